Background: an optimization exercise with open tools, aiming at small area, a short achievable clock period and few clock cycles per item. Do not read the settings as production practice. In this exercise RTL edits were held to simulation tests only and were not proved equivalent to the original. The runs stand in the order in which they began. Some may have run side by side, so a run need not build on the results above it, and the first need not be the original design. The series may have gaps, and a smaller design here may also do less where the tests do not look. No activity file was given, so power comes from the tool's default toggle rates.

`flow/config.mk`:
```
export PLATFORM = sky130hd
export DESIGN_NAME = rs_linecode_dec
export DESIGN_NICKNAME = rs_linecode_dec
export VERILOG_FILES = /design/flow/design.v
export SDC_FILE = /design/flow/constraint.sdc
export NUM_CORES = 4
export LEC_CHECK = 0
export CAP_MARGIN = 40
export CORE_MARGIN = 2
export CORE_UTILIZATION = 40
export SLEW_MARGIN = 30
```
`flow/constraint.sdc`:
```
create_clock -name core_clock -period 17.0 [get_ports {clk}]
set_input_delay 3.4000 -clock core_clock [delete_from_list [all_inputs] [get_ports {clk}]]
set_output_delay 3.4000 -clock core_clock [all_outputs]
set_load 0.01 [all_outputs]
```
`flow/design.v`:
```
module rs_linecode_dec (
    input  wire       clk,
    input  wire       rst,
    input  wire       in_valid,
    output wire       in_ready,
    input  wire [7:0] in_sym,
    input  wire       in_era_valid,
    input  wire [3:0] in_era_dev,
    output reg        out_valid,
    output reg  [7:0] out_sym,
    output reg        out_last,
    output reg        out_ue,
    output reg        out_ce,
    output reg  [3:0] out_nerr,
    output reg  [9:0] out_devmask
);
    function [7:0] gf_mul;
        input [7:0] a;
        input [7:0] b;
        integer i;
        reg [7:0] p;
        reg [7:0] aa;
        begin
            p  = 8'd0;
            aa = a;
            for (i = 0; i < 8; i = i + 1) begin
                if (b[i]) p = p ^ aa;
                aa = {aa[6:0], 1'b0} ^ (aa[7] ? 8'h1d : 8'h00);
            end
            gf_mul = p;
        end
    endfunction
    function [7:0] gf_pow;
        input integer n;
        integer i;
        reg [7:0] p;
        begin
            p = 8'd1;
            for (i = 0; i < n % 255; i = i + 1)
                p = {p[6:0], 1'b0} ^ (p[7] ? 8'h1d : 8'h00);
            gf_pow = p;
        end
    endfunction
    function [3:0] g16_mul;
        input [3:0] a;
        input [3:0] b;
        integer i;
        reg [3:0] p;
        reg [3:0] aa;
        begin
            p = 4'd0;
            aa = a;
            for (i = 0; i < 4; i = i + 1) begin
                if (b[i]) p = p ^ aa;
                aa = {aa[2:0], 1'b0} ^ (aa[3] ? 4'h3 : 4'h0);
            end
            g16_mul = p;
        end
    endfunction
    function [3:0] g16_inv;
        input [3:0] a;
        begin
            case (a)
            4'd0: g16_inv = 4'd0;
            4'd1: g16_inv = 4'd1;
            4'd2: g16_inv = 4'd9;
            4'd3: g16_inv = 4'd14;
            4'd4: g16_inv = 4'd13;
            4'd5: g16_inv = 4'd11;
            4'd6: g16_inv = 4'd7;
            4'd7: g16_inv = 4'd6;
            4'd8: g16_inv = 4'd15;
            4'd9: g16_inv = 4'd2;
            4'd10: g16_inv = 4'd12;
            4'd11: g16_inv = 4'd5;
            4'd12: g16_inv = 4'd10;
            4'd13: g16_inv = 4'd4;
            4'd14: g16_inv = 4'd3;
            4'd15: g16_inv = 4'd8;
            endcase
        end
    endfunction
    function [11:0] inv_a;
        input [7:0] a;
        reg [7:0] c;
        reg [3:0] h, l, d;
        begin
            c = {a[5], a[2] ^ a[5] ^ a[6], a[1] ^ a[3] ^ a[4], a[4] ^ a[7], a[3] ^ a[4] ^ a[5] ^ a[6], a[2] ^ a[4] ^ a[6], a[2] ^ a[3] ^ a[6] ^ a[7], a[0] ^ a[1] ^ a[2] ^ a[3] ^ a[4] ^ a[6] ^ a[7]};
            h = c[7:4];
            l = c[3:0];
            d = g16_mul(g16_mul(h, h), 4'd8) ^ g16_mul(h, l) ^ g16_mul(l, l);
            inv_a = {h, l, d};
        end
    endfunction
    function [7:0] inv_b;
        input [11:0] x;
        reg [3:0] h, l, di;
        reg [7:0] r;
        begin
            h  = x[11:8];
            l  = x[7:4];
            di = g16_inv(x[3:0]);
            r  = {g16_mul(h, di), g16_mul(h ^ l, di)};
            inv_b = {r[2] ^ r[4] ^ r[6] ^ r[7], r[1] ^ r[3] ^ r[4] ^ r[6], r[7], r[2] ^ r[6] ^ r[7], r[1] ^ r[2] ^ r[4], r[1] ^ r[3] ^ r[4] ^ r[7], r[1] ^ r[4] ^ r[5] ^ r[6] ^ r[7], r[0] ^ r[2] ^ r[4] ^ r[5]};
        end
    endfunction
    integer k;
    reg        rdy;
    reg [1:0]  skn;
    reg [12:0] sk0, sk1;                  
    wire       push = in_valid & rdy;
    wire       pop;
    wire [12:0] skin = {in_era_valid, in_era_dev, in_sym};
    wire [1:0] skn_nx = skn + {1'b0, push} - {1'b0, pop};
    assign in_ready = rdy;
    always @(posedge clk) begin
        if (rst) begin
            skn <= 2'd0;
            rdy <= 1'b1;
        end else begin
            skn <= skn_nx;
            rdy <= (skn_nx != 2'd2);
        end
        if (push) sk1 <= skin;
        if (pop) sk0 <= (skn == 2'd2) ? sk1 : skin;
        else if (skn == 2'd0) sk0 <= skin;
    end
    reg  [6:0] ipos;                      
    reg        pend;                      
    reg        era_in;
    reg  [3:0] edev_in;
    reg  [7:0] bufm [0:67];
    reg  [7:0] acc  [0:11];
    wire       launch;                    
    wire       acc_scale, acc_rot;
    reg        w_v;
    reg        w_first;                   
    reg  [7:0] w_sym;
    reg  [6:0] w_pos;
    reg        w_era;
    reg  [3:0] w_dev;
    wire       w_last = w_v && (w_pos == 7'd79);
    wire       go_clean;
    assign pop = (skn != 2'd0) && ((ipos != 7'd0) || !(pend || w_last) || launch);
    always @(posedge clk) begin
        if (rst) begin
            ipos <= 7'd0;
            pend <= 1'b0;
            w_v  <= 1'b0;
        end else begin
            if (pop) ipos <= (ipos == 7'd79) ? 7'd0 : ipos + 7'd1;
            w_v  <= pop;
            pend <= (pend && !launch) || w_last;
        end
        w_first <= (ipos == 7'd0);
        w_sym <= sk0[7:0];
        w_pos <= ipos;
        w_era <= sk0[12] && (sk0[11:8] <= 4'd9);
        w_dev <= sk0[11:8];
    end
    always @(posedge clk) begin
        if (w_v && w_pos < 7'd68) bufm[w_pos] <= w_sym;
        if (w_v && w_pos == 7'd0) begin
            era_in  <= w_era;
            edev_in <= w_dev;
        end
    end
    reg [7:0] acc_in [0:11];
    reg       last_zero;                  
    always @(*) begin
        last_zero = 1'b1;
        for (k = 0; k < 12; k = k + 1) begin
            acc_in[k] = (w_first ? 8'd0 : gf_mul(acc[k], gf_pow(k))) ^ w_sym;
            if (acc_in[k] != 8'd0) last_zero = 1'b0;
        end
    end
    reg acc_zero;                         
    always @(posedge clk)
        if (w_last) acc_zero <= last_zero;
    always @(posedge clk) begin
        for (k = 0; k < 12; k = k + 1) begin
            if (w_v)
                acc[k] <= acc_in[k];
            else if (acc_scale)
                acc[k] <= gf_mul(acc[k], gf_pow(176 * k));
            else if (acc_rot)
                acc[k] <= acc[(k + 1) % 12];
        end
    end
    localparam [3:0] S_IDLE = 4'd0,
                     S_ROT  = 4'd1,
                     S_BM   = 4'd2,       
                     S_BMU  = 4'd3,       
                     S_OMG  = 4'd5,
                     S_SIG1 = 4'd6,
                     S_SIG2 = 4'd7,
                     S_CNT  = 4'd8,
                     S_CEND = 4'd9,
                     S_DEC  = 4'd10,
                     S_RLD2 = 4'd11,
                     S_LEAD = 4'd12;
    reg  [3:0] st, st_n;
    reg  [3:0] r;                         
    reg  [3:0] rc;                        
    reg        dz;                        
    reg  [3:0] L;
    reg        d_era;
    reg  [3:0] d_dev;
    reg  [7:0] lam [0:10];                
    reg  [7:0] bp  [0:10];                
    reg  [7:0] gam, gtmp, dlt;
    reg        swp;
    reg  [3:0] cc;                        
    reg [10:0] mk;                        
    reg  [7:0] cl  [0:6];                 
    reg  [7:0] co  [0:9];                 
    reg  [7:0] cla [0:4];                 
    reg  [6:0] cp;                        
    reg  [3:0] nroot;
    reg  [9:0] dmask;
    reg        rf;                        
    reg  [3:0] rfdev;
    wire [3:0] rho   = d_era ? 4'd8 : 4'd0;
    wire [3:0] limit = d_era ? 4'd10 : 4'd6;
    reg [71:0] rom;
    always @(*) begin
        case (d_dev)
        4'd0: rom = 72'hf59029599645dc12fc;
        4'd1: rom = 72'hef63a3bf84576351e6;
        4'd2: rom = 72'h0e869c3e11d5428249;
        4'd3: rom = 72'hc49cfb61b9337ce3a8;
        4'd4: rom = 72'h7e48ab2db4b6a3e64f;
        4'd5: rom = 72'haabfec24eb6fc2a885;
        4'd6: rom = 72'ha94361db643077853b;
        4'd7: rom = 72'h934e741772ad5a8181;
        4'd8: rom = 72'h8824a2e77cac6cd90d;
        4'd9: rom = 72'h7fd192270fa548fdd9;
        default: rom = 72'h0;
        endcase
    end
    reg [71:0] rom_in;
    always @(*) begin
        case (edev_in)
        4'd0: rom_in = 72'hf59029599645dc12fc;
        4'd1: rom_in = 72'hef63a3bf84576351e6;
        4'd2: rom_in = 72'h0e869c3e11d5428249;
        4'd3: rom_in = 72'hc49cfb61b9337ce3a8;
        4'd4: rom_in = 72'h7e48ab2db4b6a3e64f;
        4'd5: rom_in = 72'haabfec24eb6fc2a885;
        4'd6: rom_in = 72'ha94361db643077853b;
        4'd7: rom_in = 72'h934e741772ad5a8181;
        4'd8: rom_in = 72'h8824a2e77cac6cd90d;
        4'd9: rom_in = 72'h7fd192270fa548fdd9;
        default: rom_in = 72'h0;
        endcase
    end
    wire [7:0]  g1     = rom[7:0];
    wire [7:0]  g2     = rom[71:64];
    reg md_b;                             
    reg use_com;                          
    reg [7:0] com;
    reg hi;
    reg [7:0] dpart;
    reg       o_we;                       
    reg [3:0] o_idx;
    reg [7:0] o_val;                      
    reg  [7:0] la [0:6];
    reg  [7:0] ly [0:6];
    reg  [7:0] lp [0:6];
    reg  [7:0] lamv, bpv, accv;
    reg        mkv;
    reg  [7:0] dsum, dsumt;
    always @(*) begin
        for (k = 0; k < 7; k = k + 1) begin
            if (hi && k < 4) begin
                lamv = lam[k + 7];
                bpv  = bp[k + 7];
                accv = acc[(17 - k) % 12];
                mkv  = mk[k + 7];
            end else begin
                lamv = lam[k];
                bpv  = bp[k];
                accv = acc[(12 - k) % 12];
                mkv  = mk[k];
            end
            la[k] = md_b ? ((k == 0 && !hi) ? gam : bpv) : lamv;
            if (hi && k >= 4)
                ly[k] = 8'd0;
            else if (use_com)
                ly[k] = com;
            else
                ly[k] = mkv ? accv : 8'd0;
            lp[k] = gf_mul(la[k], ly[k]);
        end
        dsum = 8'd0;
        for (k = 0; k < 7; k = k + 1)
            dsum = dsum ^ lp[k];
        dsumt = dsum ^ (hi ? dpart : 8'd0);
    end
    reg [7:0] cv0;
    reg [7:0] cl1 [0:6];                  
    always @(*) begin
        cv0 = 8'd0;
        for (k = 0; k < 7; k = k + 1) begin
            cl1[k] = gf_mul(cl[k], gf_pow(k));
            cv0 = cv0 ^ cl[k];
        end
    end
    wire in_e    = d_era && (cp[6:3] == d_dev);
    reg  [3:0] need_r;                    
    reg        lim_r;                     
    wire [3:0] nroot_p = nroot + {3'd0, rf};
    reg  [7:0] f1_ov, f1_lo;
    reg        f1_rt;
    reg [11:0] f2_ia;
    reg  [7:0] f2_ov;
    reg        f2_rt;
    reg  [7:0] f3_iv, f3_ov;
    reg        f3_rt;
    reg  [7:0] f4_err;
    reg        f4_rt;
    reg  [7:0] ov_now, lo_now;
    always @(*) begin
        ov_now = 8'd0;
        for (k = 0; k < 10; k = k + 1) ov_now = ov_now ^ co[k];
        lo_now = 8'd0;
        for (k = 0; k < 5; k = k + 1) lo_now = lo_now ^ cla[k];
    end
    always @(posedge clk) begin
        f1_ov  <= ov_now;
        f1_lo  <= lo_now;
        f1_rt  <= (cv0 == 8'd0) || in_e;
        f2_ia  <= inv_a(f1_lo);
        f2_ov  <= f1_ov;
        f2_rt  <= f1_rt;
        f3_iv  <= inv_b(f2_ia);
        f3_ov  <= f2_ov;
        f3_rt  <= f2_rt;
        f4_err <= gf_mul(f3_ov, f3_iv);
        f4_rt  <= f3_rt;
    end
    reg        oact;
    reg  [6:0] rp;
    reg        corr;
    reg        l_ue, l_corr;
    reg  [3:0] l_nerr;
    reg  [9:0] l_dm;
    assign go_clean = (st == S_IDLE) && pend && acc_zero;
    reg  go_dec;
    assign launch = go_clean || go_dec;
    always @(*) begin
        l_ue   = 1'b0;
        l_corr = 1'b0;
        l_nerr = 4'd0;
        l_dm   = 10'd0;
        go_dec = 1'b0;
        if (st == S_DEC && ((nroot != need_r) || lim_r)) begin
            go_dec = 1'b1;
            l_ue   = 1'b1;
        end else if (st == S_LEAD && cc == 4'd4) begin
            go_dec = 1'b1;
            l_corr = 1'b1;
            l_nerr = nroot;
            l_dm   = dmask;
        end
    end
    wire corr_now = launch ? l_corr : corr;
    always @(posedge clk) begin
        if (rst) begin
            oact      <= 1'b0;
            rp        <= 7'd0;
            out_valid <= 1'b0;
            out_last  <= 1'b0;
        end else begin
            out_valid <= launch || oact;
            out_last  <= oact && (rp == 7'd67);
            if (launch || oact) begin
                rp   <= (rp == 7'd67) ? 7'd0 : rp + 7'd1;
                oact <= (rp != 7'd67);
            end
        end
        out_sym <= bufm[rp] ^ ((corr_now && f4_rt) ? f4_err : 8'd0);
        if (launch) begin
            corr        <= l_corr;
            out_ue      <= l_ue;
            out_ce      <= !l_ue && (l_nerr != 4'd0);
            out_nerr    <= l_nerr;
            out_devmask <= l_dm;
        end
    end
    assign acc_scale = (st == S_IDLE) && pend && !acc_zero;
    wire two = d_era;                     
    wire adv = !two || hi;                
    wire dact = (st == S_BM) && dz && (rc != 4'd11);    
    assign acc_rot   = (st == S_ROT) || (dact && adv) || (st == S_OMG && adv);
    reg dz_n;
    always @(*) begin
        st_n = st;
        case (st)
        S_IDLE: if (pend && !acc_zero) st_n = era_in ? S_ROT : S_BM;
        S_ROT:  if (cc == 4'd7) st_n = S_BM;
        S_BM:   if (dz) begin
                    if (rc == 4'd11) st_n = S_OMG;
                end else if (adv) st_n = S_BMU;
        S_BMU:  if (adv) st_n = (rc == 4'd11) ? S_OMG : S_BM;
        S_OMG:  if (adv && cc == L - 4'd1) st_n = d_era ? S_SIG1 : S_CNT;
        S_SIG1: st_n = S_SIG2;
        S_SIG2: st_n = S_CNT;
        S_CNT:  if (cp == 7'd79 || nroot_p == need_r) st_n = S_CEND;
        S_CEND: st_n = S_DEC;
        S_DEC:  st_n = go_dec ? S_IDLE : (d_era ? S_RLD2 : S_LEAD);
        S_RLD2: st_n = S_LEAD;
        S_LEAD: if (cc == 4'd4) st_n = S_IDLE;
        default: st_n = S_IDLE;
        endcase
        if (rst) st_n = S_IDLE;
        dz_n = dz;
        if (st == S_IDLE) dz_n = 1'b1;
        if (dact && adv) dz_n = (dsumt == 8'd0);
        if (st == S_BMU && adv) dz_n = 1'b1;
    end
    always @(posedge clk) begin
        st     <= st_n;
        dz     <= dz_n;
        md_b    <= (st_n == S_BM) && !dz_n;
        use_com <= ((st_n == S_BM) && !dz_n) || (st_n == S_BMU) ||
                   (st_n == S_SIG1) || (st_n == S_DEC) ||
                   (st_n == S_SIG2) || (st_n == S_RLD2);
        if (st_n == S_BM)
            com <= (dact && adv) ? dsumt : dlt;
        else if (st_n == S_BMU)
            com <= gam;
        else if (st_n == S_SIG1 || st_n == S_DEC)
            com <= g1;
        else
            com <= g2;
        if (st == S_OMG) begin
            need_r <= L - rho;
            lim_r  <= (L > limit);
        end
        hi     <= two && !hi && !rst &&
                  (dact || (st == S_BM && !dz) || st == S_BMU || st == S_OMG);
        o_val <= dsumt;
        o_idx <= cc;
        if (st != S_OMG) o_we <= 1'b0;
        if (o_we && o_idx < 4'd10) co[o_idx] <= o_val;
        case (st)
        S_IDLE: if (pend && !acc_zero) begin
            d_era <= era_in;
            d_dev <= edev_in;
            lam[0] <= 8'd1;
            bp[0]  <= 8'd1;
            for (k = 1; k < 9; k = k + 1) begin
                lam[k] <= era_in ? rom_in[8*k-1 -: 8] : 8'd0;
                bp[k]  <= era_in ? rom_in[8*k-1 -: 8] : 8'd0;
            end
            lam[9]  <= 8'd0;
            lam[10] <= 8'd0;
            bp[9]   <= 8'd0;
            bp[10]  <= 8'd0;
            gam <= 8'd1;
            L   <= era_in ? 4'd8 : 4'd0;
            r   <= era_in ? 4'd8 : 4'd0;
            rc  <= 4'd0;
            dlt <= 8'd0;
            cc  <= 4'd0;
            mk  <= 11'h7ff;
            for (k = 0; k < 10; k = k + 1) co[k] <= 8'd0;
        end
        S_ROT: cc <= cc + 4'd1;
        S_BM: if (dz) begin
            if (rc == 4'd11) begin
                cc <= 4'd0;
                mk <= 11'h001;
            end else if (!adv) begin
                dpart <= dsum;
            end else begin
                dlt   <= dsumt;
                rc    <= r;
                r     <= r + 4'd1;
                bp[0] <= 8'd0;
                for (k = 1; k < 11; k = k + 1) bp[k] <= bp[k - 1];
            end
        end else begin
            if (!hi) begin
                gtmp <= lp[0];
                for (k = 1; k < 7; k = k + 1) bp[k] <= lp[k];
                swp <= ({L, 1'b0} <= {1'b0, rc} + {1'b0, rho});
            end else begin
                for (k = 0; k < 4; k = k + 1) bp[k + 7] <= lp[k];
            end
        end
        S_BMU: begin
            if (!hi) begin
                lam[0] <= lp[0];
                for (k = 1; k < 7; k = k + 1) lam[k] <= lp[k] ^ bp[k];
                if (swp)
                    for (k = 0; k < 7; k = k + 1) bp[k] <= lam[k];
            end else begin
                for (k = 0; k < 4; k = k + 1) lam[k + 7] <= lp[k] ^ bp[k + 7];
                if (swp)
                    for (k = 7; k < 11; k = k + 1) bp[k] <= lam[k];
            end
            if (adv) begin
                if (swp) begin
                    gam <= dlt;
                    L   <= rc + 4'd1 + rho - L;
                end else begin
                    gam <= gtmp;
                end
                dlt <= 8'd0;
                if (rc == 4'd11) begin
                    cc <= 4'd0;
                    mk <= 11'h001;
                end
            end
        end
        S_OMG: if (!adv) begin
            o_we  <= 1'b0;
            dpart <= dsum;
        end else begin
            o_we  <= 1'b1;
            cc <= cc + 4'd1;
            mk <= {mk[9:0], 1'b1};
            if (cc == L - 4'd1) begin
                for (k = 0; k < 5; k = k + 1) cla[k] <= lam[2 * k + 1];
                for (k = 0; k < 7; k = k + 1) cl[k] <= lam[k];
            end
        end
        S_SIG1: begin
            cl[1] <= lam[1] ^ lp[0];
            cl[2] <= lam[2] ^ lp[1];
            for (k = 3; k < 7; k = k + 1) cl[k] <= 8'd0;
        end
        S_SIG2: cl[2] <= cl[2] ^ lp[0];
        S_DEC: begin
            for (k = 0; k < 7; k = k + 1) cl[k] <= lam[k];
            if (d_era) begin
                cl[1] <= lam[1] ^ lp[0];
                cl[2] <= lam[2] ^ lp[1];
                for (k = 3; k < 7; k = k + 1) cl[k] <= 8'd0;
            end
            cc <= 4'd0;
        end
        S_RLD2: cl[2] <= cl[2] ^ lp[0];
        S_LEAD: cc <= cc + 4'd1;
        default: ;
        endcase
        if (st == S_CNT || st == S_LEAD || oact) begin
            for (k = 0; k < 7; k = k + 1) cl[k] <= cl1[k];
            cp <= cp + 7'd1;
        end else begin
            cp <= 7'd0;
        end
        if (st == S_LEAD || oact) begin
            for (k = 0; k < 10; k = k + 1) co[k] <= gf_mul(co[k], gf_pow(k));
            for (k = 0; k < 5; k = k + 1) cla[k] <= gf_mul(cla[k], gf_pow(2 * k + 1));
        end
    end
    always @(posedge clk) begin
        rf    <= (st == S_CNT) && (cv0 == 8'd0) && !in_e;
        rfdev <= cp[6:3];
        if (st == S_IDLE) begin
            nroot <= 4'd0;
            dmask <= 10'd0;
        end else if (rf) begin
            nroot <= nroot + 4'd1;
            dmask[rfdev] <= 1'b1;
        end
    end
endmodule
```
`flow/run.sh`:
```
#!/bin/bash
# synth_recipe.tcl (not shown) runs the flow's synth.tcl, then flattens the netlist and writes it again
# the make line also repeats each setting of config.mk as NAME=value (left out here)
make -C /OpenROAD-flow-scripts/flow DESIGN_CONFIG=/design/flow/config.mk WORK_HOME=/design/flow/orfs CLKGATE_MAP_FILE= SYNTH_SCRIPT=/design/flow/synth_recipe.tcl finish
```
==> results of run 1 <==
-- final cells by class --
type                       count  area, µm²
antenna                        3       7.51
clock buffer                 196       4140
clock inverter                85        744
fill                       17900     109000
inverter                      84        315
multi-input combinational   4887      37700
sequential                  1363      38400
tap                         2624       3280
timing repair buffer         190       1690
-- final timing paths --
kind | cells after the start | slack [ps] | start | end
worst max register to register | 14 | 11090 | hi | use_com
worst max-delay path | 14 | 11090 | hi | use_com
worst min register to register | 0 | 320 | f2_ov[6] | f3_ov[6]
worst min-delay path | 0 | 320 | f2_ov[6] | f3_ov[6]
-- cell usage in the layout (no fill, tap or decap), types with 49 or more instances in the layout --
cell	count
edfxtp_1	1109
xnor2_1	1052
nand2_1	610
nor2_1	599
xor2_1	392
a21oi_1	315
o21ai_0	299
dfxtp_1	236
mux4_2	207
nand3_1	160
clkbuf_16	155
mux2i_1	132
buf_4	113
a211oi_1	97
inv_1	79
nor2b_1	78
xnor3_1	74
ha_1	58
and2_1	56
nor3_1	55
a22oi_1	49
-- sequential cells by signal, indices dropped and copies added (netlist names), 10 cells and up, named ones only --
register / cells
bufm: 544
acc: 96
bp: 88
lam: 88
co: 80
rom_in: 60
cl: 56
cla: 40
rom: 16
sk0: 13
sk1: 13
dmask: 10
mk: 10
out_devmask: 10
-- through the flow --
step | util [%] | area, µm² | hold WS [ps] | power (mW)
global placement | 41.5 | 80800 | 311 | 7.59
detailed placement | 41.6 | 81100 | 312 | 7.66
finish | 44.3 | 86300 | 319 | 10.9
floorplan | - | 78400 | 310 | 6.60
global route | 44.3 | 86300 | 326 | 11.3
CTS | 44.2 | 86000 | 319 | 10.9
-- logic make-up after synthesis --
group           count (synthesis)  share of synthesized area (%)
fa+ha+maj                      59                          0.952
xor+xnor                     1575                           19.7
simple gates                 1805                           10.3
compound gates               1068                           8.55
flops                        1363                           49.0
mux                           380                           8.33
buf+inv                       562                           3.18
-- power groups by stage --
stage	clock network (mW)	logic, mW	registers, mW
6_report	3.27	3.30	4.36
5_1_grt	3.44	3.51	4.37
4_1_cts	3.32	3.26	4.35
3_5_place_dp	0	3.24	4.42
3_3_place_gp	0	3.18	4.41
2_1_floorplan	0	2.42	4.18
-- per-layer routing --
metal / wire (µm) / vias up / global-route usage [%]
li1: - / 23900 / -
met1: 99700 / 26500 / 31.6
met2: 111000 / 2190 / 37.5
met3: 16900 / 508 / 3.92
met4: 14500 / 2 / 13.0
met5: 11 / - / 0
==> results by group, run 1 <==
Floorplanning
  – Die ar.: roughly 200000 µm²
  – Initial Util: about two fifths
  – IO Count: 43
  – Die Y-Extent: around 450 µm
  – Placeable Area: around 190000 µm²
  – Chip width: 447 µm
  – FP Rows: approximately 160

Route
  – Detailed Route WL: 242 mm
  – Drt wl/cell: approximately 26 µm
  – Routed vias: 53100
  – Vias/cell: around 5.6
  – Iter 0 DRT Violations: 5872
  – Remaining DRCs: 0
  – ANT nets after route: 0
  – Drt first pass iters: 8

Power
  – Leakage: about 29 nW
  – VDD IR-drop max: 0.000113 V
  – Reg power frac: 39.9%
  – Power Density: between 100 and 150 nW/µm²
  – Comb power frac: 30.2%
  – Power share of the clock group: between 20 and 30%
  – Sw Pwr: approximately 3.7 mW
  – Power Internal: ~7.2 mW
  – Sw Ratio: 34.1%

Place
  – DP Cell Count: 9117
  – Post-DP HPWL: between 150 and 200 mm
  – Pre-CTS setup slack: around 11000 ps
  – GP Congestion: roughly 0.97
  – IO Port Bufs: 42

Synthesis
  – Synth Instances: 6812
  – Yosys top cell area share: 42.5%
  – Post-Syn Area: between 70000 and 80000 µm²
  – Post-synth EDFFs: about 1100
  – Post-synth ARST share: 0%
  – Library cell with the highest instance count after synthesis: edfxtp_1
  – Register area share after synthesis: between 40% and 50%
  – Avg Cell Area, Syn: between 10 and 15 µm²
  – Most frequent cells after synthesis: 1109 x edfxtp_1, 1053 x xnor2_1, 612 x nand2_1
  – Synth Net Count: between 6000 and 7000
  – Most used DFF post-synth: edfxtp_1
  – Synth top area cells: edfxtp_1 42%, xnor2_1 12%, dfxtp_1 6.5%, mux4_2 5.9%, xor2_1 4.4%
  – Yosys top cell by area: edfxtp_1
  – Ys Warns: 14
  – Post-synth cell types: 116
  – Yosys reg bits: between 1000 and 1500

Run
  – Max_cap viols: 0

STA
  – Setup TNS: 0 ps
  – Crit path time final: 5910 ps
  – # setup viols final: 0
  – F_max: ~170 MHz
  – Worst Tran Pin Value: around 1000 ps
  – Unrepaired setup endpoints after global routing: no
  – Fin. max-slew vios: 0
  – Worst Setup Slack, final: 11090 ps
  – Clk_skew: around 32 ps
  – Tcrit/Tclk final: between 30% and 40%
  – Rel. slew slack: 33.2%
  – Fin. Hold Viols: 0

Clock network
  – CTS H-tree lvls: 4
  – Setup bufs post-CTS: 0
  – Root Buffer: clkbuf_16
  – Clock edge transition at the registers on the reported setup and hold paths: ~60 ps
  – Max Buffers Root-to-Sink: 3
  – CTS tree: done
  – Hold_buf cts: 0
  – CTS-repair resized insts: 0
  – TritonCTS buffer count: approximately 150
  – Worst-skew pair later-pin latency: between 800 and 900 ps
  – # clock sinks: 1363

Critical path
  – CP top delay family: XOR/XNOR gates
  – Worst setup SP type: flop
  – Worst setup path class: flop to flop
  – Buf/Inv on CP: 2
  – Worst EP required: between 15000 and 20000 ps
  – Critical Path Fanout Max: 61
  – Crit path cell chain: buf_4 -> buf_12 -> mux4_2 -> xor2_1 -> xnor2_1 -> nand2_1 -> xnor2_1 -> xnor3_2 -> xnor3_1 -> xnor3_2 -> xor2_1 -> nand3b_2 -> o41ai_4 -> a21boi_2
  – Critical Path Sink Type: flop
  – Max incr delay on CP: between 800 and 900 ps
  – Critical path's slowest cell: dfxtp_4
  – Arrival @ worst endpoint: 6590 ps

Layout
  – Layout cell share with drive strength beyond 1: a little under an eighth
  – Final #Nets: 6753
  – Area grow syn2layout: 10.1%
  – Non-filler cells in the finished layout: 9432

Global route
  – GR Overflow Total: 0
  – First-pass GRT wire length: between 300 and 400 mm
  – Initial antenna violation count: 4
  – Via count of the first global-routing pass: approximately 51000
  – Overall Global Routing Usage: a little under a quarter
  – Largest net degree at the start of global routing: roughly 110

Status
  – Status: finished clean

Min path
  – HP Class: flop to flop
Testbench counts, summed over its fixed seeds: cycles 108,835, items 800.
==> inputs of run 2 (changes only) <==
--- a/flow/config.mk
+++ b/flow/config.mk
@@ -8,4 +8,4 @@
 export CAP_MARGIN = 40
 export CORE_MARGIN = 2
-export CORE_UTILIZATION = 40
+export CORE_UTILIZATION = 55
 export SLEW_MARGIN = 30
==> run 2 against run 1 <==
Count of clock-buffer cells in the layout rose by 17. Combinational power is 2% higher. Via count is 1.2% higher. Global-route usage increased by 9.9 points. Largest power group unchanged. Highest routed layer is now met4. First-iteration DRC count rose by 15%. Critical endpoint unchanged. Critical path depth fell by 1. Sequential share of layout area grew 0.30 points. Area after synthesis is the same. Wire length up 2.5%.
==> results by group, run 2 <==
Status
  – Status: finished clean (unchanged)

STA
  – F_max: 167 MHz (was 169 MHz)
  – Fin. max-slew vios: 0 (unchanged)
  – Tcrit/Tclk final: 35.3% (was 34.8%)
  – Min Hold Slack: 327 ps (was 319 ps)
  – Crit path time final: 6000 ps (was 5910 ps)
  – Fin. Hold Viols: 0 (unchanged)
  – # setup viols final: 0 (unchanged)
  – Clk_skew: 36.1 ps (was 31.5 ps)
  – Rel. slew slack: 35.5% (was 33.2%)
  – Worst Tran Pin Value: 967 ps (was 991 ps)
  – Setup TNS: 0 ps (unchanged)
  – Unrepaired setup endpoints after global routing: no (unchanged)

Critical path
  – Worst EP required: 17640 ps (was 17680 ps)
  – Critical Path Sink Type: flop (unchanged)
  – Worst setup path class: flop to flop (unchanged)
  – Critical path's slowest cell: a221oi_2 (was dfxtp_4)
  – Buf/Inv on CP: 1 (was 2)
  – Stages on the worst setup path: 13 (was 14)
  – Worst setup SP type: flop (unchanged)
  – Critical Path Fanout Max: 54 (was 61)
  – CP top delay family: XOR/XNOR gates (unchanged)
  – Crit path cell chain: buf_4 -> nor2_2 -> a221oi_2 -> nand2_1 -> xor2_1 -> xnor3_1 -> xnor2_2 -> xor2_1 -> xnor3_1 -> xnor2_1 -> nand4_1 -> o41ai_4 -> a21boi_2 (was buf_4 -> buf_12 -> mux4_2 -> xor2_1 -> xnor2_1 -> nand2_1 -> xnor2_1 -> xnor3_2 -> xnor3_1 -> xnor3_2 -> xor2_1 -> nand3b_2 -> o41ai_4 -> a21boi_2)
  – Worst-case reg-to-reg path depth: 13 (was 14)
  – Critical path origin: hi (unchanged)
  – Arrival @ worst endpoint: 6640 ps (was 6590 ps)
  – Worst r2r src: hi (unchanged)
  – Max incr delay on CP: 880 ps (was 810 ps)
  – Setup crit end: use_com (unchanged)
  – FF-to-FF setup slack: 11000 ps (was 11090 ps)
  – Capturing point of the worst reg2reg path: use_com (unchanged)

Min path
  – HP Class: flop to flop (unchanged)
  – Worst hold path depth: 0 (unchanged)
  – Beginning of the worst hold path: f3_rt (was f2_ov[6])

Route
  – Iter 0 DRT Violations: 6780 (was 5872)
  – Drt wl/cell: 28.4 µm (was 25.6 µm)
  – ANT nets after route: 0 (unchanged)
  – Detailed Route WL: 248 mm (was 242 mm)
  – Remaining DRCs: 0 (unchanged)
  – Vias/cell: 6.16 (was 5.63)
  – Drt first pass iters: 6 (was 8)
  – Routed vias: 53700 (was 53100)

Synthesis
  – Avg Cell Area, Syn: 11.5 µm² (unchanged)
  – Synth Instances: 6812 (unchanged)
  – Yosys top cell area share: 42.5% (unchanged)
  – Library cell with the highest instance count after synthesis: edfxtp_1 (unchanged)
  – Synth top area cells: edfxtp_1 42%, xnor2_1 12%, dfxtp_1 6.5%, mux4_2 5.9%, xor2_1 4.4% (unchanged)
  – Most used DFF post-synth: edfxtp_1 (unchanged)
  – Post-synth cell types: 116 (unchanged)
  – Post-Syn Area: 78400 µm² (unchanged)
  – Most frequent cells after synthesis: 1109 x edfxtp_1, 1053 x xnor2_1, 612 x nand2_1 (unchanged)
  – Yosys reg bits: 1363 (unchanged)
  – Yosys top cell by area: edfxtp_1 (unchanged)
  – Synth Net Count: 6887 (unchanged)
  – Ys Warns: 14 (unchanged)
  – Register area share after synthesis: 49.0% (unchanged)
  – Post-synth EDFFs: 1109 (unchanged)
  – Post-synth ARST share: 0% (unchanged)

Layout
  – Commonest non-fill, non-tap cell in the layout: edfxtp_1 (unchanged)
  – Area grow syn2layout: 9.35% (was 10.1%)
  – Final #Nets: 6775 (was 6753)
  – Largest registers: bufm: 544 flops, acc: 96 flops (unchanged)
  – Most frequent cells in the layout: 1109 x edfxtp_1, 1053 x xnor2_1, 610 x nand2_1, 597 x nor2_1, 392 x xor2_1 (was 1109 x edfxtp_1, 1052 x xnor2_1, 610 x nand2_1, 599 x nor2_1, 392 x xor2_1)
  – Non-filler cells in the finished layout: 8719 (was 9432)
  – Finished Cell Area: 85700 µm² (was 86300 µm²)
  – Layout cell share with drive strength beyond 1: 11.7% (was 11.3%)
  – Max reg flops: 544 (unchanged)
  – Largest reg by FF count: bufm (unchanged)

Clock network
  – TritonCTS buffer count: 151 (was 152)
  – CTS H-tree lvls: 4 (unchanged)
  – Max Buffers Root-to-Sink: 3 (unchanged)
  – Root Buffer: clkbuf_16 (unchanged)
  – CTS tree: done (unchanged)
  – # clock sinks: 1363 (unchanged)
  – Clock edge transition at the registers on the reported setup and hold paths: 60 ps (about the same)
  – Setup bufs post-CTS: 0 (unchanged)
  – Hold_buf cts: 0 (unchanged)
  – CTS-repair resized insts: 0 (unchanged)
  – Worst-skew pair later-pin latency: 790 ps (was 820 ps)

Place
  – DP Cell Count: 8402 (was 9117)
  – GP Congestion: 1.02 (was 0.966)
  – IO Port Bufs: 42 (unchanged)
  – Post-DP HPWL: 176 mm (was 171 mm)
  – Placed instance area: 80400 µm² (was 81100 µm²)

Global route
  – Overall Global Routing Usage: 33.8% (was 23.9%)
  – GR Overflow Total: 0 (unchanged)
  – Via count of the first global-routing pass: 51300 (about the same)
  – Largest net degree at the start of global routing: 179 (was 112)
  – First-pass GRT wire length: 361 mm (was 353 mm)
  – Initial antenna violation count: 2 (was 4)

Power
  – Sw Ratio: 34.1% (about the same)
  – Power Internal: 7.24 mW (was 7.20 mW)
  – Reg power frac: 39.6% (was 39.9%)
  – VDD IR-drop max: 0.000128 V (was 0.000113 V)
  – Comb power frac: 30.7% (was 30.2%)
  – Sw Pwr: 3.75 mW (was 3.73 mW)
  – Power Density: 128 nW/µm² (was 127 nW/µm²)
  – Power share of the clock group: 29.7% (was 29.9%)
  – Leakage: 29.2 nW (was 29.0 nW)
  – Tot Pwr: 11.0 mW (was 10.9 mW)

Floorplanning
  – Initial Util: 55.4% (was 40.2%)
  – FP Rows: 138 (was 162)
  – Chip width: 381 µm (was 447 µm)
  – Die Y-Extent: 381 µm (was 447 µm)
  – Die ar.: 146000 µm² (was 199000 µm²)
  – Placeable Area: 141000 µm² (was 195000 µm²)
  – IO Count: 43 (unchanged)

Run
  – Max_cap viols: 0 (unchanged)
-- run 2: cell counts after synthesis --
Identical to the previous run, type by type.
-- run 2: power by group through the flow --
stage,Clock (mW),Combinational (mW),Sequential (mW)
finish,3.27,3.37,4.35
global route,3.43,3.57,4.35
CTS,3.30,3.28,4.33
detailed placement,0,3.26,4.40
global placement,0,3.20,4.41
floorplan,0,2.42,4.18
-- run 2: area by class of cell --
cell class / count / area (µm²)
Antenna cell: 3 / 7.51
Clock buffer: 213 / 4310
Clock inverter: 66 / 632
Fill cell: 11400 / 55700
Inverter: 84 / 315
Multi-Input combinational cell: 4887 / 37700
Sequential cell: 1363 / 38400
Tap cell: 1890 / 2360
Timing Repair Buffer: 213 / 1970
-- run 2: logic make-up after synthesis --
| group | after synthesis | synth area share, % |
|---|---|---|
| AND/OR/NAND/NOR | 1805 | 10.3 |
| XOR/XNOR | 1575 | 19.7 |
| flip-flops | 1363 | 49.0 |
| AO/OA/AOI/OAI | 1068 | 8.55 |
| buffers and inverters | 562 | 3.18 |
| multiplexers | 380 | 8.33 |
| adder cells (fa/ha/maj) | 59 | 0.952 |
-- run 2: through the flow --
stage,util [%],setup WS [ps]
final,60.6,11000
after detailed placement,56.9,10930
after global routing,60.6,10740
after global placement,56.5,10960
after floorplan,-,10720
after CTS,60.4,11080
-- run 2: how the worst min path moves through the flow --
stage               endpoint  slack [ps]
global route        f3_ov[1]         340
global placement    f3_ov[6]         310
CTS                    f2_rt         330
floorplan           f2_ov[0]         310
detailed placement     f4_rt         310
finish                 f4_rt         330
-- run 2: routing by layer --
layer	share of wire [%]	wire [µm]	global-route usage (%)	up-vias
li1	-	-	-	24000
met1	41	101000	46.6	26600
met2	45	112000	52.0	2556
met3	7.9	19600	4.95	533
met4	5.9	14600	17.4	0
met5	0	0	0	-
==> inputs of run 3 (changes only) <==
--- a/flow/design.v
+++ b/flow/design.v
@@ -239,20 +239,4 @@
         endcase
     end
-    reg [71:0] rom_in;
-    always @(*) begin
-        case (edev_in)
-        4'd0: rom_in = 72'hf59029599645dc12fc;
-        4'd1: rom_in = 72'hef63a3bf84576351e6;
-        4'd2: rom_in = 72'h0e869c3e11d5428249;
-        4'd3: rom_in = 72'hc49cfb61b9337ce3a8;
-        4'd4: rom_in = 72'h7e48ab2db4b6a3e64f;
-        4'd5: rom_in = 72'haabfec24eb6fc2a885;
-        4'd6: rom_in = 72'ha94361db643077853b;
-        4'd7: rom_in = 72'h934e741772ad5a8181;
-        4'd8: rom_in = 72'h8824a2e77cac6cd90d;
-        4'd9: rom_in = 72'h7fd192270fa548fdd9;
-        default: rom_in = 72'h0;
-        endcase
-    end
     wire [7:0]  g1     = rom[7:0];
     wire [7:0]  g2     = rom[71:64];
@@ -260,5 +244,6 @@
     reg use_com;                          
     reg [7:0] com;
-    reg hi;
+    reg hi;                               
+    reg hi_a, hi_b;                       
     reg [7:0] dpart;
     reg       o_we;                       
@@ -273,5 +258,5 @@
     always @(*) begin
         for (k = 0; k < 7; k = k + 1) begin
-            if (hi && k < 4) begin
+            if ((k < 2 ? hi_a : hi_b) && k < 4) begin
                 lamv = lam[k + 7];
                 bpv  = bp[k + 7];
@@ -284,6 +269,6 @@
                 mkv  = mk[k];
             end
-            la[k] = md_b ? ((k == 0 && !hi) ? gam : bpv) : lamv;
-            if (hi && k >= 4)
+            la[k] = md_b ? ((k == 0 && !hi_a) ? gam : bpv) : lamv;
+            if (hi_b && k >= 4)
                 ly[k] = 8'd0;
             else if (use_com)
@@ -441,4 +426,11 @@
         hi     <= two && !hi && !rst &&
                   (dact || (st == S_BM && !dz) || st == S_BMU || st == S_OMG);
+        hi_a   <= two && !hi && !rst &&
+                  (dact || (st == S_BM && !dz) || st == S_BMU || st == S_OMG);
+        if (rst)
+            hi_b <= 1'b0;
+        else
+            hi_b <= two && !hi &&
+                    (dact || (st == S_BM && !dz) || st == S_BMU || st == S_OMG);
         o_val <= dsumt;
         o_idx <= cc;
@@ -452,6 +444,6 @@
             bp[0]  <= 8'd1;
             for (k = 1; k < 9; k = k + 1) begin
-                lam[k] <= era_in ? rom_in[8*k-1 -: 8] : 8'd0;
-                bp[k]  <= era_in ? rom_in[8*k-1 -: 8] : 8'd0;
+                lam[k] <= 8'd0;
+                bp[k]  <= 8'd0;
             end
             lam[9]  <= 8'd0;
@@ -468,5 +460,12 @@
             for (k = 0; k < 10; k = k + 1) co[k] <= 8'd0;
         end
-        S_ROT: cc <= cc + 4'd1;
+        S_ROT: begin
+            cc <= cc + 4'd1;
+            if (cc == 4'd0)
+                for (k = 1; k < 9; k = k + 1) begin
+                    lam[k] <= rom[8*k-1 -: 8];
+                    bp[k]  <= rom[8*k-1 -: 8];
+                end
+        end
         S_BM: if (dz) begin
             if (rc == 4'd11) begin
--- a/flow/config.mk
+++ b/flow/config.mk
@@ -8,4 +8,4 @@
 export CAP_MARGIN = 40
 export CORE_MARGIN = 2
-export CORE_UTILIZATION = 55
+export CORE_UTILIZATION = 40
 export SLEW_MARGIN = 30
==> run 3 against run 2 <==
Utilization fell by 16 points. Sequential cell count fell by 7. Synthesized cell count down 1.2%. Critical endpoint is now md_b. Largest power group unchanged. Sequential share of layout area decreased by 0.10 points. Still clean on timing, DRC and antenna.
==> results by group, run 3 <==
Power
  – Reg power frac: 38.5% (was 39.6%)
  – Comb power frac: 31.0% (was 30.7%)
  – VDD IR-drop max: 0.000107 V (was 0.000128 V)
  – Tot Pwr: 10.9 mW (was 11.0 mW)
  – Sw Ratio: 33.8% (was 34.1%)
  – Power share of the clock group: 30.5% (was 29.7%)
  – Power Internal: 7.22 mW (was 7.24 mW)
  – Leakage: 28.7 nW (was 29.2 nW)
  – Sw Pwr: 3.68 mW (was 3.75 mW)
  – Power Density: 127 nW/µm² (was 128 nW/µm²)

Route
  – Drt first pass iters: 6 (unchanged)
  – Drt wl/cell: 25.4 µm (was 28.4 µm)
  – Detailed Route WL: 235 mm (was 248 mm)
  – ANT nets after route: 0 (unchanged)
  – Routed vias: 52200 (was 53700)
  – Vias/cell: 5.63 (was 6.16)
  – Iter 0 DRT Violations: 6164 (was 6780)
  – Remaining DRCs: 0 (unchanged)

Synthesis
  – Synth Net Count: 6797 (was 6887)
  – Post-synth ARST share: 0% (unchanged)
  – Register area share after synthesis: 49.4% (was 49.0%)
  – Yosys reg bits: 1356 (was 1363)
  – Most used DFF post-synth: edfxtp_1 (unchanged)
  – Yosys top cell by area: edfxtp_1 (unchanged)
  – Avg Cell Area, Syn: 11.5 µm² (about the same)
  – Post-Syn Area: 77400 µm² (was 78400 µm²)
  – Synth top area cells: edfxtp_1 43%, xnor2_1 12%, dfxtp_1 6.4%, mux4_2 6.0%, xor2_1 4.7% (was edfxtp_1 42%, xnor2_1 12%, dfxtp_1 6.5%, mux4_2 5.9%, xor2_1 4.4%)
  – Ys Warns: 14 (unchanged)
  – Post-synth cell types: 100 (was 116)
  – Post-synth EDFFs: 1109 (unchanged)
  – Library cell with the highest instance count after synthesis: edfxtp_1 (unchanged)
  – Most frequent cells after synthesis: 1109 x edfxtp_1, 1067 x xnor2_1, 681 x nor2_1 (was 1109 x edfxtp_1, 1053 x xnor2_1, 612 x nand2_1)
  – Synth Instances: 6727 (was 6812)
  – Yosys top cell area share: 43.0% (was 42.5%)

Floorplanning
  – Placeable Area: 192000 µm² (was 141000 µm²)
  – IO Count: 43 (unchanged)
  – FP Rows: 161 (was 138)
  – Die Y-Extent: 444 µm (was 381 µm)
  – Die ar.: 197000 µm² (was 146000 µm²)
  – Initial Util: 40.2% (was 55.4%)
  – Chip width: 444 µm (was 381 µm)

Clock network
  – Root Buffer: clkbuf_16 (unchanged)
  – Setup bufs post-CTS: 0 (unchanged)
  – Worst-skew pair later-pin latency: 800 ps (was 790 ps)
  – CTS H-tree lvls: 4 (unchanged)
  – Max Buffers Root-to-Sink: 3 (unchanged)
  – Clock edge transition at the registers on the reported setup and hold paths: 60 ps (about the same)
  – CTS tree: done (unchanged)
  – # clock sinks: 1356 (was 1363)
  – CTS-repair resized insts: 0 (unchanged)
  – Hold_buf cts: 0 (unchanged)
  – TritonCTS buffer count: 149 (was 151)

STA
  – Rel. slew slack: 36.2% (was 35.5%)
  – Worst Tran Pin Value: 957 ps (was 967 ps)
  – Fin. max-slew vios: 0 (unchanged)
  – Min Hold Slack: 327 ps (about the same)
  – F_max: 177 MHz (was 167 MHz)
  – # setup viols final: 0 (unchanged)
  – Clk_skew: 33.2 ps (was 36.1 ps)
  – Fin. Hold Viols: 0 (unchanged)
  – Worst Setup Slack, final: 11360 ps (was 11000 ps)
  – Crit path time final: 5640 ps (was 6000 ps)
  – Tcrit/Tclk final: 33.2% (was 35.3%)
  – Unrepaired setup endpoints after global routing: no (unchanged)
  – Setup TNS: 0 ps (unchanged)

Layout
  – Layout cell share with drive strength beyond 1: 10.9% (was 11.7%)
  – Largest reg by FF count: bufm (unchanged)
  – Area grow syn2layout: 10.6% (was 9.35%)
  – Most frequent cells in the layout: 1109 x edfxtp_1, 1067 x xnor2_1, 676 x nor2_1, 631 x nand2_1, 417 x xor2_1 (was 1109 x edfxtp_1, 1053 x xnor2_1, 610 x nand2_1, 597 x nor2_1, 392 x xor2_1)
  – Final #Nets: 6677 (was 6775)
  – Largest registers: bufm: 544 flops, acc: 96 flops (unchanged)
  – Max reg flops: 544 (unchanged)
  – Commonest non-fill, non-tap cell in the layout: edfxtp_1 (unchanged)

Global route
  – Largest net degree at the start of global routing: 83 (was 179)
  – Via count of the first global-routing pass: 50400 (was 51300)
  – GR Overflow Total: 0 (unchanged)
  – Overall Global Routing Usage: 23.4% (was 33.8%)
  – Initial antenna violation count: 15 (was 2)
  – First-pass GRT wire length: 345 mm (was 361 mm)

Critical path
  – Crit path cell chain: buf_4 -> buf_12 -> mux2i_1 -> a211oi_1 -> xor2_1 -> xnor2_1 -> xnor3_1 -> xnor3_1 -> xnor2_2 -> xnor3_1 -> xor3_2 -> nor4b_4 -> a31o_4 -> nor2_1 (was buf_4 -> nor2_2 -> a221oi_2 -> nand2_1 -> xor2_1 -> xnor3_1 -> xnor2_2 -> xor2_1 -> xnor3_1 -> xnor2_1 -> nand4_1 -> o41ai_4 -> a21boi_2)
  – Setup crit end: md_b (was use_com)
  – Critical path origin: md_b (was hi)
  – Critical Path Fanout Max: 37 (was 54)
  – Worst setup path class: flop to flop (unchanged)
  – Worst setup SP type: flop (unchanged)
  – Worst-case reg-to-reg path depth: 14 (was 13)
  – Critical Path Sink Type: flop (unchanged)
  – Buf/Inv on CP: 2 (was 1)
  – CP top delay family: XOR/XNOR gates (unchanged)
  – Worst EP required: 17680 ps (was 17640 ps)
  – Max incr delay on CP: 750 ps (was 880 ps)
  – Arrival @ worst endpoint: 6320 ps (was 6640 ps)
  – FF-to-FF setup slack: 11360 ps (was 11000 ps)
  – Worst r2r src: md_b (was hi)
  – Capturing point of the worst reg2reg path: md_b (was use_com)
  – Critical path's slowest cell: mux2i_1 (was a221oi_2)
  – Cell mode on critical path: xnor3_1
  – Stages on the worst setup path: 14 (was 13)

Place
  – Post-DP HPWL: 167 mm (was 176 mm)
  – GP Congestion: 0.935 (was 1.02)
  – Pre-CTS setup slack: 11430 ps (was 10930 ps)
  – IO Port Bufs: 42 (unchanged)

Run
  – Max_cap viols: 0 (unchanged)

Status
  – Status: finished clean (unchanged)

Min path
  – HP Class: flop to flop (unchanged)
  – Beginning of the worst hold path: f1_ov[2] (was f3_rt)
-- run 3: changes by cell type after synthesis, sizes merged, moves of 21 or more --
cell    before   now
a22o        31     8
xnor2     1079  1100
nand3      160    82
nand2      614   635
o211ai      27    52
nor2       606   682
o21ai      319   288
-- run 3: kinds of logic after synthesis --
| group | share of synthesized area (%) |
|---|---|
| XOR/XNOR | 20.2 |
| flip-flops | 49.4 |
| AND/OR/NAND/NOR | 10.3 |
| AO/OA/AOI/OAI | 8.08 |
| adder cells (fa/ha/maj) | 0.883 |
| buffers and inverters | 2.81 |
| multiplexers | 8.25 |
-- run 3: worst min-delay path by stage --
stage / endpoint / slack, ps / cells after the start
after floorplan: f2_ov[0] / 310 / 0
after global placement: f2_ov[7] / 310 / 0
after detailed placement: f2_ov[3] / 310 / 0
after CTS: f2_ov[3] / 330 / 0
after global routing: f2_ov[4] / 330 / 0
final: f2_ov[2] / 330 / 0
-- run 3: layout make-up --
class / count / area [µm²]
Tap cell: 2526 / 3160
Antenna cell: 3 / 7.51
Timing Repair Buffer: 184 / 1690
Clock buffer: 196 / 4100
Fill cell: 17400 / 107000
Sequential cell: 1356 / 38300
Inverter: 77 / 289
Clock inverter: 79 / 873
Multi-Input combinational cell: 4839 / 37200
-- run 3: through the flow --
| step | utilization, % | std cells | instance area, µm² |
|---|---|---|---|
| 2_1_floorplan | - | 6727 | 77400 |
| 3_3_place_gp | 41.6 | 8930 | 80000 |
| 3_5_place_dp | 41.7 | 8953 | 80300 |
| 4_1_cts | 44.3 | 9228 | 85300 |
| 5_1_grt | 44.5 | 9258 | 85600 |
| 6_report | 44.5 | 9260 | 85600 |
-- run 3: power by group through the flow --
stage | sequential, mW | clock, mW | combinational, mW
2_1_floorplan | 4.06 | 0 | 2.47
3_3_place_gp | 4.26 | 0 | 3.24
3_5_place_dp | 4.27 | 0 | 3.30
4_1_cts | 4.20 | 3.37 | 3.32
5_1_grt | 4.21 | 3.50 | 3.58
6_report | 4.20 | 3.33 | 3.37
-- run 3: routing by layer --
metal / vias to the layer above / routed length, µm / GRT usage, % / part of all wire, %
met1: 26100 / 100000 / 32.3 / 43
met4: 6 / 9160 / 8.75 / 3.9
met5: - / 33 / 0 / 0.014
met3: 408 / 16200 / 3.62 / 6.9
li1: 23600 / - / - / -
met2: 2064 / 109000 / 37.3 / 47
Testbench counts for the RTL of run 3, summed over its fixed seeds: cycles 108,835, items 800.
==> inputs of run 4 (changes only) <==
--- a/flow/design.v
+++ b/flow/design.v
@@ -190,6 +190,7 @@
     localparam [3:0] S_IDLE = 4'd0,
                      S_ROT  = 4'd1,
-                     S_BM   = 4'd2,       
+                     S_BMD  = 4'd2,       
                      S_BMU  = 4'd3,       
+                     S_BM1  = 4'd4,       
                      S_OMG  = 4'd5,
                      S_SIG1 = 4'd6,
@@ -203,5 +204,4 @@
     reg  [3:0] r;                         
     reg  [3:0] rc;                        
-    reg        dz;                        
     reg  [3:0] L;
     reg        d_era;
@@ -377,16 +377,16 @@
     wire two = d_era;                     
     wire adv = !two || hi;                
-    wire dact = (st == S_BM) && dz && (rc != 4'd11);    
+    wire dact = (st == S_BMD);            
+    wire dzc  = (dlt == 8'd0);
     assign acc_rot   = (st == S_ROT) || (dact && adv) || (st == S_OMG && adv);
-    reg dz_n;
     always @(*) begin
         st_n = st;
         case (st)
-        S_IDLE: if (pend && !acc_zero) st_n = era_in ? S_ROT : S_BM;
-        S_ROT:  if (cc == 4'd7) st_n = S_BM;
-        S_BM:   if (dz) begin
-                    if (rc == 4'd11) st_n = S_OMG;
-                end else if (adv) st_n = S_BMU;
-        S_BMU:  if (adv) st_n = (rc == 4'd11) ? S_OMG : S_BM;
+        S_IDLE: if (pend && !acc_zero) st_n = era_in ? S_ROT : S_BMD;
+        S_ROT:  if (cc == 4'd7) st_n = S_BMD;
+        S_BMD:  if (adv) st_n = S_BM1;
+        S_BM1:  if (dzc) st_n = (rc == 4'd11) ? S_OMG : S_BMD;
+                else if (adv) st_n = S_BMU;
+        S_BMU:  if (adv) st_n = (rc == 4'd11) ? S_OMG : S_BMD;
         S_OMG:  if (adv && cc == L - 4'd1) st_n = d_era ? S_SIG1 : S_CNT;
         S_SIG1: st_n = S_SIG2;
@@ -400,18 +400,13 @@
         endcase
         if (rst) st_n = S_IDLE;
-        dz_n = dz;
-        if (st == S_IDLE) dz_n = 1'b1;
-        if (dact && adv) dz_n = (dsumt == 8'd0);
-        if (st == S_BMU && adv) dz_n = 1'b1;
     end
     always @(posedge clk) begin
         st     <= st_n;
-        dz     <= dz_n;
-        md_b    <= (st_n == S_BM) && !dz_n;
-        use_com <= ((st_n == S_BM) && !dz_n) || (st_n == S_BMU) ||
+        md_b    <= (st_n == S_BM1);
+        use_com <= (st_n == S_BM1) || (st_n == S_BMU) ||
                    (st_n == S_SIG1) || (st_n == S_DEC) ||
                    (st_n == S_SIG2) || (st_n == S_RLD2);
-        if (st_n == S_BM)
-            com <= (dact && adv) ? dsumt : dlt;
+        if (st_n == S_BM1)
+            com <= dact ? dsumt : dlt;
         else if (st_n == S_BMU)
             com <= gam;
@@ -425,12 +420,12 @@
         end
         hi     <= two && !hi && !rst &&
-                  (dact || (st == S_BM && !dz) || st == S_BMU || st == S_OMG);
+                  (dact || (st == S_BM1 && !dzc) || st == S_BMU || st == S_OMG);
         hi_a   <= two && !hi && !rst &&
-                  (dact || (st == S_BM && !dz) || st == S_BMU || st == S_OMG);
+                  (dact || (st == S_BM1 && !dzc) || st == S_BMU || st == S_OMG);
         if (rst)
             hi_b <= 1'b0;
         else
             hi_b <= two && !hi &&
-                    (dact || (st == S_BM && !dz) || st == S_BMU || st == S_OMG);
+                    (dact || (st == S_BM1 && !dzc) || st == S_BMU || st == S_OMG);
         o_val <= dsumt;
         o_idx <= cc;
@@ -468,16 +463,17 @@
                 end
         end
-        S_BM: if (dz) begin
+        S_BMD: if (!adv) begin
+            dpart <= dsum;
+        end else begin
+            dlt   <= dsumt;
+            rc    <= r;
+            r     <= r + 4'd1;
+            bp[0] <= 8'd0;
+            for (k = 1; k < 11; k = k + 1) bp[k] <= bp[k - 1];
+        end
+        S_BM1: if (dzc) begin
             if (rc == 4'd11) begin
                 cc <= 4'd0;
                 mk <= 11'h001;
-            end else if (!adv) begin
-                dpart <= dsum;
-            end else begin
-                dlt   <= dsumt;
-                rc    <= r;
-                r     <= r + 4'd1;
-                bp[0] <= 8'd0;
-                for (k = 1; k < 11; k = k + 1) bp[k] <= bp[k - 1];
             end
         end else begin
==> run 4 against run 3 <==
Maximum frequency shrank 5.7%. Worst setup slack lost 340 ps. Total power shrank 2.7%. Via count grew 2.5%. Synthesized cell count grew 2.2%. Largest power group unchanged. Sequential share of layout area shrank 0.17 points. Register-to-register slack lost 340 ps. Utilization is essentially flat. Design area grew 0.33%. First-iteration DRC count shrank 6.5%.
==> results by group, run 4 <==
Status
  – Status: finished clean (unchanged)

Route
  – Met3 WL post-DR: 17.9 mm (was 16.2 mm)
  – Drt wl/cell: 24.7 µm (was 25.4 µm)
  – Wire length on met2: 109 mm (about the same)
  – Vias/cell: 5.69 (was 5.63)
  – Drt first pass iters: 5 (was 6)
  – Iter 0 DRT Violations: 5763 (was 6164)
  – ANT nets after route: 0 (unchanged)
  – Highest metal used: met5 (unchanged)
  – Detailed Route WL: 232 mm (was 235 mm)
  – Met1 wire length: 97.3 mm (was 100 mm)
  – Remaining DRCs: 0 (unchanged)
  – Routed vias: 53400 (was 52200)

Place
  – GP Congestion: 0.925 (was 0.935)
  – DP Cell Count: 9087 (was 8953)
  – Post-DP HPWL: 162 mm (was 167 mm)
  – Pre-CTS setup slack: 10820 ps (was 11430 ps)
  – IO Port Bufs: 42 (unchanged)
  – Placed instance area: 80700 µm² (was 80300 µm²)

Synthesis
  – Post-Syn Area: 77800 µm² (was 77400 µm²)
  – Library cell with the highest instance count after synthesis: edfxtp_1 (unchanged)
  – Synth top area cells: edfxtp_1 43%, xnor2_1 12%, dfxtp_1 6.3%, mux4_2 6.0%, xor2_1 4.7% (was edfxtp_1 43%, xnor2_1 12%, dfxtp_1 6.4%, mux4_2 6.0%, xor2_1 4.7%)
  – Yosys reg bits: 1355 (was 1356)
  – Post-synthesis simple-gate area fraction: 10.8% (was 10.3%)
  – Complex-gate fraction of the synthesized area: 8.27% (was 8.08%)
  – Synth Net Count: 6946 (was 6797)
  – Post-synth cell types: 91 (was 100)
  – Xor and xnor area share after synthesis: 19.4% (was 20.2%)
  – Most used DFF post-synth: edfxtp_1 (unchanged)
  – Avg Cell Area, Syn: 11.3 µm² (was 11.5 µm²)
  – Most frequent cells after synthesis: 1109 x edfxtp_1, 1032 x xnor2_1, 652 x nor2_1 (was 1109 x edfxtp_1, 1067 x xnor2_1, 681 x nor2_1)
  – Post-synth EDFFs: 1109 (unchanged)
  – Yosys top cell by area: edfxtp_1 (unchanged)
  – Adder-cell area share of the yosys netlist: 0.878% (was 0.883%)
  – Largest family of logic cells by synthesized area: XOR/XNOR gates (unchanged)
  – Register area share after synthesis: 49.1% (was 49.4%)
  – Ys Warns: 14 (unchanged)
  – Post-synthesis mux area share: 8.66% (was 8.25%)
  – Synth Instances: 6876 (was 6727)
  – Post-synth ARST share: 0% (unchanged)
  – Yosys top cell area share: 42.8% (was 43.0%)

Layout
  – Max reg flops: 544 (unchanged)
  – Non-filler cells in the finished layout: 9397 (was 9260)
  – Largest registers: bufm: 544 flops, acc: 96 flops (unchanged)
  – Final #Nets: 6813 (was 6677)
  – Layout cell share with drive strength beyond 1: 10.3% (was 10.9%)
  – Most frequent cells in the layout: 1109 x edfxtp_1, 1029 x xnor2_1, 649 x nand2_1, 648 x nor2_1, 413 x xor2_1 (was 1109 x edfxtp_1, 1067 x xnor2_1, 676 x nor2_1, 631 x nand2_1, 417 x xor2_1)
  – Finished Cell Area: 85900 µm² (was 85600 µm²)
  – Commonest non-fill, non-tap cell in the layout: edfxtp_1 (unchanged)
  – Area grow syn2layout: 10.4% (was 10.6%)
  – Layout Utilization: 44.5% (about the same)
  – Largest reg by FF count: bufm (unchanged)

Floorplanning
  – Initial Util: 40.3% (was 40.2%)
  – FP Rows: 161 (unchanged)
  – IO Count: 43 (unchanged)
  – Placeable Area: 193000 µm² (was 192000 µm²)
  – Die Y-Extent: 445 µm (was 444 µm)
  – Die ar.: 198000 µm² (was 197000 µm²)
  – Chip width: 445 µm (was 444 µm)

Global route
  – Largest net degree at the start of global routing: 103 (was 83)
  – First-pass GRT wire length: 343 mm (was 345 mm)
  – GR Overflow Total: 0 (unchanged)
  – Via count of the first global-routing pass: 50900 (was 50400)
  – Initial antenna violation count: 3 (was 15)
  – Overall Global Routing Usage: 23.0% (was 23.4%)

STA
  – Worst Setup Slack, final: 11020 ps (was 11360 ps)
  – Rel. slew slack: 38.0% (was 36.2%)
  – Crit path time final: 5980 ps (was 5640 ps)
  – # setup viols final: 0 (unchanged)
  – Clk_skew: 56.3 ps (was 33.2 ps)
  – Fin. Hold Viols: 0 (unchanged)
  – Setup TNS: 0 ps (unchanged)
  – F_max: 167 MHz (was 177 MHz)
  – Unrepaired setup endpoints after global routing: no (unchanged)
  – Min Hold Slack: 319 ps (was 327 ps)
  – Worst Tran Pin Value: 931 ps (was 957 ps)
  – Tcrit/Tclk final: 35.2% (was 33.2%)
  – Fin. max-slew vios: 0 (unchanged)

Critical path
  – Worst r2r src: md_b (unchanged)
  – Critical Path Sink Type: flop (unchanged)
  – Worst setup path class: flop to flop (unchanged)
  – Worst EP required: 17540 ps (was 17680 ps)
  – Worst setup SP type: flop (unchanged)
  – Critical Path Fanout Max: 46 (was 37)
  – Capturing point of the worst reg2reg path: dlt[5] (was md_b)
  – Worst-case reg-to-reg path depth: 11 (was 14)
  – FF-to-FF setup slack: 11020 ps (was 11360 ps)
  – Arrival @ worst endpoint: 6520 ps (was 6320 ps)

Clock network
  – CTS tree: done (unchanged)
  – Worst-skew pair later-pin latency: 820 ps (was 800 ps)
  – Setup bufs post-CTS: 0 (unchanged)
  – TritonCTS buffer count: 149 (unchanged)
  – CTS H-tree lvls: 4 (unchanged)
  – Max Buffers Root-to-Sink: 3 (unchanged)
  – # clock sinks: 1355 (was 1356)
  – Root Buffer: clkbuf_16 (unchanged)
  – Hold_buf cts: 0 (unchanged)
  – CTS-repair resized insts: 0 (unchanged)
  – Clock edge transition at the registers on the reported setup and hold paths: 60 ps (about the same)

Power
  – Power Density: 123 nW/µm² (was 127 nW/µm²)
  – VDD IR-drop max: 0.000122 V (was 0.000107 V)
  – Leakage: 28.8 nW (was 28.7 nW)
  – Tot Pwr: 10.6 mW (was 10.9 mW)

Min path
  – Beginning of the worst hold path: f1_ov[4] (was f1_ov[2])
  – HP Class: flop to flop (unchanged)
  – WHS Endpoint: f2_ov[4] (was f2_ov[2])
  – Worst hold path depth: 0 (unchanged)

Run
  – Max_cap viols: 0 (unchanged)
run 4: cell types whose count changed after synthesis, sizes merged, moves of 16 or more:
cell	delta
nor2	-29
a21oi	+20
nand2b	+19
o211ai	-34
o21ai	+118
o22ai	+27
mux2i	+34
clkbuf	+16
nand3	+18
xnor2	-54
a222oi	-18
run 4: cell type report:
class | count | area (µm²)
Clock inverter | 76 | 816
Timing Repair Buffer | 183 | 1660
Tap cell | 2526 | 3160
Fill cell | 17800 | 107000
Clock buffer | 199 | 4100
Multi-Input combinational cell | 4980 | 37600
Inverter | 74 | 279
Sequential cell | 1355 | 38300
Antenna cell | 4 | 10.0
run 4: routing by layer:
layer	global-route usage (%)	vias up
met5	0	-
met4	7.82	2
met3	4.05	416
met2	37.0	2246
met1	31.3	26700
li1	-	24100
run 4: worst max-delay path by stage:
| stage | startpoint | end | slack, ps |
|---|---|---|---|
| 2_1_floorplan | rst | com[2] | 11670 |
| 3_3_place_gp | rst | com[2] | 10810 |
| 3_5_place_dp | rst | com[2] | 10820 |
| 4_1_cts | md_b | dlt[5] | 11190 |
| 5_1_grt | md_b | dlt[5] | 10840 |
| 6_report | md_b | dlt[5] | 11020 |
run 4: cell families (layout without fill, tap and decap cells):
| group | count (synthesis) | count (layout) |
|---|---|---|
| AND/OR/NAND/NOR | 1869 | 1869 |
| XOR/XNOR | 1556 | 1556 |
| flip-flops | 1355 | 1355 |
| AO/OA/AOI/OAI | 1097 | 1097 |
| buffers and inverters | 541 | 532 |
| multiplexers | 404 | 404 |
| adder cells (fa/ha/maj) | 54 | 54 |
| other | 0 | 4 |
run 4: critical path, cell delays in order (launching register included):
cell and delay (ps):
dfxtp_4 870, buf_4 750, mux2i_2 750, xnor2_1 350, xnor2_2 450, nor2_1 110, xor3_1 400, xnor2_1 150
xnor2_1 740, xnor3_1 380, xor3_1 470, and2_1 200
run 4: report_power, final:
group          switching (mW)  internal [mW]  total [mW]
combinational            1.81           1.34        3.14
sequential              0.314           3.89        4.21
clock                    1.41           1.84        3.25
Testbench counts for the RTL of run 4, summed over its fixed seeds: cycles 110,051, items 800.
==> inputs of run 5 (changes only) <==
--- a/flow/design.v
+++ b/flow/design.v
@@ -242,4 +242,6 @@
     wire [7:0]  g2     = rom[71:64];
     reg md_b;                             
+    reg md_fo;                            
+    reg  [7:0] f3_iv, f3_ov;              
     reg use_com;                          
     reg [7:0] com;
@@ -270,5 +272,9 @@
             end
             la[k] = md_b ? ((k == 0 && !hi_a) ? gam : bpv) : lamv;
-            if (hi_b && k >= 4)
+            if (k == 6 && md_fo)
+                la[k] = f3_ov;
+            if (k == 6 && md_fo)
+                ly[k] = f3_iv;
+            else if (hi_b && k >= 4)
                 ly[k] = 8'd0;
             else if (use_com)
@@ -301,5 +307,4 @@
     reg  [7:0] f2_ov;
     reg        f2_rt;
-    reg  [7:0] f3_iv, f3_ov;
     reg        f3_rt;
     reg  [7:0] f4_err;
@@ -322,5 +327,5 @@
         f3_ov  <= f2_ov;
         f3_rt  <= f2_rt;
-        f4_err <= gf_mul(f3_ov, f3_iv);
+        f4_err <= lp[6];
         f4_rt  <= f3_rt;
     end
@@ -404,4 +409,5 @@
         st     <= st_n;
         md_b    <= (st_n == S_BM1);
+        md_fo   <= (st_n == S_LEAD) || (st == S_LEAD) || oact;
         use_com <= (st_n == S_BM1) || (st_n == S_BMU) ||
                    (st_n == S_SIG1) || (st_n == S_DEC) ||
==> run 5 against run 4 <==
Wire length grew 4.4%. Utilization grew 0.16 points. Clock skew is 22 ps higher. Critical endpoint is now com[2].
==> results by group, run 5 <==
Status
  – Status: finished clean (unchanged)

Global route
  – Met1 GRT Util: 35.3% (was 31.3%)
  – First-pass GRT wire length: 351 mm (was 343 mm)
  – Largest net degree at the start of global routing: 157 (was 103)
  – GRT met3 Usage: 5.48% (was 4.05%)
  – Layer with the highest usage: met2 (unchanged)
  – GR Overflow Total: 0 (unchanged)
  – Via count of the first global-routing pass: 50000 (was 50900)
  – Overall Global Routing Usage: 24.6% (was 23.0%)
  – Met2 Use GR: 36.3% (was 37.0%)
  – Initial antenna violation count: 19 (was 3)

Floorplanning
  – Die ar.: 194000 µm² (was 198000 µm²)
  – FP Rows: 160 (was 161)
  – Initial Util: 40.2% (was 40.3%)
  – Die Y-Extent: 441 µm (was 445 µm)
  – Chip width: 441 µm (was 445 µm)
  – IO Count: 43 (unchanged)
  – Placeable Area: 190000 µm² (was 193000 µm²)

Synthesis
  – Xor and xnor area share after synthesis: 18.9% (was 19.4%)
  – Avg Cell Area, Syn: 11.5 µm² (was 11.3 µm²)
  – Complex-gate fraction of the synthesized area: 8.22% (was 8.27%)
  – Yosys top cell by area: edfxtp_1 (unchanged)
  – Yosys reg bits: 1356 (was 1355)
  – Most used DFF post-synth: edfxtp_1 (unchanged)
  – Post-synth EDFFs: 1109 (unchanged)
  – Post-Syn Area: 76300 µm² (was 77800 µm²)
  – Ys Warns: 14 (unchanged)
  – Post-synthesis simple-gate area fraction: 10.2% (was 10.8%)
  – Most frequent cells after synthesis: 1109 x edfxtp_1, 1020 x xnor2_1, 641 x nor2_1 (was 1109 x edfxtp_1, 1032 x xnor2_1, 652 x nor2_1)
  – Adder-cell area share of the yosys netlist: 0.895% (was 0.878%)
  – Library cell with the highest instance count after synthesis: edfxtp_1 (unchanged)
  – Register area share after synthesis: 50.1% (was 49.1%)
  – Largest family of logic cells by synthesized area: XOR/XNOR gates (unchanged)
  – Post-synth cell types: 90 (was 91)
  – Post-synthesis mux area share: 8.93% (was 8.66%)
  – Yosys top cell area share: 43.6% (was 42.8%)
  – Synth Instances: 6616 (was 6876)
  – Synth Net Count: 6686 (was 6946)
  – Synth top area cells: edfxtp_1 44%, xnor2_1 12%, dfxtp_1 6.5%, mux4_2 6.1%, xor2_1 4.3% (was edfxtp_1 43%, xnor2_1 12%, dfxtp_1 6.3%, mux4_2 6.0%, xor2_1 4.7%)
  – Post-synth ARST share: 0% (unchanged)

Clock network
  – Root Buffer: clkbuf_16 (unchanged)
  – Max Buffers Root-to-Sink: 3 (unchanged)
  – CTS H-tree lvls: 4 (unchanged)
  – Clock edge transition at the registers on the reported setup and hold paths: 60 ps (about the same)
  – TritonCTS buffer count: 150 (was 149)
  – Worst-skew pair later-pin latency: 850 ps (was 820 ps)
  – # clock sinks: 1356 (was 1355)
  – Hold_buf cts: 0 (unchanged)
  – CTS tree: done (unchanged)
  – CTS-repair resized insts: 0 (unchanged)
  – Setup bufs post-CTS: 0 (unchanged)

Run
  – Max_cap viols: 0 (unchanged)

Layout
  – Final #Nets: 6620 (was 6813)
  – Layout cell share with drive strength beyond 1: 11.6% (was 10.3%)
  – Largest registers: bufm: 544 flops, acc: 96 flops (unchanged)
  – Layout Utilization: 44.7% (was 44.5%)
  – Area grow syn2layout: 11.1% (was 10.4%)
  – Max reg flops: 544 (unchanged)
  – Largest reg by FF count: bufm (unchanged)
  – Commonest non-fill, non-tap cell in the layout: edfxtp_1 (unchanged)
  – Most frequent cells in the layout: 1109 x edfxtp_1, 1020 x xnor2_1, 630 x nor2_1, 611 x nand2_1, 371 x xor2_1 (was 1109 x edfxtp_1, 1029 x xnor2_1, 649 x nand2_1, 648 x nor2_1, 413 x xor2_1)

Min path
  – Worst hold path depth: 0 (unchanged)
  – HP Class: flop to flop (unchanged)

STA
  – Clk_skew: 78.0 ps (was 56.3 ps)
  – Crit path time final: 5800 ps (was 5980 ps)
  – Tcrit/Tclk final: 34.1% (was 35.2%)
  – Fin. Hold Viols: 0 (unchanged)
  – Worst Setup Slack, final: 11200 ps (was 11020 ps)
  – Setup TNS: 0 ps (unchanged)
  – Fin. max-slew vios: 0 (unchanged)
  – # setup viols final: 0 (unchanged)
  – Rel. slew slack: 33.6% (was 38.0%)
  – Worst Tran Pin Value: 996 ps (was 931 ps)
  – F_max: 172 MHz (was 167 MHz)
  – Unrepaired setup endpoints after global routing: no (unchanged)

Route
  – ANT nets after route: 0 (unchanged)
  – Drt first pass iters: 8 (was 5)
  – Iter 0 DRT Violations: 7007 (was 5763)
  – Detailed Route WL: 243 mm (was 232 mm)
  – Vias/cell: 5.75 (was 5.69)
  – Routed vias: 52800 (was 53400)
  – Drt wl/cell: 26.4 µm (was 24.7 µm)
  – Remaining DRCs: 0 (unchanged)

Power
  – Leakage: 27.9 nW (was 28.8 nW)
  – Power Density: 124 nW/µm² (was 123 nW/µm²)
  – Tot Pwr: 10.5 mW (was 10.6 mW)
  – VDD IR-drop max: 0.000114 V (was 0.000122 V)

Critical path
  – Worst-case reg-to-reg path depth: 12 (was 11)
  – Critical path's slowest cell: xnor3_1 (was dfxtp_4)
  – Worst EP required: 17740 ps (was 17540 ps)
  – FF-to-FF setup slack: 11200 ps (was 11020 ps)
  – Worst setup SP type: flop (unchanged)
  – Max incr delay on CP: 860 ps (was 870 ps)
  – Critical Path Fanout Max: 46 (unchanged)
  – Worst setup path class: flop to flop (unchanged)
  – Crit path cell chain: buf_4 -> mux4_2 -> xor2_1 -> nand2_1 -> xnor2_1 -> a22oi_1 -> xnor3_1 -> xor2_1 -> xnor3_1 -> xor2_1 -> xnor3_1 -> o221ai_1 (was buf_4 -> mux2i_2 -> xnor2_1 -> xnor2_2 -> nor2_1 -> xor3_1 -> xnor2_1 -> xnor2_1 -> xnor3_1 -> xor3_1 -> and2_1)
  – Critical Path Sink Type: flop (unchanged)
  – Arrival @ worst endpoint: 6540 ps (was 6520 ps)

Place
  – Pre-CTS setup slack: 11230 ps (was 10820 ps)
  – Post-DP HPWL: 174 mm (was 162 mm)
  – IO Port Bufs: 42 (unchanged)
  – GP Congestion: 0.979 (was 0.925)
==> run 5: changes by cell type after synthesis, sizes merged, moves of 13 or more <==
| cell | previous run | this run |
|---|---|---|
| o21ai | 406 | 334 |
| xor2 | 420 | 377 |
| nand2b | 58 | 40 |
| nand2 | 650 | 612 |
| and2 | 80 | 61 |
| nand3 | 100 | 83 |
| clkbuf | 355 | 322 |
| inv | 72 | 59 |
| o22ai | 52 | 34 |
| nor2b | 56 | 71 |
==> run 5: per-layer routing <==
layer	vias up	routed length, µm
met5	-	31
met4	4	8710
li1	23400	-
met1	26300	102000
met2	2718	106000
met3	373	25500
==> run 5: metrics by stage <==
step / area (µm²) / hold WS, ps / instances
2_1_floorplan: 76300 / 310 / 6616
3_3_place_gp: 79000 / 312 / 8831
3_5_place_dp: 79600 / 312 / 8871
4_1_cts: 84400 / 330 / 9139
5_1_grt: 84700 / 332 / 9178
6_report: 84700 / 327 / 9182
==> run 5: area by class of cell <==
| class | instances | area (µm²) |
|---|---|---|
| diodes | 5 | 12.5 |
| clock buffers | 204 | 4160 |
| clock inverters | 64 | 649 |
| fillers | 17500 | 105000 |
| inverters | 64 | 243 |
| multi-input cells | 4759 | 36200 |
| flip-flops and latches | 1356 | 38300 |
| well taps | 2511 | 3140 |
| repair buffers | 219 | 1990 |
==> run 5: cells by family (layout without fill, tap and decap cells) <==
group / after synthesis / in the layout
multiplexers: 414 / 414
AND/OR/NAND/NOR: 1751 / 1751
flip-flops: 1356 / 1356
XOR/XNOR: 1495 / 1495
buffers and inverters: 501 / 551
adder cells (fa/ha/maj): 54 / 54
AO/OA/AOI/OAI: 1045 / 1045
other: 0 / 5
==> run 5: worst paths after layout <==
| path | startpoint | to |
|---|---|---|
| setup / recovery | hi | com[2] |
| hold / removal | f1_ov[3] | f2_ov[3] |
| setup reg to reg | hi | com[2] |
| hold reg to reg | f1_ov[3] | f2_ov[3] |
==> run 5: power breakdown <==
part	internal (mW)	total, mW	switching (mW)	leakage [nW]
clock network	1.83	3.23	1.40	2.36
logic	1.25	3.05	1.80	13.5
registers	3.90	4.22	0.315	12.1
==> run 5: worst max-delay path: cells and delay by family (launching register included) <==
family / cells / cell delay (ps)
flip-flops: 1 / 740
multiplexers: 1 / 810
AO/OA/AOI/OAI: 2 / 450
buffers and inverters: 1 / 580
AND/OR/NAND/NOR: 1 / 160
XOR/XNOR: 7 / 2920
Testbench counts for the RTL of run 5, summed over its fixed seeds: cycles 110,051, items 800.
==> inputs of run 6 (changes only) <==
--- a/flow/design.v
+++ b/flow/design.v
@@ -190,7 +190,6 @@
     localparam [3:0] S_IDLE = 4'd0,
                      S_ROT  = 4'd1,
-                     S_BMD  = 4'd2,       
+                     S_BM   = 4'd2,       
                      S_BMU  = 4'd3,       
-                     S_BM1  = 4'd4,       
                      S_OMG  = 4'd5,
                      S_SIG1 = 4'd6,
@@ -204,4 +203,5 @@
     reg  [3:0] r;                         
     reg  [3:0] rc;                        
+    reg        dz;                        
     reg  [3:0] L;
     reg        d_era;
@@ -241,5 +241,6 @@
     wire [7:0]  g1     = rom[7:0];
     wire [7:0]  g2     = rom[71:64];
-    reg md_b;                             
+    reg md_b, md_b2;                      
+    reg use_com2;                         
     reg md_fo;                            
     reg  [7:0] f3_iv, f3_ov;              
@@ -271,5 +272,5 @@
                 mkv  = mk[k];
             end
-            la[k] = md_b ? ((k == 0 && !hi_a) ? gam : bpv) : lamv;
+            la[k] = (k < 4 ? md_b : md_b2) ? ((k == 0 && !hi_a) ? gam : bpv) : lamv;
             if (k == 6 && md_fo)
                 la[k] = f3_ov;
@@ -278,5 +279,5 @@
             else if (hi_b && k >= 4)
                 ly[k] = 8'd0;
-            else if (use_com)
+            else if (k < 4 ? use_com : use_com2)
                 ly[k] = com;
             else
@@ -382,16 +383,16 @@
     wire two = d_era;                     
     wire adv = !two || hi;                
-    wire dact = (st == S_BMD);            
-    wire dzc  = (dlt == 8'd0);
+    wire dact = (st == S_BM) && dz && (rc != 4'd11);    
     assign acc_rot   = (st == S_ROT) || (dact && adv) || (st == S_OMG && adv);
+    reg dz_n;
     always @(*) begin
         st_n = st;
         case (st)
-        S_IDLE: if (pend && !acc_zero) st_n = era_in ? S_ROT : S_BMD;
-        S_ROT:  if (cc == 4'd7) st_n = S_BMD;
-        S_BMD:  if (adv) st_n = S_BM1;
-        S_BM1:  if (dzc) st_n = (rc == 4'd11) ? S_OMG : S_BMD;
-                else if (adv) st_n = S_BMU;
-        S_BMU:  if (adv) st_n = (rc == 4'd11) ? S_OMG : S_BMD;
+        S_IDLE: if (pend && !acc_zero) st_n = era_in ? S_ROT : S_BM;
+        S_ROT:  if (cc == 4'd7) st_n = S_BM;
+        S_BM:   if (dz) begin
+                    if (rc == 4'd11) st_n = S_OMG;
+                end else if (adv) st_n = S_BMU;
+        S_BMU:  if (adv) st_n = (rc == 4'd11) ? S_OMG : S_BM;
         S_OMG:  if (adv && cc == L - 4'd1) st_n = d_era ? S_SIG1 : S_CNT;
         S_SIG1: st_n = S_SIG2;
@@ -405,14 +406,28 @@
         endcase
         if (rst) st_n = S_IDLE;
+        dz_n = dz;
+        if (st == S_IDLE) dz_n = 1'b1;
+        if (dact && adv) dz_n = (dsumt == 8'd0);
+        if (st == S_BMU && adv) dz_n = 1'b1;
     end
     always @(posedge clk) begin
         st     <= st_n;
-        md_b    <= (st_n == S_BM1);
-        md_fo   <= (st_n == S_LEAD) || (st == S_LEAD) || oact;
-        use_com <= (st_n == S_BM1) || (st_n == S_BMU) ||
+        dz     <= dz_n;
+        md_b    <= (st_n == S_BM) && !dz_n;
+        use_com <= ((st_n == S_BM) && !dz_n) || (st_n == S_BMU) ||
                    (st_n == S_SIG1) || (st_n == S_DEC) ||
                    (st_n == S_SIG2) || (st_n == S_RLD2);
-        if (st_n == S_BM1)
-            com <= dact ? dsumt : dlt;
+        if (rst) begin
+            md_b2    <= 1'b0;
+            use_com2 <= 1'b0;
+        end else begin
+            md_b2    <= (st_n == S_BM) && !dz_n;
+            use_com2 <= ((st_n == S_BM) && !dz_n) || (st_n == S_BMU) ||
+                        (st_n == S_SIG1) || (st_n == S_DEC) ||
+                        (st_n == S_SIG2) || (st_n == S_RLD2);
+        end
+        md_fo   <= (st_n == S_LEAD) || (st == S_LEAD) || oact;
+        if (st_n == S_BM)
+            com <= (dact && adv) ? dsumt : dlt;
         else if (st_n == S_BMU)
             com <= gam;
@@ -426,12 +441,12 @@
         end
         hi     <= two && !hi && !rst &&
-                  (dact || (st == S_BM1 && !dzc) || st == S_BMU || st == S_OMG);
+                  (dact || (st == S_BM && !dz) || st == S_BMU || st == S_OMG);
         hi_a   <= two && !hi && !rst &&
-                  (dact || (st == S_BM1 && !dzc) || st == S_BMU || st == S_OMG);
+                  (dact || (st == S_BM && !dz) || st == S_BMU || st == S_OMG);
         if (rst)
             hi_b <= 1'b0;
         else
             hi_b <= two && !hi &&
-                    (dact || (st == S_BM1 && !dzc) || st == S_BMU || st == S_OMG);
+                    (dact || (st == S_BM && !dz) || st == S_BMU || st == S_OMG);
         o_val <= dsumt;
         o_idx <= cc;
@@ -469,17 +484,16 @@
                 end
         end
-        S_BMD: if (!adv) begin
-            dpart <= dsum;
-        end else begin
-            dlt   <= dsumt;
-            rc    <= r;
-            r     <= r + 4'd1;
-            bp[0] <= 8'd0;
-            for (k = 1; k < 11; k = k + 1) bp[k] <= bp[k - 1];
-        end
-        S_BM1: if (dzc) begin
+        S_BM: if (dz) begin
             if (rc == 4'd11) begin
                 cc <= 4'd0;
                 mk <= 11'h001;
+            end else if (!adv) begin
+                dpart <= dsum;
+            end else begin
+                dlt   <= dsumt;
+                rc    <= r;
+                r     <= r + 4'd1;
+                bp[0] <= 8'd0;
+                for (k = 1; k < 11; k = k + 1) bp[k] <= bp[k - 1];
             end
         end else begin
==> run 6 against run 5 <==
Still clean on timing, DRC and antenna. Register-to-register slack improved by 120 ps. Combinational power rose by 7.9%. Die area barely moved. Utilization rose by 0.16 points. Cell count barely moved. Wire length fell by 2.5%. Critical path type unchanged. Largest cell class unchanged. Largest power group unchanged. Highest routed layer unchanged.
==> results by group, run 6 <==
Clock network
  – Root Buffer: clkbuf_16 (unchanged)
  – Clock edge transition at the registers on the reported setup and hold paths: 60 ps (about the same)
  – CTS tree: done (unchanged)
  – TritonCTS buffer count: 150 (unchanged)
  – Setup bufs post-CTS: 0 (unchanged)
  – Max Buffers Root-to-Sink: 3 (unchanged)
  – CTS H-tree lvls: 4 (unchanged)
  – CTS-repair resized insts: 0 (unchanged)
  – # clock sinks: 1359 (was 1356)
  – Worst-skew pair later-pin latency: 820 ps (was 850 ps)
  – Hold_buf cts: 0 (unchanged)

Synthesis
  – Synth Instances: 6602 (was 6616)
  – Ys Warns: 14 (unchanged)
  – Post-synth cell types: 100 (was 90)
  – Synth top area cells: edfxtp_1 44%, xnor2_1 12%, dfxtp_1 6.6%, mux4_2 6.1%, xor2_1 4.7% (was edfxtp_1 44%, xnor2_1 12%, dfxtp_1 6.5%, mux4_2 6.1%, xor2_1 4.3%)
  – Post-Syn Area: 76300 µm² (about the same)
  – Library cell with the highest instance count after synthesis: edfxtp_1 (unchanged)
  – Yosys top cell area share: 43.7% (was 43.6%)
  – Avg Cell Area, Syn: 11.6 µm² (was 11.5 µm²)
  – Register area share after synthesis: 50.2% (was 50.1%)
  – Most used DFF post-synth: edfxtp_1 (unchanged)
  – Post-synth ARST share: 0% (unchanged)
  – Yosys reg bits: 1359 (was 1356)
  – Most frequent cells after synthesis: 1109 x edfxtp_1, 1035 x xnor2_1, 684 x nor2_1 (was 1109 x edfxtp_1, 1020 x xnor2_1, 641 x nor2_1)
  – Synth Net Count: 6672 (was 6686)
  – Post-synth EDFFs: 1109 (unchanged)
  – Yosys top cell by area: edfxtp_1 (unchanged)

Power
  – Power Internal: 7.26 mW (was 6.99 mW)
  – Leakage: 28.4 nW (was 27.9 nW)
  – VDD IR-drop max: 0.000110 V (was 0.000114 V)
  – Sw Pwr: 3.65 mW (was 3.51 mW)
  – Comb power frac: 30.1% (was 29.0%)
  – Power Density: 128 nW/µm² (was 124 nW/µm²)
  – Power share of the clock group: 31.3% (was 30.8%)
  – Reg power frac: 38.5% (was 40.2%)
  – Sw Ratio: 33.4% (was 33.5%)

Layout
  – Layout cell share with drive strength beyond 1: 11.9% (was 11.6%)
  – Largest registers: bufm: 544 flops, acc: 96 flops (unchanged)
  – Final #Nets: 6600 (was 6620)
  – Layout filler cell count: 17400 (was 17500)
  – Layout Utilization: 44.8% (was 44.7%)
  – Most frequent cells in the layout: 1109 x edfxtp_1, 1034 x xnor2_1, 679 x nor2_1, 649 x nand2_1, 409 x xor2_1 (was 1109 x edfxtp_1, 1020 x xnor2_1, 630 x nor2_1, 611 x nand2_1, 371 x xor2_1)
  – Finished Cell Area: 85000 µm² (was 84700 µm²)
  – Non-filler cells in the finished layout: 9173 (was 9182)
  – Max reg flops: 544 (unchanged)
  – Largest reg by FF count: bufm (unchanged)
  – Area grow syn2layout: 11.5% (was 11.1%)
  – Commonest non-fill, non-tap cell in the layout: edfxtp_1 (unchanged)

Place
  – Post-DP HPWL: 167 mm (was 174 mm)
  – IO Port Bufs: 42 (unchanged)
  – DP Cell Count: 8847 (was 8871)
  – Placed instance area: 79400 µm² (was 79600 µm²)
  – GP Congestion: 0.958 (was 0.979)

Global route
  – GR Overflow Total: 0 (unchanged)
  – Initial antenna violation count: 9 (was 19)
  – Largest net degree at the start of global routing: 82 (was 157)
  – Via count of the first global-routing pass: 50200 (was 50000)
  – First-pass GRT wire length: 346 mm (was 351 mm)
  – Overall Global Routing Usage: 24.1% (was 24.6%)

Status
  – Status: finished clean (unchanged)

Floorplanning
  – FP Rows: 160 (unchanged)
  – Placeable Area: 190000 µm² (unchanged)
  – Die ar.: 194000 µm² (about the same)
  – Initial Util: 40.2% (about the same)
  – IO Count: 43 (unchanged)
  – Die Y-Extent: 441 µm (about the same)
  – Chip width: 441 µm (about the same)

Critical path
  – Worst EP required: 17650 ps (was 17740 ps)
  – Worst setup SP type: flop (unchanged)
  – Crit path cell chain: inv_1 -> mux2i_1 -> xnor3_1 -> xnor2_1 -> nor2_1 -> xnor2_1 -> xnor2_1 -> xor3_1 -> xnor3_1 -> nor3_2 -> a21boi_0 (was buf_4 -> mux4_2 -> xor2_1 -> nand2_1 -> xnor2_1 -> a22oi_1 -> xnor3_1 -> xor2_1 -> xnor3_1 -> xor2_1 -> xnor3_1 -> o221ai_1)
  – Cell mode on critical path: xnor2_1
  – Arrival @ worst endpoint: 6330 ps (was 6540 ps)
  – Critical path's slowest cell: dfxtp_1 (was xnor3_1)
  – Max incr delay on CP: 780 ps (was 860 ps)
  – CP top delay family: XOR/XNOR gates (unchanged)
  – Critical Path Fanout Max: 21 (was 46)
  – Worst setup path class: flop to flop (unchanged)
  – Critical Path Sink Type: flop (unchanged)
  – Buf/Inv on CP: 1 (unchanged)

Route
  – Vias/cell: 5.65 (was 5.75)
  – Drt wl/cell: 25.8 µm (was 26.4 µm)
  – Routed vias: 51900 (was 52800)
  – ANT nets after route: 0 (unchanged)
  – Iter 0 DRT Violations: 6326 (was 7007)
  – Drt first pass iters: 6 (was 8)
  – Detailed Route WL: 236 mm (was 243 mm)
  – Remaining DRCs: 0 (unchanged)

STA
  – Unrepaired setup endpoints after global routing: no (unchanged)
  – Crit path time final: 5680 ps (was 5800 ps)
  – Setup TNS: 0 ps (unchanged)
  – Fin. Hold Viols: 0 (unchanged)
  – F_max: 176 MHz (was 172 MHz)
  – # setup viols final: 0 (unchanged)
  – Clk_skew: 53.4 ps (was 78.0 ps)
  – Worst Tran Pin Value: 967 ps (was 996 ps)
  – Fin. max-slew vios: 0 (unchanged)
  – Rel. slew slack: 35.5% (was 33.6%)
  – Tcrit/Tclk final: 33.4% (was 34.1%)

Run
  – Max_cap viols: 0 (unchanged)

Min path
  – HP Class: flop to flop (unchanged)
-- run 6: changes by cell type after synthesis, sizes merged, moves of 20 or more --
cell | previous run | this run
a21oi | 331 | 252
mux2i | 180 | 137
nor2 | 641 | 684
xor2 | 377 | 419
nand2 | 612 | 651
o211ai | 27 | 54
a21o | 37 | 15
a221oi | 6 | 28
a221o | 1 | 21
-- run 6: final timing paths --
kind                    to  startpoint  depth (start not counted)  slack (ps)
setup / recovery   use_com       md_fo                         11       11320
hold / removal    f2_ov[7]    f1_ov[7]                          0         320
setup reg to reg   use_com       md_fo                         11       11320
hold reg to reg   f2_ov[7]    f1_ov[7]                          0         320
-- run 6: kinds of logic after synthesis --
family / count (synthesis) / synth area share [%]
XOR/XNOR: 1542 / 19.3
buffers and inverters: 516 / 2.82
flip-flops: 1359 / 50.2
adder cells (fa/ha/maj): 54 / 0.896
AND/OR/NAND/NOR: 1790 / 10.4
multiplexers: 381 / 8.52
AO/OA/AOI/OAI: 960 / 7.83
-- run 6: cell type report --
class | count | area [µm²] | share of cell area, %
inverter | 72 | 270 | 0.318
antenna | 9 | 22.5 | 0.0265
clock buffer | 196 | 4230 | 4.97
sequential | 1359 | 38400 | 45.1
clock inverter | 79 | 960 | 1.13
tap | 2511 | 3140 | 3.69
multi-input combinational | 4727 | 36000 | 42.4
timing repair buffer | 220 | 2040 | 2.40
-- run 6: metal layers --
metal  track usage [%]  vias up  share of wire [%]
li1                  -    23200                  -
met1              33.4    25900                 42
met2              36.3     2290                 44
met3              4.92      433                8.6
met4              10.9        4                4.6
met5                 0        -              0.011
-- run 6: per-stage QoR --
step,hold slack (ps),total power [mW],setup slack [ps]
detailed placement,314,7.47,11180
global placement,316,7.43,10840
CTS,325,10.9,11310
floorplan,310,6.43,11360
global route,332,11.3,11090
finish,323,10.9,11320
-- run 6: worst reg2reg max path: cells and delay by family, from the launching register on --
| kind | cells | cell delay (ps) |
|---|---|---|
| AO/OA/AOI/OAI | 1 | 180 |
| AND/OR/NAND/NOR | 2 | 510 |
| multiplexers | 1 | 760 |
| XOR/XNOR | 6 | 2750 |
| buffers and inverters | 1 | 540 |
| flip-flops | 1 | 780 |
-- run 6: power groups by stage --
stage	clock network [mW]	registers (mW)	logic, mW
3_5_place_dp	0	4.27	3.20
2_1_floorplan	0	4.07	2.36
4_1_cts	3.47	4.21	3.22
5_1_grt	3.60	4.21	3.48
3_3_place_gp	0	4.27	3.16
6_report	3.42	4.20	3.29
Testbench counts for the RTL of run 6, summed over its fixed seeds: cycles 108,835, items 800.

-- separate check: timing with driven ports --
The flow's constraints put no driver on any port. The routed layouts listed below were extracted and timed again, unchanged, in two steps. Step 1: set_driving_cell puts a clkbuf_16 on clk and a buf_2 on each other input, an assumption about the parent block. Step 2 adds t to the input delays and takes it off the output delays; t is the mean of the earliest and latest rising clock arrival at the registers after step 1. Input paths then give back, and output paths get back, about the clock's delay inside the block. Slacks: no drivers / after step 1 / after step 2; pairs: no drivers / after step 1.
run	t (ns)	setup WS [ns]	hold slack, ns
run 1	0.897	11.089 / 11.089 / 11.089	0.319 / 0.319 / 0.319
run 2	0.865	11.002 / 11.002 / 11.002	0.327 / 0.327 / 0.327
run 3	0.879	11.359 / 11.359 / 11.359	0.327 / 0.327 / 0.327
run 4	0.877	11.020 / 11.020 / 10.743	0.319 / 0.319 / 0.319
run 5	0.893	11.196 / 11.196 / 11.114	0.327 / 0.327 / 0.327
run 6	0.876	11.321 / 11.321 / 11.127	0.323 / 0.323 / 0.323
After both steps every run listed still meets setup and hold. The setup slack of run 4, which loses most, moves by 0.000 ns with the drivers and by -0.277 ns with both steps.
